Context: an optimization exercise on an open-source flow, tuned for small area. The choices shown serve that exercise and are no tape-out recipe.
The RTL was checked by simulation tests, not by an equivalence proof against the original design.
Order is by start time. A run may have started before the one above it ended, and the first run may already hold edits.
The series may have gaps, and a smaller design here may also do less where the tests do not look.
Power figures rest on the tool's default switching activity, not on a simulated workload.

==> flow/constraint.sdc <==
create_clock -name core_clock -period 20.0 [get_ports {clk}]
set_input_delay 4.0000 -clock core_clock [delete_from_list [all_inputs] [get_ports {clk}]]
set_output_delay 4.0000 -clock core_clock [all_outputs]
set_load 0.01 [all_outputs]
==> flow/config.mk <==
export PLATFORM = sky130hd
export DESIGN_NAME = zmr8_fltch
export DESIGN_NICKNAME = zmr8_fltch
export VERILOG_FILES = /design/flow/design.v
export SDC_FILE = /design/flow/constraint.sdc
export NUM_CORES = 4
export LEC_CHECK = 0
export ABC_AREA = 1
export CAP_MARGIN = 20
export CORE_MARGIN = 2
export CORE_UTILIZATION = 40
export SLEW_MARGIN = 20
export SYNTH_HIERARCHICAL = 1
==> flow/run.sh <==
#!/bin/bash
# synth_recipe.tcl (not shown) runs the flow's synth.tcl, then flattens the netlist and writes it again
# the make line also repeats each setting of config.mk as NAME=value (left out here)
make -C /OpenROAD-flow-scripts/flow DESIGN_CONFIG=/design/flow/config.mk WORK_HOME=/design/flow/orfs CLKGATE_MAP_FILE= SYNTH_SCRIPT=/design/flow/synth_recipe.tcl finish
==> flow/design.v <==
module zmr8_add22 (
    input  wire [21:0] a,
    input  wire [21:0] b,
    input  wire        ci,
    output wire [21:0] s
);
    wire [22:0] c;
    assign c[0] = ci;
    genvar k;
    generate
        for (k = 0; k < 22; k = k + 1) begin : g
            assign s[k]   = a[k] ^ b[k] ^ c[k];
            assign c[k+1] = (a[k] & b[k]) | (c[k] & (a[k] ^ b[k]));
        end
    endgenerate
endmodule
module zmr8_fltch (
    input  wire        clk,
    input  wire        rst,             
    input  wire [3:0]  pkt,             
    input  wire        pkt_ovr,         
    input  wire        clamp_i,         
    input  wire        sync,            
    input  wire [1:0]  cfg_preset,      
    input  wire [1:0]  cfg_rank,        
    input  wire [23:0] cfg_calg,        
    input  wire [23:0] cfg_calo,        
    input  wire [1:0]  cfg_then,        
    input  wire [1:0]  cfg_th0_mode,
    input  wire [23:0] cfg_th0_level,
    input  wire [15:0] cfg_th0_hyst,    
    input  wire [15:0] cfg_th0_dur,
    input  wire [1:0]  cfg_th1_mode,
    input  wire [23:0] cfg_th1_level,
    input  wire [15:0] cfg_th1_hyst,
    input  wire [15:0] cfg_th1_dur,
    output reg         out_valid,
    output reg  [23:0] out_value,
    output reg         out_ovr,
    output reg         out_disturb,
    output reg         out_settling,
    output reg         out_clamped,
    output wire [1:0]  th_active,
    output reg  [1:0]  th_rise,
    output reg  [1:0]  th_fall,
    output reg  [15:0] th0_count,
    output reg  [15:0] th1_count
);
    localparam H = 27;                  
    function [56:0] f_add;
        input [55:0] a;
        input [55:0] b;
        input        ci;
        integer i;
        reg c;
        begin
            c = ci;
            for (i = 0; i < 56; i = i + 1) begin
                f_add[i] = a[i] ^ b[i] ^ c;
                c = (a[i] & b[i]) | (c & (a[i] ^ b[i]));
            end
            f_add[56] = c;
        end
    endfunction
    function [16:0] f_inc;
        input [15:0] a;
        input        ci;
        integer i;
        reg c;
        begin
            c = ci;
            for (i = 0; i < 16; i = i + 1) begin
                f_inc[i] = a[i] ^ c;
                c = a[i] & c;
            end
            f_inc[16] = c;
        end
    endfunction
    function f_geu;
        input [25:0] a;
        input [25:0] b;
        integer i;
        reg c;
        begin
            c = 1'b1;
            for (i = 0; i < 26; i = i + 1)
                c = (a[i] & ~b[i]) | (c & (a[i] | ~b[i]));
            f_geu = c;
        end
    endfunction
    function [16:0] f_det;
        input [23:0] y;
        input [1:0]  mode;
        input [23:0] lev;
        input [15:0] hys;
        input [15:0] dur;
        input        st;
        input [15:0] run;
        input        en;
        input        fire;
        reg        m3, sub_h, neg, ge, meet, done;
        reg [18:0] hx;
        reg [56:0] th, zz;
        reg [26:0] t_ext, z;
        reg [16:0] r1;
        begin
            m3    = (mode == 2'd3);
            sub_h = st & !m3;
            hx    = st ? ({3'b000, hys} ^ {19{sub_h}}) : 19'd0;
            th    = f_add({39'd0, lev[23:7]}, {37'd0, hx}, sub_h);
            t_ext = {th[18], th[18:0], lev[6:0]};
            neg   = (mode == 2'd2) || ((mode == 2'd0 || m3) && y[23]);
            zz    = f_add({29'd0, {3{y[23]}}, y}, {29'd0, t_ext ^ {27{!neg}}}, !neg);
            z     = zz[26:0];
            ge    = neg ? (z[26] | (z == 27'd0)) : !z[26];
            meet  = ge ^ st ^ m3;
            r1    = f_inc(run, 1'b1);
            done  = f_geu({10'd0, r1[15:0]}, {10'd0, dur});    
            f_det[16]   = en & fire & meet & done;
            f_det[15:0] = !en ? 16'd0 :
                          !fire ? run :
                          (!meet || done) ? 16'd0 : r1[15:0];
        end
    endfunction
    reg [1:0]  preset_q;
    reg [1:0]  rank_q;
    reg [23:0] calg_q;
    reg [23:0] calo_q;
    reg [1:0]  then_q;
    reg [1:0]  mode0_q, mode1_q;
    reg [23:0] lev0_q, lev1_q;
    reg [15:0] hys0_q, hys1_q;
    reg [15:0] dur0_q, dur1_q;
    reg [3:0]  settle_cnt;
    wire [1:0] rank_next = (cfg_rank == 2'd3) ? rank_q : cfg_rank;
    always @(posedge clk) begin
        if (rst) begin
            preset_q <= 2'd1;
            rank_q   <= 2'd0;
            calg_q   <= 24'h40_0000;
            calo_q   <= 24'd0;
            then_q   <= 2'b00;
            mode0_q  <= 2'd0;  mode1_q <= 2'd0;
            lev0_q   <= 24'h7F_FFFF;  lev1_q <= 24'h7F_FFFF;
            hys0_q   <= 16'h0010;  hys1_q <= 16'h0010;
            dur0_q   <= 16'h0001;  dur1_q <= 16'h0001;
        end else if (sync) begin
            preset_q <= cfg_preset;
            rank_q   <= rank_next;
            calg_q   <= cfg_calg;
            calo_q   <= cfg_calo;
            then_q   <= cfg_then;
            mode0_q  <= cfg_th0_mode;   mode1_q <= cfg_th1_mode;
            lev0_q   <= cfg_th0_level;  lev1_q  <= cfg_th1_level;
            hys0_q   <= cfg_th0_hyst;   hys1_q  <= cfg_th1_hyst;
            dur0_q   <= cfg_th0_dur;    dur1_q  <= cfg_th1_dur;
        end
    end
    wire n5 = (preset_q == 2'd0);
    wire n3 = (preset_q == 2'd3);
    wire n4 = !n5 && !n3;
    wire [9:0] dec_mask = {~preset_q[1] & ~preset_q[0], ~preset_q[1], ~(preset_q[1] & preset_q[0]), 7'h7F};
    wire restart = rst | sync;
    reg  [9:0] ph;
    wire [16:0] ph_i = f_inc({6'd0, ph}, 1'b1);
    wire [9:0]  ph_inc = ph_i[9:0];
    wire [9:0] pm = ph & dec_mask;      
    wire dec_now = !restart && (pm == dec_mask);
    reg        run;                     
    wire       lowp = run && !restart && (pm[9:5] == 5'd0);
    wire [4:0] p = pm[4:0];
    always @(posedge clk) begin
        if (restart) begin
            ph  <= 10'd0;
            run <= 1'b0;
        end else begin
            ph  <= ph_inc;
            if (dec_now) run <= 1'b1;
        end
    end
    reg  [H-1:0] l0, l1, l2, l3, l4;
    reg  [H-1:0] h0, h1, h2, h3, h4;
    reg          g0, g1, g2, g3, g4;
    reg          xs;                    
    wire [H-1:0] l0n, l1n, l2n, l3n, l4n, h0n, h1n, h2n, h3n, h4n;
    wire         g0n, g1n, g2n, g3n, g4n;
    wire [56:0] sl0 = f_add({29'd0, l0}, {29'd0, {(H-4){pkt[3]}}, pkt}, 1'b0);
    wire [56:0] sl1 = f_add({29'd0, l1}, {29'd0, l0}, 1'b0);
    wire [56:0] sl2 = f_add({29'd0, l2}, {29'd0, l1}, 1'b0);
    wire [56:0] sl3 = f_add({29'd0, l3}, {29'd0, l2}, 1'b0);
    wire [56:0] sl4 = f_add({29'd0, l4}, {29'd0, l3}, 1'b0);
    wire [56:0] sh0 = f_add({29'd0, h0}, {29'd0, {H{xs}}}, g0);
    wire [56:0] sh1 = f_add({29'd0, h1}, {29'd0, h0}, g1);
    wire [56:0] sh2 = f_add({29'd0, h2}, {29'd0, h1}, g2);
    wire [56:0] sh3 = f_add({29'd0, h3}, {29'd0, h2}, g3);
    wire [56:0] sh4 = f_add({29'd0, h4}, {29'd0, h3}, g4);
    assign {g0n, l0n} = sl0[H:0];
    assign {g1n, l1n} = sl1[H:0];
    assign {g2n, l2n} = sl2[H:0];
    assign {g3n, l3n} = sl3[H:0];
    assign {g4n, l4n} = sl4[H:0];
    assign h0n = sh0[H-1:0];
    assign h1n = sh1[H-1:0];
    assign h2n = sh2[H-1:0];
    assign h3n = sh3[H-1:0];
    assign h4n = sh4[H-1:0];
    always @(posedge clk) begin
        l0 <= l0n; l1 <= l1n; l2 <= l2n; l3 <= l3n; l4 <= l4n;
        h0 <= h0n; h1 <= h1n; h2 <= h2n; h3 <= h3n; h4 <= h4n;
        g0 <= g0n; g1 <= g1n; g2 <= g2n; g3 <= g3n; g4 <= g4n;
        xs <= pkt[3];
    end
    reg [H-1:0] cl0, cl1, cl2, cl3, cl4;
    reg [H-1:0] ch0, ch1, ch2, ch3, ch4;
    reg [H-1:0] wl, wh;                 
    reg         cq;                     
    wire lo0 = dec_now;
    wire lo_s = lo0 || (lowp && (p[4:2] == 3'd0));
    wire lo_c = lo0 || (lowp && ((p == 5'd0) || (p == 5'd1) || (p == 5'd2 && !n3) || (p == 5'd3 && n5)));
    wire hi0 = lowp && (p == 5'd0);
    wire hi_s = lowp && ((p[4:2] == 3'd0) || (p == 5'd4));
    wire hi_c = lowp && ((p == 5'd0) || (p == 5'd1) || (p == 5'd2) || (p == 5'd3 && !n3) || (p == 5'd4 && n5));
    wire [H-1:0] al = lo0 ? (n5 ? l4 : n3 ? l2 : l3) : wl;
    wire [H-1:0] ah = hi0 ? (n5 ? h4 : n3 ? h2 : h3) : wh;
    wire [H-1:0] dl, dh;
    wire         dlc;
    wire [56:0] scl = f_add({29'd0, al}, {29'd0, ~cl0}, 1'b1);
    wire [56:0] sch = f_add({29'd0, ah}, {29'd0, ~ch0}, cq);
    assign {dlc, dl} = scl[H:0];
    assign dh = sch[H-1:0];
    always @(posedge clk) begin
        cq <= dlc;
        if (lo_s) begin
            cl0 <= cl1; cl1 <= cl2; cl2 <= cl3; cl3 <= cl4;
            cl4 <= lo_c ? al : cl0;
        end
        if (hi_s) begin
            ch0 <= ch1; ch1 <= ch2; ch2 <= ch3; ch3 <= ch4;
            ch4 <= hi_c ? ah : ch0;
        end
    end
    reg       ovr_acc;
    reg [3:0] ovr_hist;
    wire      ovr_period = ovr_acc | pkt_ovr;
    wire span_ovr = ovr_period | ovr_hist[0] | ovr_hist[1] | (ovr_hist[2] & !n3) | (ovr_hist[3] & n5);
    always @(posedge clk) begin
        if (restart) begin
            ovr_acc  <= 1'b0;
            ovr_hist <= 4'd0;
        end else if (dec_now) begin
            ovr_acc  <= 1'b0;
            ovr_hist <= {ovr_hist[2:0], ovr_period};
        end else begin
            ovr_acc  <= ovr_period;
        end
    end
    reg       clamp_seen;
    reg [1:0] dist_after;
    wire      clamp_period = clamp_seen | clamp_i;
    wire      dist_now = clamp_period | (dist_after != 2'd0);
    always @(posedge clk) begin
        if (rst) begin
            clamp_seen <= 1'b0;
            dist_after <= 2'd0;
        end else if (dec_now) begin
            clamp_seen <= 1'b0;
            if (clamp_period)            dist_after <= 2'd2;
            else if (dist_after != 2'd0) dist_after <= {1'b0, dist_after[1]};
        end else begin
            clamp_seen <= clamp_period;
        end
    end
    reg [4:0] win_ovr, win_dist;
    always @(posedge clk) begin
        if (restart) begin
            win_ovr  <= 5'd0;
            win_dist <= 5'd0;
        end else if (dec_now) begin
            win_ovr  <= {win_ovr[3:0], span_ovr};
            win_dist <= {win_dist[3:0], dist_now};
        end
    end
    reg  [55:0] acc;
    wire [55:0] w_ext = {{2{wh[H-1]}}, wh, wl};
    wire s_neg = wh[H-1];
    reg [55:0] r_scale;
    integer k;
    always @(*) begin
        for (k = 0; k < 56; k = k + 1) begin
            case (preset_q)
                2'd0:    r_scale[k] = s_neg ? (k < 50) : (k == 50);
                2'd1:    r_scale[k] = s_neg ? (k < 36) : (k == 36);
                2'd2:    r_scale[k] = s_neg ? (k < 32) : (k == 32);
                default: r_scale[k] = s_neg ? (k < 21) : (k == 21);
            endcase
        end
    end
    reg [25:0] code;
    always @(*) begin
        case (preset_q)
            2'd0:    code = acc[54:29];
            2'd1:    code = acc[40:15];
            2'd2:    code = acc[36:11];
            default: code = acc[25:0];
        endcase
    end
    wire [26:0] d = wl;
    wire [3:0]  bi = p[3:0];
    wire [25:0] g_ext = {1'b0, calg_q, 1'b0};
    wire [2:0]  bdig = {g_ext[2*bi+2], g_ext[2*bi+1], g_ext[2*bi]};
    wire [55:0] r_cal = {calg_q[23] ? {{5{d[26]}}, d} : 32'd0, 2'b00, ~d[26], {21{d[26]}}};
    reg [55:0] a_op, b_op;
    reg        b_inv, acc_en;
    always @(*) begin
        acc_en = lowp;
        a_op   = {{3{acc[55]}}, acc[55:3]};
        b_op   = w_ext;
        b_inv  = 1'b0;
        case (p)
            5'd5:  a_op = r_scale;
            5'd6:  begin a_op = {{4{acc[55]}}, acc[55:4]}; b_inv = 1'b1; end
            5'd7:  ;
            5'd8:  b_inv = 1'b1;
            5'd9:  ;
            5'd10: b_inv = 1'b1;
            5'd11: ;
            5'd12: ;
            5'd13: begin
                a_op  = {{30{code[25]}}, code};
                b_op  = {{32{calo_q[23]}}, calo_q};
                b_inv = 1'b1;
            end
            5'd16, 5'd17, 5'd18, 5'd19, 5'd20, 5'd21,
            5'd22, 5'd23, 5'd24, 5'd25, 5'd26, 5'd27: begin
                a_op  = (p == 5'd16) ? r_cal : {{2{acc[55]}}, acc[55:2]};
                b_inv = bdig[2];
                case (bdig)
                    3'b001, 3'b010, 3'b101, 3'b110: b_op = {{29{d[26]}}, d};
                    3'b011, 3'b100:                 b_op = {{28{d[26]}}, d, 1'b0};
                    default:                        b_op = 56'd0;
                endcase
            end
            default: acc_en = 1'b0;
        endcase
    end
    wire [55:0] b_x = b_op ^ {56{b_inv}};
    wire [33:0] sum_lo;
    wire        c_lo;
    wire [21:0] sum_h0, sum_h1;
    wire [56:0] sal = f_add({22'd0, a_op[33:0]}, {22'd0, b_x[33:0]}, b_inv);
    assign {c_lo, sum_lo} = sal[34:0];
    zmr8_add22 u_ah0 (.a(a_op[55:34]), .b(b_x[55:34]), .ci(1'b0), .s(sum_h0));
    zmr8_add22 u_ah1 (.a(a_op[55:34]), .b(b_x[55:34]), .ci(1'b1), .s(sum_h1));
    wire [55:0] acc_nx = {c_lo ? sum_h1 : sum_h0, sum_lo};
    always @(posedge clk) begin
        if (acc_en) acc <= acc_nx;
    end
    reg  [25:0] v1, v2, v3, v4;
    reg  b12, b13, b14, b23, b24, b34;
    wire [25:0] x0 = acc[25:0];
    wire [25:0] x0f = {~x0[25], x0[24:0]};
    wire x_le1, x_le2, x_le3, x_le4;
    assign x_le1 = f_geu({~v1[25], v1[24:0]}, x0f);
    assign x_le2 = f_geu({~v2[25], v2[24:0]}, x0f);
    assign x_le3 = f_geu({~v3[25], v3[24:0]}, x0f);
    assign x_le4 = f_geu({~v4[25], v4[24:0]}, x0f);
    wire [2:0] r0_5 = {2'd0, !x_le1} + {2'd0, !x_le2} + {2'd0, !x_le3} + {2'd0, !x_le4};
    wire [2:0] r1_5 = {2'd0, x_le1} + {2'd0, !b12} + {2'd0, !b13} + {2'd0, !b14};
    wire [2:0] r2_5 = {2'd0, x_le2} + {2'd0, b12} + {2'd0, !b23} + {2'd0, !b24};
    wire [2:0] r3_5 = {2'd0, x_le3} + {2'd0, b13} + {2'd0, b23} + {2'd0, !b34};
    wire s0_3 = (x_le1 ^ x_le2);                   
    wire s1_3 = (x_le1 == b12);                    
    reg [25:0] med;
    always @(*) begin
        if (rank_q == 2'd1) begin
            med = s0_3 ? x0 : s1_3 ? v1 : v2;
        end else if (rank_q == 2'd2) begin
            med = (r0_5 == 3'd2) ? x0 : (r1_5 == 3'd2) ? v1 :
                  (r2_5 == 3'd2) ? v2 : (r3_5 == 3'd2) ? v3 : v4;
        end else begin
            med = x0;
        end
    end
    wire med_step = lowp && (p == 5'd14);
    always @(posedge clk) begin
        if (med_step) begin
            v1 <= x0; v2 <= v1; v3 <= v2; v4 <= v3;
            b12 <= x_le1; b13 <= x_le2; b14 <= x_le3;
            b23 <= b12;   b24 <= b13;   b34 <= b23;
        end
    end
    always @(posedge clk) begin
        if (lo_c)          wl <= dl;
        else if (med_step) wl <= {med[25], med};
        if (hi_c)          wh <= dh;
    end
    wire [27:0] y = acc[27:0];
    wire clamp_hi = !y[27] && (y[26:23] != 4'd0);
    wire clamp_lo =  y[27] && (y[26:23] != 4'hF);
    wire [23:0] clamped_val = clamp_hi ? 24'h7F_FFFF :
                              clamp_lo ? 24'h80_0000 : y[23:0];
    wire      settling_now = (settle_cnt != 4'd0);
    wire [23:0] y_out   = settling_now ? 24'd0 : clamped_val;
    wire        clp_out = !settling_now && (clamp_hi || clamp_lo);
    reg s3_ovr, s3_dist;
    always @(*) begin
        case (rank_q)
            2'd1:    begin s3_ovr = |win_ovr[2:0]; s3_dist = |win_dist[2:0]; end
            2'd2:    begin s3_ovr = |win_ovr;      s3_dist = |win_dist;      end
            default: begin s3_ovr = win_ovr[0];    s3_dist = win_dist[0];    end
        endcase
    end
    wire ovr_out = s3_ovr | clp_out;
    wire out_now = lowp && (p == 5'd31);
    always @(posedge clk) begin
        if (rst) begin
            settle_cnt <= 4'd4;            
        end else if (sync) begin
            settle_cnt <= ((cfg_preset == 2'd0) ? 4'd5 : (cfg_preset == 2'd3) ? 4'd3 : 4'd4) +
                          ((rank_next == 2'd1) ? 4'd3 : (rank_next == 2'd2) ? 4'd5 : 4'd0);
        end else if (out_now && settling_now) begin
            settle_cnt <= settle_cnt - 4'd1;
        end
    end
    reg         st0, st1;
    reg  [15:0] run0, run1;
    wire        fire = out_now && !settling_now;
    wire [1:0]  t_rise, t_fall;
    wire [15:0] run0_n, run1_n, cnt0_n, cnt1_n;
    wire        cnt0_sat, cnt1_sat;
    wire [16:0] det0 = f_det(y_out, mode0_q, lev0_q, hys0_q, dur0_q, st0, run0, then_q[0], fire);
    wire [16:0] det1 = f_det(y_out, mode1_q, lev1_q, hys1_q, dur1_q, st1, run1, then_q[1], fire);
    assign {t_rise[0], run0_n} = det0;
    assign {t_rise[1], run1_n} = det1;
    wire [16:0] cn0 = f_inc(th0_count, 1'b1);
    wire [16:0] cn1 = f_inc(th1_count, 1'b1);
    assign {cnt0_sat, cnt0_n} = cn0;
    assign {cnt1_sat, cnt1_n} = cn1;
    assign th_active = {st1, st0};
    always @(posedge clk) begin
        if (rst) begin
            st0 <= 1'b0; st1 <= 1'b0;
            run0 <= 16'd0; run1 <= 16'd0;
            th_rise   <= 2'b00;
            th_fall   <= 2'b00;
            th0_count <= 16'd0;
            th1_count <= 16'd0;
        end else begin
            run0 <= run0_n;
            run1 <= run1_n;
            if (t_rise[0]) st0 <= !st0; else if (!then_q[0]) st0 <= 1'b0;
            if (t_rise[1]) st1 <= !st1; else if (!then_q[1]) st1 <= 1'b0;
            th_rise <= {t_rise[1] & !st1, t_rise[0] & !st0};
            th_fall <= {t_rise[1] &  st1, t_rise[0] &  st0};
            if (t_rise[0] && !st0 && !cnt0_sat) th0_count <= cnt0_n;
            if (t_rise[1] && !st1 && !cnt1_sat) th1_count <= cnt1_n;
        end
    end
    always @(posedge clk) begin
        if (rst) begin
            out_valid    <= 1'b0;
            out_value    <= 24'd0;
            out_ovr      <= 1'b0;
            out_disturb  <= 1'b0;
            out_settling <= 1'b1;
            out_clamped  <= 1'b0;
        end else begin
            out_valid   <= out_now;
            out_clamped <= 1'b0;
            if (out_now) begin
                out_value    <= y_out;
                out_ovr      <= ovr_out;
                out_disturb  <= s3_dist;
                out_settling <= settling_now;
                out_clamped  <= clp_out;
            end
        end
    end
endmodule
==> results.cfg, run 1 <==
[outcome]
outcome = no timing/DRC/antenna violations

[power_and_ir_drop]
p_sw_mw = 1.916
power.density_mw_per_mm2 = 104.7
p_leak_nw = 24.37
worst_ir_drop_vdd_mv = 0.09168
combPwrFrac_pct = 19.4
p_seq_share_pct = 46.1
clkPwrFrac_pct = 34.5
intPower_mw = 4.619
power.total_mw = 6.535
switching_share_pct = 29.32

[cells_and_area]
final_common_cell = nand2_1
regMostFlops = acc
fillerInstances = 12260
areaGrowthSynthToFinish_pct = 15.32
final_area_mm2 = 0.06242
layout-drive-gt1-share_pct = 6.174
finalNetCount = 6116
largest_reg_flops = 56
postLayoutCoreUtil_pct = 46.59
layout_common_cells = nand2_1 (872), inv_1 (622), dfxtp_1 (578)

[min_path]
hp-class = reg -> reg

[die]
fp.dieW_um = 371.8
ioPinCount = 246
initial_utilization_pct = 40.40
num_rows = 134
die_height_um = 371.8
dieArea_mm2 = 0.1383
core_area_mm2 = 0.1340

[sta]
timing.fmax_mhz = 55.45
hold_ws_ps = 413.4
rsz0062_at_grt = false
setup_viol = 0
hold_violations = 0
skew_ps = 49.43
slew_headroom_pct = 16.28
period_needed_ps = 18040
tightest_slew_ps = 1243
min_period_over_period_pct = 90.18
tns_ps = 0
slew_violations = 0

[yosys]
synth_comb_area_leader = adder cells
synthXorXnorAreaFrac_pct = 2.007
synth_cells = 5193
yosys.area_share.adder_pct = 20.01
syn-cell-area_mm2 = 0.05412
synthSimpleGateAreaFrac_pct = 9.594
synth_compound_area_share_pct = 12.90
ys_ff_latch = 1069
async_flop_share_pct = 0
post_synth_num_cell_types = 55
muxShareOfSynthArea_pct = 0.5040
synth-seq-area-share_pct = 48.60
yosys_warnings = 7
synth-edff-count = 490
yosys_most_used_dff = dfxtp_1
synth_area_per_cell_um2 = 10.42

[cts]
worst_skew_pair.late_latency_ps = 750
post_cts_buffers = 0
cts_hold_buf = 0
clk_path_buf_depth = 3
cts-root-buf = clkbuf_16
cts_tree = done
htree_levels = 3
clk_pin_slew_worst_paths_ps = 70
clock_sink_count = 1069
numCtsBuffers = 115
cts_resized = 0

[setup_path]
max_stage_delay_ps = 850
crit_start = ph[0]
r2r-end = acc[53]
rrSetupSlack_ps = 1960
critPathCaptureType = register
r2r_cells = 50
cp-endpoint = acc[53]
cp.arrival_ps = 18490
timing.critical_path.mode_cell = fa_1
cp.required_ps = 20460
cp_max_fo = 33
critPathKind = reg -> reg
start_kind = register
crit_slowest_cell = fa_1
reg2reg_from = ph[0]

[global_routing]
grt_max_degree = 99
overflow = 0
track_usage_pct = 20.78
antenna_found_initial = 13
grt_pass1_wl_um = 220900
grt_pass1_vias = 36890

[placement]
placed_cell_area_mm2 = 0.05833
portBuffers = 245
gp_congestion = 0.9596
hpwl_um = 103000

[drt]
drc = 0
first_iter_violations = 3560
vias_per_cell = 5.122
drtAntennaViolNets = 0
first_pass_iters = 5
wirelength_um = 141900
routed-via-count = 37070
avgRoutedWirePerCell_um = 19.61

[run]
cap_violations = 0
==> area by class of cell <==
| class | count | area, µm² | share of cell area (%) |
|---|---|---|---|
| diodes | 11 | 27.53 | 0.04410 |
| clock buffers | 147 | 3257 | 5.218 |
| clock inverters | 71 | 800.8 | 1.283 |
| inverters | 651 | 2447 | 3.921 |
| multi-input cells | 3220 | 24510 | 39.26 |
| flip-flops and latches | 1069 | 26310 | 42.15 |
| well taps | 1768 | 2212 | 3.544 |
| repair buffers | 300 | 2860 | 4.582 |
==> cells in the mapped netlist, types with 79 or more instances <==
cell type	count	share of area, %
o21ai_0	527	4.9
dfxtp_1	579	21
clkbuf_1	197	1.4
o22ai_1	90	1.0
o211ai_1	79	1.1
ha_1	104	2.4
nor2_1	235	1.6
a21oi_1	286	2.6
nand2_1	876	6.1
nand3_1	120	1.1
inv_1	626	4.3
fa_1	476	18
edfxtp_1	490	27
==> metrics by stage <==
step,instances,setup slack (ps)
floorplan,5193,4084
global placement,7008,2183
detailed placement,7008,2022
CTS,7226,2024
global route,7237,1080
finish,7237,1964
==> modules after synthesis, one instance, submodules excluded <==
module	flip-flops and latches	cell area [µm²]	times used
zmr8_add22	0	479.2	2
zmr8_fltch	1069	53160	1
==> layer usage <==
layer	GRT usage [%]	part of all wire, %	vias to the layer above	routed length, µm
met5	0	0	-	0
met4	7.638	3.2	0	4486
met3	2.923	5.5	238	7832
met2	32.51	46	1043	65960
met1	29.42	45	18090	63660
li1	-	-	17690	-
==> worst max-delay path: cells and delay by family (launching register included) <==
kind,cells,cell delay [ps]
adder cells (fa/ha/maj),34,13540
AND/OR/NAND/NOR,6,1550
buffers and inverters,7,1110
flip-flops,1,790
multiplexers,1,420
AO/OA/AOI/OAI,2,300
==> worst min path at each step <==
stage                     cells after the start    start  slack [ps]  endpoint
final                                         0   ch2[1]         410    ch1[1]
after detailed placement                      0  ch1[13]         400   ch0[13]
after global routing                          0  ch2[24]         420   ch1[24]
after global placement                        0   cl3[6]         400    cl2[6]
after floorplan                               0   ch1[0]         400    ch0[0]
after CTS                                     0  cl4[20]         410   cl3[20]
==> logic make-up after synthesis <==
kind of cell / count (synthesis)
flip-flops: 1069
AND/OR/NAND/NOR: 1299
other: 2
multiplexers: 24
XOR/XNOR: 124
adder cells (fa/ha/maj): 580
buffers and inverters: 904
AO/OA/AOI/OAI: 1191
==> power groups by stage <==
stage	sequential (mW)	combinational, mW	clock (mW)
floorplan	3.00	0.927	0
global placement	3.06	1.21	0
detailed placement	3.07	1.30	0
CTS	3.03	1.33	2.31
global route	3.09	1.60	2.39
finish	3.01	1.27	2.26
==> inputs of run 2 (changes only) <==
--- a/flow/config.mk
+++ b/flow/config.mk
@@ -10,3 +10,6 @@
 export CORE_MARGIN = 2
-export CORE_UTILIZATION = 40
+export CORE_UTILIZATION = 60
+export CTS_BUF_LIST = sky130_fd_sc_hd__clkbuf_4 sky130_fd_sc_hd__clkbuf_8
+export CTS_CLUSTER_SIZE = 20
+export PLACE_DENSITY = 0.72
 export SLEW_MARGIN = 20
==> run 2 against run 1 <==
  * Synthesized cell count is the same
  * Critical path depth up 1
  * Power fell by 2.8%
  * Via count rose by 2.4%
  * Highest routed layer unchanged
  * Critical endpoint is now acc[50]
  * Maximum frequency is 0.97% lower
  * Worst setup slack worse by 180 ps
  * Still clean
  * Critical path type unchanged
  * Clock power decreased by 11%
==> results.cfg, run 2 <==
[setup_path]
timing.critical_path.mode_cell = fa_1
start_kind = register
max_stage_delay_ps = 840
cp_max_fo = 33
cp.required_ps = 20580
crit_slowest_cell = fa_1
critPathCaptureType = register
cp.arrival_ps = 18790
critPathKind = reg -> reg

[yosys]
yosys_most_used_dff = dfxtp_1
synth_area_per_cell_um2 = 10.42
netlist.area_leader.share_pct = 27.19
async_flop_share_pct = 0
syn-cell-area_mm2 = 0.05412
synth_cells = 5193
synth_area_leaders = edfxtp_1 (27%), dfxtp_1 (21%), fa_1 (18%), nand2_1 (6.1%), o21ai_0 (4.9%)
yosys_warnings = 7
yosysTopAreaCell = edfxtp_1
yosys-top-cells-count = nand2_1 (876), inv_1 (626), dfxtp_1 (579), o21ai_0 (527), edfxtp_1 (490)
synthMostInstantiatedCell = nand2_1
synth-seq-area-share_pct = 48.60
ys_ff_latch = 1069
synth-edff-count = 490
post_synth_num_cell_types = 55

[sta]
setup_viol = 0
tns_ps = 0
skew_ps = 48.75
tightest_slew_ps = 1070
slew_headroom_pct = 28.49
hold_violations = 0
rsz0062_at_grt = false
slew_violations = 0
min_period_over_period_pct = 91.06
timing.fmax_mhz = 54.91
period_needed_ps = 18210

[cells_and_area]
finalNetCount = 6172
final_common_cell = nand2_1
fillerInstances = 6859
layout-drive-gt1-share_pct = 7.863
largest_reg_flops = 56
regMostFlops = acc
final_area_mm2 = 0.06133
layout_common_cells = nand2_1 (874), inv_1 (622), dfxtp_1 (578)
areaGrowthSynthToFinish_pct = 13.32

[run]
cap_violations = 0

[cts]
htree_levels = 4
post_cts_buffers = 0
cts_resized = 0
numCtsBuffers = 172
worst_skew_pair.late_latency_ps = 860
cts_tree = done
cts-root-buf = clkbuf_8
clk_pin_slew_worst_paths_ps = 60
clk_path_buf_depth = 3
cts_hold_buf = 0
clock_sink_count = 1069

[power_and_ir_drop]
switching_share_pct = 30.05
p_leak_nw = 24.36
combPwrFrac_pct = 20.7
p_sw_mw = 1.910
power.density_mw_per_mm2 = 103.6
intPower_mw = 4.446
p_seq_share_pct = 47.4
worst_ir_drop_vdd_mv = 0.1149
clkPwrFrac_pct = 31.8

[drt]
drtAntennaViolNets = 0
vias_per_cell = 5.620
drc = 0
first_pass_iters = 6
first_iter_violations = 3999
avgRoutedWirePerCell_um = 20.25
routed-via-count = 37950
wirelength_um = 136700

[global_routing]
overflow = 0
track_usage_pct = 29.97
antenna_found_initial = 19
grt_max_degree = 105
grt_pass1_wl_um = 214700
grt_pass1_vias = 37660

[die]
initial_utilization_pct = 60.31
num_rows = 110
die_height_um = 304.3
ioPinCount = 246
dieArea_mm2 = 0.09262
fp.dieW_um = 304.3
core_area_mm2 = 0.08974

[placement]
portBuffers = 245
placed_cell_area_mm2 = 0.05754
hpwl_um = 98480
gp_congestion = 0.9745

[outcome]
outcome = no timing/DRC/antenna violations

[min_path]
hp-class = reg -> reg
## run 2: cell types whose count changed in the layout (fill, tap and decap cells not counted), sizes merged
cell / previous run / this run
dlymetal6s2s: 0 / 1
clkbuf: 147 / 263
inv: 641 / 636
clkinvlp: 10 / 4
buf: 56 / 54
diode: 11 / 19
clkinv: 58 / 59
bufinv: 13 / 8
## run 2: final timing paths
kind	depth (start not counted)	end	slack, ps	startpoint
worst max-delay path	51	acc[50]	1790	ph[0]
worst min-delay path	0	cl2[17]	390	cl3[17]
worst max register to register	51	acc[50]	1790	ph[0]
worst min register to register	0	cl2[17]	390	cl3[17]
## run 2: cell families (layout without fill, tap and decap cells)
group                    Yosys count  count (layout)  synth area share (%)
AND/OR/NAND/NOR                 1299            1299                 9.594
AO/OA/AOI/OAI                   1191            1191                 12.90
flip-flops                      1069            1069                 48.60
buffers and inverters            904            1269                 6.371
adder cells (fa/ha/maj)          580             580                 20.01
XOR/XNOR                         124             124                 2.007
multiplexers                      24              24                0.5040
other                              2              21               0.01388
## run 2: routing by layer
metal	vias to the layer above	GRT usage [%]	wire length [µm]	part of all wire [%]
met5	-	0	0	0
met4	0	12.19	4911	3.6
met3	286	5.390	9748	7.1
met2	1388	47.17	64130	47
met1	18450	41.59	57950	42
li1	17830	-	-	-
## run 2: cell type report
type                       count  area, µm²  area share [%]
inverter                     651       2446           3.988
antenna                       19      47.55         0.07752
sequential                  1069      26310           42.89
clock buffer                 263       3213           5.239
multi-input combinational   3220      24480           39.91
timing repair buffer         299       2858           4.659
clock inverter                56      510.5          0.8323
tap                         1176       1471           2.399
## run 2: stage by stage
| stage | hold slack (ps) | instances | setup slack (ps) | utilization (%) | power (mW) |
|---|---|---|---|---|---|
| 6_report | 390.1 | 6753 | 1788 | 68.35 | 6.355 |
| 5_1_grt | 394.7 | 6752 | 1048 | 68.35 | 6.867 |
| 4_1_cts | 385.9 | 6733 | 1903 | 68.27 | 6.443 |
| 3_5_place_dp | 404.5 | 6414 | 1978 | 64.12 | 4.406 |
| 3_3_place_gp | 400.6 | 6414 | 2193 | 64.12 | 4.230 |
| 2_1_floorplan | 400.3 | 5193 | 4084 | - | 3.927 |
## run 2: per-module statistics from Yosys (local to each module, per instance)
module / flip-flops and latches / copies in the design / area, µm² / cells inside
zmr8_add22: 0 / 2 / 479.2 / 36
zmr8_fltch: 1069 / 1 / 53160 / 5121
## run 2: worst max-delay path: cells and delay by family (launching register included)
family | cells | cell delay [ps]
compound gates | 2 | 290
fa+ha+maj | 34 | 13600
buf+inv | 8 | 1330
flops | 1 | 800
mux | 1 | 420
simple gates | 6 | 1450
## run 2: power groups by stage
stage,Sequential [mW],Clock [mW],Combinational (mW)
6_report,3.01,2.02,1.32
5_1_grt,3.09,2.15,1.62
4_1_cts,3.03,2.05,1.36
3_5_place_dp,3.08,0,1.33
3_3_place_gp,3.05,0,1.18
2_1_floorplan,3.00,0,0.927
==> inputs of run 3 (changes only) <==
--- a/flow/design.v
+++ b/flow/design.v
@@ -90,3 +90,3 @@
     endfunction
-    function [16:0] f_det;
+    function f_meet;
         input [23:0] y;
@@ -95,8 +95,4 @@
         input [15:0] hys;
-        input [15:0] dur;
         input        st;
-        input [15:0] run;
-        input        en;
-        input        fire;
-        reg        m3, sub_h, neg, ge, meet, done;
+        reg        m3, sub_h, neg, ge;
         reg [18:0] hx;
@@ -104,3 +100,2 @@
         reg [26:0] t_ext, z;
-        reg [16:0] r1;
         begin
@@ -115,7 +110,18 @@
             ge    = neg ? (z[26] | (z == 27'd0)) : !z[26];
-            meet  = ge ^ st ^ m3;
+            f_meet = ge ^ st ^ m3;
+        end
+    endfunction
+    function [16:0] f_run;
+        input        meet;
+        input [15:0] dur;
+        input [15:0] run;
+        input        en;
+        input        fire;
+        reg        done;
+        reg [16:0] r1;
+        begin
             r1    = f_inc(run, 1'b1);
             done  = f_geu({10'd0, r1[15:0]}, {10'd0, dur});    
-            f_det[16]   = en & fire & meet & done;
-            f_det[15:0] = !en ? 16'd0 :
+            f_run[16]   = en & fire & meet & done;
+            f_run[15:0] = !en ? 16'd0 :
                           !fire ? run :
@@ -171,2 +177,3 @@
     wire [4:0] p = pm[4:0];
+    wire       lowd = run && (pm[9:5] == 5'd0);    
     always @(posedge clk) begin
@@ -312,17 +319,14 @@
     reg [55:0] a_op, b_op;
-    reg        b_inv, acc_en;
+    reg        b_inv;
     always @(*) begin
-        acc_en = lowp;
-        a_op   = {{3{acc[55]}}, acc[55:3]};
-        b_op   = w_ext;
+        a_op   = acc;
+        b_op   = 56'd0;
         b_inv  = 1'b0;
-        case (p)
-            5'd5:  a_op = r_scale;
-            5'd6:  begin a_op = {{4{acc[55]}}, acc[55:4]}; b_inv = 1'b1; end
-            5'd7:  ;
-            5'd8:  b_inv = 1'b1;
-            5'd9:  ;
-            5'd10: b_inv = 1'b1;
-            5'd11: ;
-            5'd12: ;
+        if (lowd) case (p)
+            5'd5:  begin a_op = r_scale; b_op = w_ext; end
+            5'd6:  begin a_op = {{4{acc[55]}}, acc[55:4]}; b_op = w_ext; b_inv = 1'b1; end
+            5'd7, 5'd9, 5'd11, 5'd12:
+                   begin a_op = {{3{acc[55]}}, acc[55:3]}; b_op = w_ext; end
+            5'd8, 5'd10:
+                   begin a_op = {{3{acc[55]}}, acc[55:3]}; b_op = w_ext; b_inv = 1'b1; end
             5'd13: begin
@@ -342,3 +346,3 @@
             end
-            default: acc_en = 1'b0;
+            default: ;
         endcase
@@ -355,3 +359,3 @@
     always @(posedge clk) begin
-        if (acc_en) acc <= acc_nx;
+        acc <= acc_nx;
     end
@@ -430,4 +434,12 @@
     wire        cnt0_sat, cnt1_sat;
-    wire [16:0] det0 = f_det(y_out, mode0_q, lev0_q, hys0_q, dur0_q, st0, run0, then_q[0], fire);
-    wire [16:0] det1 = f_det(y_out, mode1_q, lev1_q, hys1_q, dur1_q, st1, run1, then_q[1], fire);
+    reg  meet0, meet1;
+    wire sel1 = !p[0];                  
+    wire m_sh = f_meet(y_out, sel1 ? mode1_q : mode0_q, sel1 ? lev1_q : lev0_q,
+                       sel1 ? hys1_q : hys0_q, sel1 ? st1 : st0);
+    always @(posedge clk) begin
+        if (lowp && p == 5'd29) meet0 <= m_sh;
+        if (lowp && p == 5'd30) meet1 <= m_sh;
+    end
+    wire [16:0] det0 = f_run(meet0, dur0_q, run0, then_q[0], fire);
+    wire [16:0] det1 = f_run(meet1, dur1_q, run1, then_q[1], fire);
     assign {t_rise[0], run0_n} = det0;
==> flow/config.mk (replaced) <==
export PLATFORM = sky130hd
export DESIGN_NAME = zmr8_fltch
export DESIGN_NICKNAME = zmr8_fltch
export VERILOG_FILES = /design/flow/design.v
export SDC_FILE = /design/flow/constraint.sdc
export NUM_CORES = 4
export LEC_CHECK = 0
export ABC_AREA = 1
export CAP_MARGIN = 0
export CORE_MARGIN = 2
export CORE_UTILIZATION = 40
export CTS_BUF_LIST = sky130_fd_sc_hd__clkbuf_16
export CTS_CLUSTER_SIZE = 30
export GPL_TIMING_DRIVEN = 0
export SLEW_MARGIN = 0
export SYNTH_HIERARCHICAL = 1
==> run 3 against run 2 <==
  * Highest routed layer is now met5
  * Global-route usage is 6.3 points lower
  * Critical path type unchanged
  * Maximum frequency is 2.1% lower
  * Area after synthesis shrank 1.5%
  * Cell area increased by 1.5%
  * Power is 5.7% higher
==> results.cfg, run 3 <==
[outcome]
outcome = no timing/DRC/antenna violations

[yosys]
async_flop_share_pct = 0
yosys_warnings = 7
synth_area_leaders = edfxtp_1 (25%), dfxtp_1 (24%), fa_1 (16%), nand2_1 (6.2%), inv_1 (4.6%)
synth_cells = 5255
yosysTopAreaCell = edfxtp_1
yosys_most_used_dff = dfxtp_1
synthMostInstantiatedCell = nand2_1
synth_area_per_cell_um2 = 10.14
synth-seq-area-share_pct = 48.40
syn-cell-area_mm2 = 0.05331
post_synth_num_cell_types = 58
ys_ff_latch = 1071
netlist.area_leader.share_pct = 24.56
synth-edff-count = 436
yosys-top-cells-count = nand2_1 (878), inv_1 (656), dfxtp_1 (635), edfxtp_1 (436), fa_1 (434)

[die]
num_rows = 133
dieArea_mm2 = 0.1362
die_height_um = 369.1
initial_utilization_pct = 40.45
core_area_mm2 = 0.1318
ioPinCount = 246
fp.dieW_um = 369.1

[cells_and_area]
areaGrowthSynthToFinish_pct = 16.72
largest_reg_flops = 56
antenna_cells = 0
finalNetCount = 6362
layout_common_cells = nand2_1 (877), inv_1 (671), dfxtp_1 (634)
final_area_mm2 = 0.06222
final_common_cell = nand2_1
fillerInstances = 12340
regMostFlops = acc
layout-drive-gt1-share_pct = 5.789

[sta]
setup_viol = 0
timing.fmax_mhz = 53.74
slew_violations = 0
skew_ps = 29.11
period_needed_ps = 18610
min_period_over_period_pct = 93.04
hold_ws_ps = 404.1
tightest_slew_ps = 1224
rsz0062_at_grt = false
slew_headroom_pct = 18.41
hold_violations = 0

[drt]
first_iter_violations = 3277
first_pass_iters = 6
routed-via-count = 39110
drc = 0
avgRoutedWirePerCell_um = 21.44
vias_per_cell = 5.209
drtAntennaViolNets = 0
wirelength_um = 160900

[cts]
numCtsBuffers = 117
cts_resized = 0
post_cts_buffers = 0
cts-root-buf = clkbuf_16
htree_levels = 3
cts_tree = done
clk_path_buf_depth = 3
clk_pin_slew_worst_paths_ps = 60
clock_sink_count = 1071
cts_hold_buf = 0
worst_skew_pair.late_latency_ps = 760

[power_and_ir_drop]
combPwrFrac_pct = 22.0
power.total_mw = 6.718
p_sw_mw = 2.101
switching_share_pct = 31.28
worst_ir_drop_vdd_mv = 0.07829
intPower_mw = 4.617
power.density_mw_per_mm2 = 108.0
p_leak_nw = 24.66
p_seq_share_pct = 45.5
clkPwrFrac_pct = 32.6

[placement]
placed_cell_area_mm2 = 0.05830
portBuffers = 244
hpwl_um = 126200
gp_congestion = 0.9751

[setup_path]
cp_max_fo = 11
max_stage_delay_ps = 860
critPathCaptureType = register
cp.arrival_ps = 19230
timing.critical_path.mode_cell = fa_1
start_kind = register
critPathKind = reg -> reg
cp.required_ps = 20630
rrSetupSlack_ps = 1390
crit_slowest_cell = nor3_2

[global_routing]
grt_pass1_wl_um = 242900
grt_max_degree = 77
overflow = 0
antenna_found_initial = 3
grt_pass1_vias = 38990
track_usage_pct = 23.65

[min_path]
hp-class = reg -> reg

[run]
cap_violations = 0
-- run 3: kinds of logic (layout without fill, tap and decap cells) --
group / Yosys count / in the layout / synth area share (%)
compound gates: 1290 / 1290 / 14.47
simple gates: 1283 / 1283 / 9.768
flops: 1071 / 1071 / 48.40
buf+inv: 977 / 1474 / 6.982
fa+ha+maj: 535 / 535 / 18.67
xor+xnor: 75 / 75 / 1.232
mux: 22 / 22 / 0.4647
other cells: 2 / 2 / 0.01409
-- run 3: final cells by class --
class / count / area, µm² / area share (%)
sequential: 1071 / 25810 / 41.47
multi-input combinational: 3207 / 23820 / 38.28
clock buffer: 121 / 3028 / 4.866
timing repair buffer: 274 / 2760 / 4.436
inverter: 694 / 2605 / 4.187
tap: 1755 / 2196 / 3.529
buffer: 283 / 1117 / 1.796
clock inverter: 102 / 890.9 / 1.432
-- run 3: per-module statistics from Yosys, one instance, submodules excluded --
| module | area, µm² | copies in the design | cells |
|---|---|---|---|
| zmr8_add22 | 479.2 | 2 | 36 |
| zmr8_fltch | 52350 | 1 | 5183 |
-- run 3: power by group through the flow --
stage / Sequential (mW) / Combinational [mW] / Clock [mW]
finish: 3.05 / 1.47 / 2.19
global route: 3.13 / 1.80 / 2.32
CTS: 3.07 / 1.51 / 2.24
detailed placement: 3.12 / 1.48 / 0
global placement: 3.10 / 1.36 / 0
floorplan: 3.02 / 1.02 / 0
-- run 3: path summary, 6_finish.rpt --
path | start | end | cells past startpoint
hold / removal | ch3[16] | ch2[16] | 0
setup / recovery | ph[0] | acc[47] | 56
hold reg to reg | ch3[16] | ch2[16] | 0
setup reg to reg | ph[0] | acc[47] | 56
-- run 3: metal layers --
metal  share of wire [%]  global-route usage (%)  routed length (µm)
met1                  43                   31.55               69020
met2                  46                   38.15               74670
met3                 6.3                   4.183               10110
met4                 4.4                   9.545                7107
met5               0.020                       0                  32
-- run 3: per-stage QoR --
stage / TNS [ps] / cells / setup WS, ps / util [%]
after floorplan: 0 / 5255 / 3075 / -
after global placement: -405220 / 7254 / -4153 / 43.97
after detailed placement: 0 / 7284 / 1598 / 44.24
after CTS: 0 / 7507 / 1548 / 47.21
after global routing: 0 / 7507 / 781.4 / 47.21
final: 0 / 7507 / 1393 / 47.21
-- run 3: critical path: cells and delay by family, from the launching register on --
family | cells | cell delay (ps)
adder cells (fa/ha/maj) | 34 | 13190
buffers and inverters | 13 | 2920
AND/OR/NAND/NOR | 7 | 1530
multiplexers | 1 | 410
flip-flops | 1 | 340
AO/OA/AOI/OAI | 1 | 110
==> inputs of run 4 (changes only) <==
==> flow/flow/run.sh (new file) <==
#!/bin/bash
# Layout: the standard flow (standard.sh, its synthesis unchanged), with
# two changes: the port buffers are the smallest buffer (buf_1), and clock
# tree synthesis uses large sink clusters on clkbuf_16 leaf buffers and
# inserts no dummy loads. The tools' output goes to standard.log and to the
# ORFS logs under orfs/logs.
export BUFFER_PORTS_ARGS="-buffer_cell sky130_fd_sc_hd__buf_1"
export CTS_ARGS="-sink_clustering_enable -repair_clock_nets -buf_list {sky130_fd_sc_hd__clkbuf_16} -sink_clustering_size 25 -sink_clustering_max_diameter 80 -dont_use_dummy_load"
bash standard.sh > standard.log 2>&1
==> flow/standard.sh (new file) <==
#!/bin/bash
# synth_recipe.tcl (not shown) runs the flow's synth.tcl, then flattens the netlist and writes it again
# the make line also repeats each setting of config.mk as NAME=value (left out here)
make -C /OpenROAD-flow-scripts/flow DESIGN_CONFIG=/design/flow/config.mk WORK_HOME=/design/flow/orfs CLKGATE_MAP_FILE= SYNTH_SCRIPT=/design/flow/synth_recipe.tcl "${@:-finish}"
--- a/flow/config.mk
+++ b/flow/config.mk
@@ -8,9 +8,8 @@
 export ABC_AREA = 1
-export CAP_MARGIN = 0
+export CAP_MARGIN = 20
 export CORE_MARGIN = 2
-export CORE_UTILIZATION = 40
-export CTS_BUF_LIST = sky130_fd_sc_hd__clkbuf_16
-export CTS_CLUSTER_SIZE = 30
+export CORE_UTILIZATION = 65
 export GPL_TIMING_DRIVEN = 0
-export SLEW_MARGIN = 0
+export PLACE_DENSITY = 0.75
+export SLEW_MARGIN = 20
 export SYNTH_HIERARCHICAL = 1
removed: flow/run.sh
==> run 4 against run 3 <==
  * Still clean on timing, DRC and antenna
  * Cell area decreased by 8.0%
  * Largest cell class unchanged
  * Maximum frequency increased by 1.4%
  * Register-to-register slack improved by 260 ps
  * Sequential cell count unchanged
  * Largest power group unchanged
  * Die area decreased by 38%
  * Combinational power increased by 16%
  * Clock power decreased by 47%
==> results.cfg, run 4 <==
[outcome]
outcome = no timing/DRC/antenna violations

[cells_and_area]
layout-drive-gt1-share_pct = 3.902
regMostFlops = acc
seqCellArea_mm2 = 0.02581
largest_reg_flops = 56
layout_common_cells = nand2_1 (877), inv_1 (655), dfxtp_1 (634)
areaGrowthSynthToFinish_pct = 7.421
final_common_cell = nand2_1
finalNetCount = 6303
multiInputGateArea_mm2 = 0.02383
final_cells = 6663
final_area_mm2 = 0.05727
fillerInstances = 5959

[setup_path]
timing.critical_path.mode_cell = fa_1
critPathKind = reg -> reg
cp.required_ps = 20520
cp.arrival_ps = 18860
r2r_cells = 56
crit_slowest_cell = nor3_2
cp_max_fo = 11
crit_start = ph[0]
max_stage_delay_ps = 790
critPathCaptureType = register
reg2reg_from = ph[0]
start_kind = register

[power_and_ir_drop]
combPwrFrac_pct = 28.7
intPower_mw = 3.906
worst_ir_drop_vdd_mv = 0.1347
p_sw_mw = 2.031
p_leak_nw = 22.76
power.density_mw_per_mm2 = 103.7
p_seq_share_pct = 52.0
clkPwrFrac_pct = 19.3
switching_share_pct = 34.21

[drt]
routed-via-count = 40190
avgRoutedWirePerCell_um = 23.37
wirelength_um = 155700
first_iter_violations = 4402
vias_per_cell = 6.032
drtAntennaViolNets = 0
drc = 0
first_pass_iters = 8

[placement]
portBuffers = 244
dpl.cell_count = 6603
gp_congestion = 1.026
placed_cell_area_mm2 = 0.05591
hpwl_um = 118300

[yosys]
synth_cells = 5255
yosys-top-cells-count = nand2_1 (878), inv_1 (656), dfxtp_1 (635), edfxtp_1 (436), fa_1 (434)
syn-cell-area_mm2 = 0.05331
yosys_most_used_dff = dfxtp_1
async_flop_share_pct = 0
synthMostInstantiatedCell = nand2_1
post_synth_num_cell_types = 58
ys_ff_latch = 1071
netlist.area_leader.share_pct = 24.56
yosys_warnings = 7
synth_area_per_cell_um2 = 10.14
synth-edff-count = 436
synth_area_leaders = edfxtp_1 (25%), dfxtp_1 (24%), fa_1 (16%), nand2_1 (6.2%), inv_1 (4.6%)
yosysTopAreaCell = edfxtp_1
synth-seq-area-share_pct = 48.40

[cts]
clk_pin_slew_worst_paths_ps = 90
cts_hold_buf = 0
htree_levels = 2
post_cts_buffers = 0
cts_tree = done
cts-root-buf = clkbuf_16
numCtsBuffers = 53
cts_resized = 0
worst_skew_pair.late_latency_ps = 650
clock_sink_count = 1071
clk_path_buf_depth = 3

[die]
die_height_um = 290.4
fp.dieW_um = 290.4
initial_utilization_pct = 65.34
dieArea_mm2 = 0.08432
ioPinCount = 246
num_rows = 105
core_area_mm2 = 0.08158

[sta]
min_period_over_period_pct = 91.73
slew_violations = 0
slew_headroom_pct = 24.14
hold_violations = 0
tightest_slew_ps = 1134
timing.fmax_mhz = 54.51
setup_viol = 0
period_needed_ps = 18350
skew_ps = 54.80
rsz0062_at_grt = false

[global_routing]
grt_max_degree = 64
overflow = 0
grt_pass1_vias = 39990
antenna_found_initial = 4
track_usage_pct = 37.09
grt_pass1_wl_um = 237400

[min_path]
whs_path_depth = 0
hp-start = cl2[16]
hp-class = reg -> reg

[run]
cap_violations = 0
run 4: cell type report:
cell class	count	share of cell area (%)
buffer	283	1.953
clock buffer	53	2.316
multi-input combinational	3207	41.60
inverter	694	4.549
timing repair buffer	279	2.152
antenna	6	0.02622
tap	1070	2.338
sequential	1071	45.06
run 4: worst max-delay path: cells and delay by family (launching register included):
kind / cells / cell delay [ps]
adders and majority gates: 34 / 13130
buffers and inverters: 13 / 2760
and+or+nand+nor: 7 / 1450
muxes: 1 / 410
DFF: 1 / 350
AOI/OAI and AO/OA: 1 / 110
run 4: logic make-up (layout without fill, tap and decap cells):
kind of cell,Yosys count,after routing,synth area share [%]
compound gates,1290,1290,14.47
xor+xnor,75,75,1.232
fa+ha+maj,535,535,18.67
buf+inv,977,1309,6.982
flops,1071,1071,48.40
mux,22,22,0.4647
other cells,2,8,0.01409
simple gates,1283,1283,9.768
run 4: final timing paths:
| check | to | slack (ps) |
|---|---|---|
| hold reg to reg | cl1[16] | 410 |
| setup / recovery | acc[42] | 1650 |
| setup reg to reg | acc[42] | 1650 |
| hold / removal | cl1[16] | 410 |
run 4: per-module statistics from Yosys (local to each module, per instance):
module | cells inside | area, µm² | flops+latches
zmr8_fltch | 5183 | 52350 | 1071
zmr8_add22 | 36 | 479.2 | 0
run 4: stage by stage:
stage / total power [mW] / util [%] / hold slack (ps) / worst slack [ps] / TNS, ps
after global routing: 6.301 / 70.18 / 410.6 / 905.2 / 0
after floorplan: 4.044 / - / 400.3 / 3075 / 0
after detailed placement: 4.681 / 68.53 / 404.5 / 1950 / 0
after CTS: 5.948 / 70.15 / 410.0 / 1868 / 0
after global placement: 4.401 / 68.12 / 400.0 / -2884 / -240940
final: 5.937 / 70.19 / 408.6 / 1655 / 0
run 4: power by group through the flow:
stage,Combinational (mW),Clock [mW],Sequential [mW]
2_1_floorplan,1.02,0,3.02
3_3_place_gp,1.31,0,3.09
3_5_place_dp,1.56,0,3.12
4_1_cts,1.70,1.15,3.09
5_1_grt,1.94,1.22,3.15
6_report,1.70,1.15,3.09
run 4: layer usage:
metal / wire [µm] / track usage, % / part of all wire [%]
met5: 29 / 0 / 0.019
met4: 7242 / 14.85 / 4.7
met3: 12920 / 5.116 / 8.3
met2: 74060 / 61.06 / 48
met1: 61490 / 50.25 / 39
==> inputs of run 5 (changes only) <==
--- a/flow/flow/run.sh
+++ b/flow/flow/run.sh
@@ -7,3 +7,3 @@
 export BUFFER_PORTS_ARGS="-buffer_cell sky130_fd_sc_hd__buf_1"
-export CTS_ARGS="-sink_clustering_enable -repair_clock_nets -buf_list {sky130_fd_sc_hd__clkbuf_16} -sink_clustering_size 25 -sink_clustering_max_diameter 80 -dont_use_dummy_load"
+export CTS_ARGS="-sink_clustering_enable -repair_clock_nets -buf_list {sky130_fd_sc_hd__clkbuf_16} -sink_clustering_size 18 -sink_clustering_max_diameter 60 -dont_use_dummy_load"
 bash standard.sh > standard.log 2>&1
==> run 5 against run 4 <==
  * Hold slack worse by 33 ps
  * Critical endpoint unchanged
  * Critical path depth unchanged
  * Still clean on timing, DRC and antenna
  * Utilization up 0.96 points
  * Synthesized cell count unchanged
  * Die area unchanged
==> results.cfg, run 5 <==
[cts]
clk_path_buf_depth = 3
cts_hold_buf = 0
cts_resized = 0
worst_skew_pair.late_latency_ps = 690
clk_pin_slew_worst_paths_ps = 70
cts-root-buf = clkbuf_16
post_cts_buffers = 0
htree_levels = 3
numCtsBuffers = 85
cts_tree = done
clock_sink_count = 1071

[sta]
slew_headroom_pct = 21.83
setup_ws_ps = 1659
skew_ps = 98.26
timing.fmax_mhz = 54.52
tightest_slew_ps = 1172
tns_ps = 0
hold_ws_ps = 375.5
min_period_over_period_pct = 91.71
setup_viol = 0
hold_violations = 0
rsz0062_at_grt = false
period_needed_ps = 18340
slew_violations = 0

[global_routing]
track_usage_pct = 37.80
grt_pass1_vias = 40700
grt_max_degree = 64
overflow = 0
grt_pass1_wl_um = 241100
antenna_found_initial = 3

[placement]
hpwl_um = 118300
pre_cts_slack_ps = 1950
portBuffers = 244
placed_cell_area_mm2 = 0.05591
gp_congestion = 1.026
dpl.cell_count = 6603

[setup_path]
critPathKind = reg -> reg
start_kind = register
cp.required_ps = 20510
cp_max_fo = 11
crit_slowest_cell = nor3_2
critPathCaptureType = register
max_stage_delay_ps = 770
cp.arrival_ps = 18850
timing.critical_path.mode_cell = fa_1

[cells_and_area]
regMostFlops = acc
areaGrowthSynthToFinish_pct = 8.895
final_area_mm2 = 0.05805
largest_reg_flops = 56
layout_common_cells = nand2_1 (877), inv_1 (655), dfxtp_1 (634)
final_cells = 6692
layout-drive-gt1-share_pct = 4.450
postLayoutCoreUtil_pct = 71.16
finalNetCount = 6334
final_common_cell = nand2_1

[die]
die_height_um = 290.4
initial_utilization_pct = 65.34
dieArea_mm2 = 0.08432
num_rows = 105
fp.dieW_um = 290.4
ioPinCount = 246
core_area_mm2 = 0.08158

[yosys]
synth_area_per_cell_um2 = 10.14
synth-edff-count = 436
synth-seq-area-share_pct = 48.40
yosys-top-cells-count = nand2_1 (878), inv_1 (656), dfxtp_1 (635), edfxtp_1 (436), fa_1 (434)
yosys_most_used_dff = dfxtp_1
ys_ff_latch = 1071
yosys_warnings = 7
synth_cells = 5255
async_flop_share_pct = 0
yosysTopAreaCell = edfxtp_1
syn-cell-area_mm2 = 0.05331
synthMostInstantiatedCell = nand2_1
synth_area_leaders = edfxtp_1 (25%), dfxtp_1 (24%), fa_1 (16%), nand2_1 (6.2%), inv_1 (4.6%)
post_synth_num_cell_types = 58
netlist.area_leader.share_pct = 24.56

[power_and_ir_drop]
power.density_mw_per_mm2 = 109.1
worst_ir_drop_vdd_mv = 0.1308
p_leak_nw = 23.15
power.total_mw = 6.331

[run]
cap_violations = 0

[drt]
drc = 0
vias_per_cell = 6.066
avgRoutedWirePerCell_um = 23.71
wirelength_um = 158700
first_pass_iters = 6
drtAntennaViolNets = 0
routed-via-count = 40590
first_iter_violations = 4383

[min_path]
hp-class = reg -> reg

[outcome]
outcome = no timing/DRC/antenna violations
-- run 5: report_power, final --
| group | internal (mW) | total, mW | leakage [nW] | switching, mW |
|---|---|---|---|---|
| Sequential | 2.68 | 3.09 | 9.18 | 0.416 |
| Clock | 0.747 | 1.49 | 1.05 | 0.746 |
| Combinational | 0.770 | 1.74 | 12.9 | 0.972 |
| Total | 4.20 | 6.33 | 23.2 | 2.13 |
-- run 5: cell families after synthesis --
group,synth area share (%)
buffers and inverters,6.982
multiplexers,0.4647
flip-flops,48.40
adder cells (fa/ha/maj),18.67
other,0.01409
XOR/XNOR,1.232
AO/OA/AOI/OAI,14.47
AND/OR/NAND/NOR,9.768
-- run 5: cell type report --
class                   instances  area, µm²
diodes                          4      10.01
multi-input cells            3207      23830
plain buffers                 283       1120
repair buffers                278       1221
fillers                      5852      23530
inverters                     694       2605
flip-flops and latches       1071      25810
well taps                    1070       1339
clock buffers                  85       2127
-- run 5: critical path, delay by kind of cell (launching register included) --
kind	cells	cell delay, ps
compound gates	1	110
flops	1	350
buf+inv	13	2760
fa+ha+maj	34	13160
simple gates	7	1430
mux	1	410
-- run 5: final timing paths --
kind | start | slack (ps) | endpoint | cells after the start
setup reg to reg | ph[0] | 1660 | acc[42] | 56
setup / recovery | ph[0] | 1660 | acc[42] | 56
hold reg to reg | ch4[3] | 380 | ch3[3] | 0
hold / removal | ch4[3] | 380 | ch3[3] | 0
-- run 5: metal layers --
layer	GRT usage, %	routed length (µm)	up-vias
met5	0	15	-
met4	17.91	8311	2
met3	5.705	12870	440
met2	61.35	74860	2070
met1	50.49	62620	19780
li1	-	-	18300
-- run 5: modules after synthesis (local to each module, per instance) --
| module | flops+latches | copies in the design | cells inside |
|---|---|---|---|
| zmr8_add22 | 0 | 2 | 36 |
| zmr8_fltch | 1071 | 1 | 5183 |
==> inputs of run 6 (changes only) <==
--- a/flow/flow/run.sh
+++ b/flow/flow/run.sh
@@ -7,3 +7,3 @@
 export BUFFER_PORTS_ARGS="-buffer_cell sky130_fd_sc_hd__buf_1"
-export CTS_ARGS="-sink_clustering_enable -repair_clock_nets -buf_list {sky130_fd_sc_hd__clkbuf_16} -sink_clustering_size 18 -sink_clustering_max_diameter 60 -dont_use_dummy_load"
+export CTS_ARGS="-sink_clustering_enable -repair_clock_nets -buf_list {sky130_fd_sc_hd__clkbuf_16} -sink_clustering_size 25 -sink_clustering_max_diameter 80 -dont_use_dummy_load"
 bash standard.sh > standard.log 2>&1
--- a/flow/config.mk
+++ b/flow/config.mk
@@ -11,3 +11,2 @@
 export CORE_UTILIZATION = 65
-export GPL_TIMING_DRIVEN = 0
 export PLACE_DENSITY = 0.75
==> run 6 against run 5 <==
  * Non-clock buffer count shrank 267
  * Hold slack better by 44 ps
  * Sequential power barely moved
  * Utilization shrank 2.2 points
  * Die area unchanged
  * Sequential share of layout area increased by 1.4 points
  * Synthesized cell count unchanged
  * Maximum frequency grew 0.83%
  * Critical path depth fell by 4
  * Via count shrank 7.3%
  * Global-route usage down 6.3 points
  * Critical endpoint is now acc[43]
  * Largest cell class unchanged
  * Largest power group unchanged
==> results.cfg, run 6 <==
[outcome]
outcome = no timing/DRC/antenna violations

[cells_and_area]
postLayoutCoreUtil_pct = 68.94
final_common_cell = nand2_1
seqCellArea_mm2 = 0.02581
multiInputGateArea_mm2 = 0.02388
regMostFlops = acc
areaGrowthSynthToFinish_pct = 5.501
layout_common_cells = nand2_1 (876), inv_1 (654), dfxtp_1 (633)
fillerInstances = 6259
largest_reg_flops = 56
finalNetCount = 6034
final_cells = 6390
layout-drive-gt1-share_pct = 3.930

[sta]
slew_headroom_pct = 24.27
hold_violations = 0
period_needed_ps = 18190
slew_violations = 0
skew_ps = 68.35
setup_viol = 0
tightest_slew_ps = 1129
rsz0062_at_grt = false
min_period_over_period_pct = 90.95
tns_ps = 0
hold_ws_ps = 419.6
timing.fmax_mhz = 54.98

[yosys]
netlist.area_leader.share_pct = 24.56
yosysTopAreaCell = edfxtp_1
ys_ff_latch = 1071
syn-cell-area_mm2 = 0.05331
synth-seq-area-share_pct = 48.40
synth_area_per_cell_um2 = 10.14
synth-edff-count = 436
yosys_most_used_dff = dfxtp_1
async_flop_share_pct = 0
yosys-top-cells-count = nand2_1 (878), inv_1 (656), dfxtp_1 (635), edfxtp_1 (436), fa_1 (434)
synth_cells = 5255
yosys_warnings = 7
synthMostInstantiatedCell = nand2_1
post_synth_num_cell_types = 58
synth_area_leaders = edfxtp_1 (25%), dfxtp_1 (24%), fa_1 (16%), nand2_1 (6.2%), inv_1 (4.6%)

[drt]
wirelength_um = 132600
vias_per_cell = 5.890
first_pass_iters = 6
first_iter_violations = 4289
detailroute.wirelength.met3_um = 11320
avgRoutedWirePerCell_um = 20.75
drtAntennaViolNets = 0
wl_met1_um = 54490
routed-via-count = 37640
met2_length_um = 61230
top_layer_used = met5
drc = 0

[setup_path]
critPathBufInv = 10
rrSetupSlack_ps = 1810
crit_slowest_cell = fa_1
critical_path.top_delay_family = adder cells
cp_max_fo = 66
timing.critical_path.mode_cell = fa_1
cp.required_ps = 20530
critPathKind = reg -> reg
cp.arrival_ps = 18720
start_kind = register
critPathCaptureType = register
max_stage_delay_ps = 880

[die]
die_height_um = 290.4
fp.dieW_um = 290.4
dieArea_mm2 = 0.08432
core_area_mm2 = 0.08158
ioPinCount = 246
initial_utilization_pct = 65.34
num_rows = 105

[global_routing]
overflow = 0
grt_pass1_vias = 36550
grt_pass1_wl_um = 206900
grt_max_degree = 93
track_usage_pct = 31.50
antenna_found_initial = 3

[cts]
worst_skew_pair.late_latency_ps = 670
clk_pin_slew_worst_paths_ps = 100
numCtsBuffers = 52
post_cts_buffers = 0
clk_path_buf_depth = 3
htree_levels = 2
cts_tree = done
clock_sink_count = 1071
cts-root-buf = clkbuf_16
cts_hold_buf = 0
cts_resized = 0

[power_and_ir_drop]
worst_ir_drop_vdd_mv = 0.1045
p_leak_nw = 22.35
power.density_mw_per_mm2 = 100.4

[placement]
gp_congestion = 0.9936
portBuffers = 245
dpl.cell_count = 6334
hpwl_um = 96810

[run]
cap_violations = 0

[min_path]
hp-class = reg -> reg
[run 6: final timing paths]
check	from	to	depth (start not counted)
worst max-delay path	ph[0]	acc[43]	52
worst min-delay path	cl1[7]	cl0[7]	0
worst max register to register	ph[0]	acc[43]	52
worst min register to register	cl1[7]	cl0[7]	0
[run 6: kinds of logic (layout without fill, tap and decap cells)]
group	count (synthesis)	in the layout	share of synthesized area, %
buffers and inverters	977	1040	6.982
DFF	1071	1071	48.40
muxes	22	22	0.4647
adders and majority gates	535	535	18.67
and+or+nand+nor	1283	1283	9.768
xor gates and xnor gates	75	75	1.232
other	2	4	0.01409
AOI/OAI and AO/OA	1290	1290	14.47
[run 6: metrics by stage]
| stage | cell area (µm²) | worst slack, ps | total power, mW |
|---|---|---|---|
| floorplan | 53320 | 3075 | 4.044 |
| global placement | 54900 | 2313 | 4.383 |
| detailed placement | 54900 | 1973 | 4.584 |
| CTS | 56200 | 2015 | 5.707 |
| global route | 56240 | 1119 | 6.115 |
| finish | 56240 | 1810 | 5.650 |
[run 6: area by class of cell]
cell class,instances,share of cell area [%]
inverters,694,4.641
clock buffers,52,2.314
multi-input cells,3207,42.45
repair buffers,294,2.318
diodes,2,0.008898
flip-flops and latches,1071,45.89
well taps,1070,2.380
[run 6: routing by layer]
metal | track usage, % | vias to the layer above
li1 | - | 17660
met1 | 43.68 | 18030
met2 | 50.28 | 1621
met3 | 5.483 | 326
met4 | 11.71 | 2
met5 | 0 | -
[run 6: power breakdown]
part           leakage [nW]  internal, mW  switching [mW]  total [mW]
logic                  12.5         0.669           0.792        1.46
registers              9.18          2.68           0.383        3.06
clock network         0.641         0.463           0.664        1.13
total                  22.4          3.81            1.84        5.65
[run 6: modules after synthesis, one instance, submodules excluded]
module	cells	flops+latches
zmr8_fltch	5183	1071
zmr8_add22	36	0
==> inputs of run 7 (changes only) <==
--- a/flow/flow/run.sh
+++ b/flow/flow/run.sh
@@ -4,5 +4,7 @@
 # tree synthesis uses large sink clusters on clkbuf_16 leaf buffers and
-# inserts no dummy loads. The tools' output goes to standard.log and to the
+# inserts no dummy loads; the buffers synthesis left are removed at the
+# floorplan (placement is not timing-driven, which would remove them). The tools' output goes to standard.log and to the
 # ORFS logs under orfs/logs.
 export BUFFER_PORTS_ARGS="-buffer_cell sky130_fd_sc_hd__buf_1"
+export REMOVE_ABC_BUFFERS=1
 export CTS_ARGS="-sink_clustering_enable -repair_clock_nets -buf_list {sky130_fd_sc_hd__clkbuf_16} -sink_clustering_size 25 -sink_clustering_max_diameter 80 -dont_use_dummy_load"
--- a/flow/config.mk
+++ b/flow/config.mk
@@ -11,2 +11,3 @@
 export CORE_UTILIZATION = 65
+export GPL_TIMING_DRIVEN = 0
 export PLACE_DENSITY = 0.75
==> run 7 against run 6 <==
  * Synthesized cell count did not move
  * First-iteration DRC count rose by 7.9%
  * Non-clock buffer count rose by 32
  * Sequential power barely moved
==> results.cfg, run 7 <==
[sta]
setup_ws_ps = 1220
slew_violations = 0
min_period_over_period_pct = 93.90
timing.fmax_mhz = 53.25
setup_viol = 0
rsz0062_at_grt = false
tightest_slew_ps = 1136
slew_headroom_pct = 24.18
hold_ws_ps = 386.6
tns_ps = 0
skew_ps = 60.82
hold_violations = 0
period_needed_ps = 18780

[power_and_ir_drop]
switching_share_pct = 32.33
p_sw_mw = 1.827
clkPwrFrac_pct = 20.2
worst_ir_drop_vdd_mv = 0.09544
p_leak_nw = 22.68
p_seq_share_pct = 54.0
intPower_mw = 3.825
power.total_mw = 5.652
combPwrFrac_pct = 25.8
power.density_mw_per_mm2 = 99.36

[placement]
hpwl_um = 95140
dpl.cell_count = 6367
placed_cell_area_mm2 = 0.05548
gp_congestion = 0.9420
portBuffers = 245
pre_cts_slack_ps = 1403

[min_path]
hp-class = reg -> reg
whs_path_depth = 0
min_to = ch1[18]
hp-start = ch2[18]

[die]
fp.dieW_um = 290.4
dieArea_mm2 = 0.08432
num_rows = 105
ioPinCount = 246
die_height_um = 290.4
initial_utilization_pct = 65.34
core_area_mm2 = 0.08158

[cts]
post_cts_buffers = 0
cts_hold_buf = 0
clk_pin_slew_worst_paths_ps = 100
clk_path_buf_depth = 3
cts_resized = 0
htree_levels = 2
clock_sink_count = 1071
numCtsBuffers = 53
worst_skew_pair.late_latency_ps = 670
cts_tree = done
cts-root-buf = clkbuf_16

[cells_and_area]
finalNetCount = 6067
layout_common_cells = nand2_1 (873), inv_1 (651), dfxtp_1 (633)
largest_reg_flops = 56
postLayoutCoreUtil_pct = 69.72
regMostFlops = acc
final_cells = 6438
final_common_cell = nand2_1
layout-drive-gt1-share_pct = 4.728
final_area_mm2 = 0.05688
areaGrowthSynthToFinish_pct = 6.696

[setup_path]
reg2reg_from = ph[0]
crit_slowest_cell = fa_1
max_stage_delay_ps = 840
r2r-end = acc[42]
timing.critical_path.mode_cell = fa_1
r2r_cells = 52
critPathKind = reg -> reg
cp.arrival_ps = 19280
cp_max_fo = 69
rrSetupSlack_ps = 1220
cp.required_ps = 20500
critPathCaptureType = register
start_kind = register

[yosys]
yosys-top-cells-count = nand2_1 (878), inv_1 (656), dfxtp_1 (635), edfxtp_1 (436), fa_1 (434)
synth_cells = 5255
syn-cell-area_mm2 = 0.05331
yosys_most_used_dff = dfxtp_1
post_synth_num_cell_types = 58
synth-edff-count = 436
yosys_warnings = 7
synth_area_per_cell_um2 = 10.14
netlist.area_leader.share_pct = 24.56
ys_ff_latch = 1071
async_flop_share_pct = 0
synth_area_leaders = edfxtp_1 (25%), dfxtp_1 (24%), fa_1 (16%), nand2_1 (6.2%), inv_1 (4.6%)
yosysTopAreaCell = edfxtp_1
synthMostInstantiatedCell = nand2_1
synth-seq-area-share_pct = 48.40

[global_routing]
grt_pass1_vias = 36730
grt_max_degree = 77
grt_pass1_wl_um = 203500
track_usage_pct = 30.75
antenna_found_initial = 17
overflow = 0

[outcome]
outcome = no timing/DRC/antenna violations

[drt]
avgRoutedWirePerCell_um = 20.00
drtAntennaViolNets = 0
first_pass_iters = 6
routed-via-count = 37760
wirelength_um = 128800
vias_per_cell = 5.865
first_iter_violations = 4629
drc = 0

[run]
cap_violations = 0
run 7: changes by cell type in the layout (fill, tap and decap cells not counted), moves of 3 or more:
cell     change
inv_1        -3
nand2_1      -3
diode_2     +15
buf_4       -30
buf_2       +35
buf_6        +5
buf_16       +7
buf_12      +17
run 7: per-module statistics from Yosys, one instance, submodules excluded:
| module | cells inside | copies in the design | cell area, µm² | flops+latches |
|---|---|---|---|---|
| zmr8_fltch | 5183 | 1 | 52350 | 1071 |
| zmr8_add22 | 36 | 2 | 479.2 | 0 |
run 7: final cells by class:
cell class / count / area (µm²)
Fill cell: 6212 / 24700
Antenna cell: 17 / 42.54
Tap cell: 1070 / 1339
Multi-Input combinational cell: 3207 / 23910
Clock buffer: 53 / 1326
Timing Repair Buffer: 326 / 1834
Inverter: 694 / 2621
Sequential cell: 1071 / 25810
run 7: kinds of logic after synthesis:
kind of cell             share of synthesized area (%)
AND/OR/NAND/NOR                                  9.768
flip-flops                                       48.40
XOR/XNOR                                         1.232
other                                          0.01409
multiplexers                                    0.4647
adder cells (fa/ha/maj)                          18.67
buffers and inverters                            6.982
AO/OA/AOI/OAI                                    14.47
run 7: how the worst max path moves through the flow:
stage	to	start	slack, ps
finish	acc[42]	ph[0]	1220
global placement	ch4[18]	rst	-22670
floorplan	ch0[0]	rst	-9960
global route	acc[34]	ph[0]	320
CTS	acc[42]	ph[0]	1330
detailed placement	acc[46]	ph[0]	1400
run 7: layer usage:
metal	up-vias	global-route usage [%]	share of wire, %
li1	17760	-	-
met1	18230	43.35	41
met2	1473	48.64	46
met3	304	4.351	8.3
met4	2	12.37	4.2
met5	-	0	0.0047
run 7: power groups by stage:
stage	Sequential [mW]	Clock, mW	Combinational (mW)
5_1_grt	3.13	1.23	1.76
3_5_place_dp	3.11	0	1.47
6_report	3.05	1.14	1.46
3_3_place_gp	3.09	0	1.28
4_1_cts	3.06	1.16	1.49
2_1_floorplan	3.03	0	1.01
run 7: worst max-delay path, delay by kind of cell (launching register included):
family,cells,cell delay [ps]
mux,1,430
simple gates,6,1740
fa+ha+maj,34,13640
compound gates,1,170
buf+inv,10,1830
flops,1,740
==> inputs of run 8 (changes only) <==
--- a/flow/design.v
+++ b/flow/design.v
@@ -326,8 +326,9 @@
             5'd5:  begin a_op = r_scale; b_op = w_ext; end
-            5'd6:  begin a_op = {{4{acc[55]}}, acc[55:4]}; b_op = w_ext; b_inv = 1'b1; end
-            5'd7, 5'd9, 5'd11, 5'd12:
+            5'd6:  a_op = {{2{acc[55]}}, acc[55:2]};
+            5'd7:  begin a_op = {{2{acc[55]}}, acc[55:2]}; b_op = w_ext; b_inv = 1'b1; end
+            5'd8, 5'd10, 5'd12, 5'd13:
                    begin a_op = {{3{acc[55]}}, acc[55:3]}; b_op = w_ext; end
-            5'd8, 5'd10:
+            5'd9, 5'd11:
                    begin a_op = {{3{acc[55]}}, acc[55:3]}; b_op = w_ext; b_inv = 1'b1; end
-            5'd13: begin
+            5'd14: begin
                 a_op  = {{30{code[25]}}, code};
@@ -387,3 +388,3 @@
     end
-    wire med_step = lowp && (p == 5'd14);
+    wire med_step = lowp && (p == 5'd15);
     always @(posedge clk) begin
==> flow/flow/run.sh (replaced) <==
#!/bin/bash
# Layout: the standard flow (standard.sh, its synthesis unchanged), with
# two changes: the port buffers are the smallest buffer (buf_1), and clock
# tree synthesis uses large sink clusters on clkbuf_16 leaf buffers and
# inserts no dummy loads. The tools' output goes to standard.log and to the
# ORFS logs under orfs/logs.
export BUFFER_PORTS_ARGS="-buffer_cell sky130_fd_sc_hd__buf_1"
export CTS_ARGS="-sink_clustering_enable -repair_clock_nets -buf_list {sky130_fd_sc_hd__clkbuf_16} -sink_clustering_size 25 -sink_clustering_max_diameter 80 -dont_use_dummy_load"
bash standard.sh > standard.log 2>&1
--- a/flow/config.mk
+++ b/flow/config.mk
@@ -11,3 +11,2 @@
 export CORE_UTILIZATION = 65
-export GPL_TIMING_DRIVEN = 0
 export PLACE_DENSITY = 0.75
==> run 8 against run 7 <==
  * Sequential cell count is the same
  * Maximum frequency is 5.1% higher
  * Critical path type unchanged
  * Die area decreased by 0.94%
  * Still clean
  * First-iteration DRC count shrank 13%
==> results.cfg, run 8 <==
[outcome]
outcome = no timing/DRC/antenna violations

[power_and_ir_drop]
p_leak_nw = 22.29
intPower_mw = 3.823
p_seq_share_pct = 53.4
p_sw_mw = 1.886
power.total_mw = 5.709
combPwrFrac_pct = 26.8
worst_ir_drop_vdd_mv = 0.1369
power.density_mw_per_mm2 = 102.2
clkPwrFrac_pct = 19.7
switching_share_pct = 33.04

[placement]
hpwl_um = 100900
gp_congestion = 0.9819
portBuffers = 245
placed_cell_area_mm2 = 0.05459

[drt]
first_pass_iters = 8
drc = 0
vias_per_cell = 5.905
avgRoutedWirePerCell_um = 22.05
drtAntennaViolNets = 0
first_iter_violations = 4048
wirelength_um = 139100
routed-via-count = 37230

[yosys]
yosys_most_used_dff = dfxtp_1
async_flop_share_pct = 0
synthMostInstantiatedCell = nand2_1
synth-edff-count = 436
yosys-top-cells-count = nand2_1 (893), inv_1 (661), dfxtp_1 (635), o21ai_0 (500), edfxtp_1 (436)
post_synth_num_cell_types = 61
synth_area_per_cell_um2 = 10.25
synth_cells = 5150
syn-cell-area_mm2 = 0.05280
yosysTopAreaCell = edfxtp_1
synth-seq-area-share_pct = 48.87
ys_ff_latch = 1071
netlist.area_leader.share_pct = 24.80
yosys_warnings = 7
synth_area_leaders = edfxtp_1 (25%), dfxtp_1 (24%), fa_1 (16%), nand2_1 (6.3%), o21ai_0 (4.7%)

[run]
cap_violations = 0

[setup_path]
timing.critical_path.mode_cell = fa_1
critPathKind = reg -> reg
start_kind = register
critPathCaptureType = register
critPathBufInv = 9
cp.arrival_ps = 18350
crit_slowest_cell = fa_1
max_stage_delay_ps = 880
critical_path.top_delay_family = adder cells
cp_max_fo = 28
cp.required_ps = 20490

[global_routing]
antenna_found_initial = 1
grt_max_degree = 87
track_usage_pct = 33.69
overflow = 0
grt_pass1_wl_um = 213700
grt_pass1_vias = 36120

[sta]
min_period_over_period_pct = 89.31
tns_ps = 0
timing.fmax_mhz = 55.99
slew_headroom_pct = 23.40
slew_violations = 0
setup_viol = 0
period_needed_ps = 17860
hold_violations = 0
rsz0062_at_grt = false
tightest_slew_ps = 1148
skew_ps = 66.27

[die]
initial_utilization_pct = 65.66
num_rows = 104
dieArea_mm2 = 0.08353
core_area_mm2 = 0.08042
ioPinCount = 246
fp.dieW_um = 289.0
die_height_um = 289.0

[cts]
worst_skew_pair.late_latency_ps = 660
cts_hold_buf = 0
clk_path_buf_depth = 3
cts-root-buf = clkbuf_16
cts_tree = done
clk_pin_slew_worst_paths_ps = 100
numCtsBuffers = 51
cts_resized = 0
clock_sink_count = 1071
post_cts_buffers = 0
htree_levels = 2

[min_path]
hp-class = reg -> reg

[cells_and_area]
final_area_mm2 = 0.05587
regMostFlops = acc
areaGrowthSynthToFinish_pct = 5.815
finalNetCount = 5960
final_common_cell = nand2_1
largest_reg_flops = 56
layout-drive-gt1-share_pct = 3.738
layout_common_cells = nand2_1 (893), inv_1 (658), dfxtp_1 (633)
-- run 8: changes by cell type in the layout (fill, tap and decap cells not counted), moves of 29 or more --
| cell | before | now |
|---|---|---|
| a211oi_1 | 45 | 5 |
| a31oi_1 | 52 | 6 |
| buf_2 | 35 | 0 |
| buf_4 | 17 | 60 |
| nor2_1 | 207 | 167 |
| o2111ai_1 | 11 | 40 |
| o211ai_1 | 97 | 46 |
| o21ai_0 | 385 | 497 |
| o21ai_1 | 116 | 22 |
-- run 8: final timing paths --
path,startpoint,endpoint,slack [ps],depth (start not counted)
max,ph[1],acc[54],2140,52
min,cl4[13],cl3[13],420,0
max reg2reg,ph[1],acc[54],2140,52
min reg2reg,cl4[13],cl3[13],420,0
-- run 8: final cells by class --
type                       count  area (µm²)
fill                        5997       24540
clock buffer                  51        1276
multi-input combinational   3128       23500
sequential                  1071       25810
inverter                     689        2592
tap                         1060        1326
timing repair buffer         305        1371
antenna                        1       2.502
-- run 8: worst register-to-register path, delay by kind of cell (launching register included) --
kind	cells	cell delay [ps]
and+or+nand+nor	4	480
adders and majority gates	34	13600
muxes	1	440
DFF	1	630
xor gates and xnor gates	1	90
AOI/OAI and AO/OA	3	600
buffers and inverters	9	1870
-- run 8: logic make-up after synthesis --
| logic type | after synthesis | synth area share (%) |
|---|---|---|
| XOR/XNOR | 95 | 1.576 |
| flip-flops | 1071 | 48.87 |
| multiplexers | 23 | 0.4905 |
| buffers and inverters | 951 | 6.831 |
| AO/OA/AOI/OAI | 1217 | 13.79 |
| AND/OR/NAND/NOR | 1256 | 9.585 |
| other | 2 | 0.01422 |
| adder cells (fa/ha/maj) | 535 | 18.85 |
-- run 8: per-layer routing --
layer	GRT usage, %	share of wire [%]	vias to the layer above
met2	54.56	47	1605
met3	4.244	7.9	266
met5	0	0	-
met4	10.89	3.7	0
li1	-	-	17280
met1	47.85	41	18090
-- run 8: power groups by stage --
stage	clock network (mW)	registers, mW	logic, mW
after detailed placement	0	3.10	1.46
after CTS	1.14	3.06	1.56
after global routing	1.21	3.12	1.79
final	1.13	3.05	1.53
after floorplan	0	3.00	0.974
after global placement	0	3.07	1.24
-- run 8: stage by stage --
step                hold slack (ps)  util [%]  cells  worst slack, ps
floorplan                     400.3         -   5150             4149
global placement              400.2     67.89   6253             2412
detailed placement            404.5     67.89   6253             2300
CTS                           420.8     69.48   6304             2216
global route                  427.5     69.48   6305             1483
finish                        420.3     69.48   6305             2139
-- run 8: per-module statistics from Yosys, one instance, submodules excluded --
module | flops+latches | cell area (µm²)
zmr8_fltch | 1071 | 51840
zmr8_add22 | 0 | 479.2
==> inputs of run 9 (changes only) <==
--- a/flow/flow/run.sh
+++ b/flow/flow/run.sh
@@ -7,3 +7,3 @@
 export BUFFER_PORTS_ARGS="-buffer_cell sky130_fd_sc_hd__buf_1"
-export CTS_ARGS="-sink_clustering_enable -repair_clock_nets -buf_list {sky130_fd_sc_hd__clkbuf_16} -sink_clustering_size 25 -sink_clustering_max_diameter 80 -dont_use_dummy_load"
+export CTS_ARGS="-sink_clustering_enable -repair_clock_nets -buf_list {sky130_fd_sc_hd__clkbuf_16} -sink_clustering_size 28 -sink_clustering_max_diameter 80 -dont_use_dummy_load"
 bash standard.sh > standard.log 2>&1
--- a/flow/config.mk
+++ b/flow/config.mk
@@ -10,4 +10,4 @@
 export CORE_MARGIN = 2
-export CORE_UTILIZATION = 65
-export PLACE_DENSITY = 0.75
+export CORE_UTILIZATION = 75
+export PLACE_DENSITY = 0.85
 export SLEW_MARGIN = 20
==> run 9 against run 8 <==
  * Largest cell class unchanged
  * Combinational power grew 16%
  * Critical endpoint is now acc[34]
  * Die area shrank 13%
  * Cell count shrank 2.0%
  * Power grew 4.4%
  * Critical path type unchanged
  * Sequential share of layout area grew 0.22 points
==> results.cfg, run 9 <==
[outcome]
outcome = no timing/DRC/antenna violations

[setup_path]
rrSetupSlack_ps = 1940
cp.arrival_ps = 18550
crit_slowest_cell = fa_1
max_stage_delay_ps = 850
cp.required_ps = 20480
start_kind = register
critPathCaptureType = register
critPathKind = reg -> reg
critical_path.top_delay_family = adder cells
critPathBufInv = 8
timing.critical_path.mode_cell = fa_1
cp_max_fo = 28

[sta]
period_needed_ps = 18060
setup_ws_ps = 1937
setup_viol = 0
rsz0062_at_grt = false
hold_ws_ps = 423.5
tightest_slew_ps = 1039
tns_ps = 0
min_period_over_period_pct = 90.32
hold_violations = 0
skew_ps = 80.71
timing.fmax_mhz = 55.36
slew_headroom_pct = 30.72
slew_violations = 0

[power_and_ir_drop]
combPwrFrac_pct = 29.7
power.density_mw_per_mm2 = 107.2
intPower_mw = 3.874
switching_share_pct = 35.04
p_leak_nw = 22.21
worst_ir_drop_vdd_mv = 0.1209
clkPwrFrac_pct = 18.4
p_sw_mw = 2.090
p_seq_share_pct = 51.9

[global_routing]
antenna_found_initial = 5
grt_pass1_wl_um = 226600
track_usage_pct = 41.05
overflow = 0
grt_pass1_vias = 38420
grt_max_degree = 92

[cts]
cts_tree = done
cts-root-buf = clkbuf_16
cts_resized = 0
post_cts_buffers = 0
numCtsBuffers = 47
clk_path_buf_depth = 3
clock_sink_count = 1071
worst_skew_pair.late_latency_ps = 670
cts_hold_buf = 0
clk_pin_slew_worst_paths_ps = 110
htree_levels = 2

[drt]
drc = 0
drtAntennaViolNets = 0
first_pass_iters = 7
vias_per_cell = 6.364
first_iter_violations = 5544
wirelength_um = 149100
routed-via-count = 39300
avgRoutedWirePerCell_um = 24.13

[yosys]
yosys_warnings = 7
synth_area_per_cell_um2 = 10.25
ys_ff_latch = 1071
netlist.area_leader.share_pct = 24.80
synth_area_leaders = edfxtp_1 (25%), dfxtp_1 (24%), fa_1 (16%), nand2_1 (6.3%), o21ai_0 (4.7%)
post_synth_num_cell_types = 61
yosys-top-cells-count = nand2_1 (893), inv_1 (661), dfxtp_1 (635), o21ai_0 (500), edfxtp_1 (436)
synth-edff-count = 436
synth_cells = 5150
syn-cell-area_mm2 = 0.05280
synthMostInstantiatedCell = nand2_1
yosys_most_used_dff = dfxtp_1
async_flop_share_pct = 0
synth-seq-area-share_pct = 48.87
yosysTopAreaCell = edfxtp_1

[die]
die_height_um = 269.3
num_rows = 97
fp.dieW_um = 269.3
initial_utilization_pct = 75.53
ioPinCount = 246
dieArea_mm2 = 0.07254
core_area_mm2 = 0.06991

[cells_and_area]
largest_reg_flops = 56
layout_common_cells = nand2_1 (893), inv_1 (657), dfxtp_1 (633)
layout-drive-gt1-share_pct = 3.535
final_common_cell = nand2_1
regMostFlops = acc
postLayoutCoreUtil_pct = 79.56
finalNetCount = 5949
areaGrowthSynthToFinish_pct = 5.324

[min_path]
hp-class = reg -> reg

[placement]
portBuffers = 245
hpwl_um = 104200
pre_cts_slack_ps = 2277
gp_congestion = 1.035

[run]
cap_violations = 0
## run 9: cell counts after synthesis
No cell type changed its count.
## run 9: final timing paths
path	cells past startpoint	start	end
hold reg to reg	0	cl3[24]	cl2[24]
hold / removal	0	cl3[24]	cl2[24]
setup / recovery	51	ph[1]	acc[34]
setup reg to reg	51	ph[1]	acc[34]
## run 9: kinds of logic after synthesis
kind of cell	count (synthesis)	share of synthesized area [%]
XOR/XNOR	95	1.576
flip-flops	1071	48.87
adder cells (fa/ha/maj)	535	18.85
buffers and inverters	951	6.831
AND/OR/NAND/NOR	1256	9.585
other	2	0.01422
multiplexers	23	0.4905
AO/OA/AOI/OAI	1217	13.79
## run 9: routing by layer
metal | track usage [%] | vias to the layer above | share of wire [%]
li1 | - | 17260 | -
met1 | 54.72 | 18770 | 36
met2 | 65.45 | 2680 | 47
met3 | 7.507 | 596 | 11
met4 | 20.91 | 2 | 6.2
met5 | 0 | - | 0.0087
## run 9: final cells by class
cell class                      count  area [µm²]
Timing Repair Buffer              298        1359
Inverter                          689        2591
Antenna cell                        3       7.507
Tap cell                          940        1176
Clock buffer                       47        1176
Multi-Input combinational cell   3128       23500
Sequential cell                  1071       25810
Fill cell                        4035       14290
## run 9: metrics by stage
stage | area (µm²) | cells | total power, mW
5_1_grt | 55610 | 6176 | 6.241
3_5_place_dp | 54380 | 6124 | 4.661
2_1_floorplan | 52800 | 5150 | 3.978
4_1_cts | 55550 | 6171 | 5.926
6_report | 55610 | 6176 | 5.963
3_3_place_gp | 54380 | 6124 | 4.296
## run 9: Yosys stat by module (local to each module, per instance)
module,copies in the design,flip-flops and latches
zmr8_add22,2,0
zmr8_fltch,1,1071
## run 9: power groups by stage
| stage | combinational, mW | clock, mW | sequential [mW] |
|---|---|---|---|
| final | 1.77 | 1.10 | 3.09 |
| after global routing | 1.94 | 1.16 | 3.14 |
| after CTS | 1.75 | 1.09 | 3.09 |
| after detailed placement | 1.55 | 0 | 3.11 |
| after global placement | 1.23 | 0 | 3.07 |
| after floorplan | 0.974 | 0 | 3.00 |
==> inputs of run 10 (changes only) <==
==> flow/flow/run.sh (replaced) <==
#!/bin/bash
# Layout: the standard flow (standard.sh, its synthesis unchanged), with
# two changes: the port buffers are the smallest buffer (buf_1), and clock
# tree synthesis uses sink clusters of 14 on clkbuf_8 buffers and
# inserts no dummy loads. The tools' output goes to standard.log and to the
# ORFS logs under orfs/logs.
export BUFFER_PORTS_ARGS="-buffer_cell sky130_fd_sc_hd__buf_1"
export CTS_ARGS="-sink_clustering_enable -repair_clock_nets -buf_list {sky130_fd_sc_hd__clkbuf_8} -sink_clustering_size 14 -sink_clustering_max_diameter 60 -dont_use_dummy_load"
bash standard.sh > standard.log 2>&1
==> run 10 against run 9 <==
  * Power decreased by 1.3%
  * Synthesized cell count is the same
  * Via count barely moved
  * Area after synthesis did not move
  * Count of clock-buffer cells in the layout is 44 higher
  * Non-clock buffer count stayed put
==> results.cfg, run 10 <==
[yosys]
ys_ff_latch = 1071
netlist.area_leader.share_pct = 24.80
synthSimpleGateAreaFrac_pct = 9.585
muxShareOfSynthArea_pct = 0.4905
yosys-top-cells-count = nand2_1 (893), inv_1 (661), dfxtp_1 (635), o21ai_0 (500), edfxtp_1 (436)
synth_area_per_cell_um2 = 10.25
yosys_warnings = 7
synthMostInstantiatedCell = nand2_1
synth-seq-area-share_pct = 48.87
yosys_most_used_dff = dfxtp_1
synth_area_leaders = edfxtp_1 (25%), dfxtp_1 (24%), fa_1 (16%), nand2_1 (6.3%), o21ai_0 (4.7%)
synth-edff-count = 436
yosys.area_share.adder_pct = 18.85
post_synth_num_cell_types = 61
syn-cell-area_mm2 = 0.05280
synth_compound_area_share_pct = 13.79
synth_cells = 5150
synth_comb_area_leader = adder cells
async_flop_share_pct = 0
synthXorXnorAreaFrac_pct = 1.576
yosysTopAreaCell = edfxtp_1

[sta]
period_needed_ps = 17920
timing.fmax_mhz = 55.81
tns_ps = 0
hold_violations = 0
skew_ps = 91.81
tightest_slew_ps = 1028
slew_headroom_pct = 31.43
setup_ws_ps = 2081
rsz0062_at_grt = false
slew_violations = 0
setup_viol = 0
min_period_over_period_pct = 89.59

[cells_and_area]
finalNetCount = 5993
largest_reg_flops = 56
areaGrowthSynthToFinish_pct = 5.474
final_common_cell = nand2_1
layout-drive-gt1-share_pct = 4.340
seqCellArea_mm2 = 0.02581
multiInputGateArea_mm2 = 0.02350
layout_common_cells = nand2_1 (893), inv_1 (657), dfxtp_1 (633)
regMostFlops = acc
fillerInstances = 4132

[power_and_ir_drop]
p_leak_nw = 22.29
combPwrFrac_pct = 28.8
p_seq_share_pct = 52.3
clkPwrFrac_pct = 18.9
worst_ir_drop_vdd_mv = 0.1320
power.density_mw_per_mm2 = 105.7
intPower_mw = 3.831
switching_share_pct = 34.94
p_sw_mw = 2.057
power.total_mw = 5.888

[placement]
pre_cts_slack_ps = 2277
gp_congestion = 1.035
hpwl_um = 104200
portBuffers = 245

[run]
cap_violations = 0

[setup_path]
rrSetupSlack_ps = 2080
cp_max_fo = 28
cp.required_ps = 20600
critPathCaptureType = register
critPathBufInv = 8
critPathKind = reg -> reg
critical_path.top_delay_family = adder cells
r2r_cells = 51
cp.arrival_ps = 18520
r2r-end = acc[44]
reg2reg_from = ph[1]
crit_slowest_cell = fa_1
start_kind = register
max_stage_delay_ps = 820
timing.critical_path.mode_cell = fa_1

[drt]
avgRoutedWirePerCell_um = 23.44
first_pass_iters = 9
routed-via-count = 39270
drtAntennaViolNets = 0
wirelength_um = 145800
first_iter_violations = 5640
drc = 0
vias_per_cell = 6.313

[global_routing]
track_usage_pct = 40.14
grt_max_degree = 92
antenna_found_initial = 6
grt_pass1_vias = 38530
overflow = 0
grt_pass1_wl_um = 222700

[cts]
clock_sink_count = 1071
cts_tree = done
clk_path_buf_depth = 3
worst_skew_pair.late_latency_ps = 760
cts-root-buf = clkbuf_8
clk_pin_slew_worst_paths_ps = 90
cts_resized = 0
numCtsBuffers = 91
cts_hold_buf = 0
post_cts_buffers = 0
htree_levels = 3

[die]
dieArea_mm2 = 0.07254
core_area_mm2 = 0.06991
initial_utilization_pct = 75.53
ioPinCount = 246
num_rows = 97
die_height_um = 269.3
fp.dieW_um = 269.3

[min_path]
whs_path_depth = 0
hp-class = reg -> reg
min_to = cl0[21]
hp-start = cl1[21]

[outcome]
outcome = no timing/DRC/antenna violations
run 10: cell counts after synthesis:
Identical to the previous run, type by type.
run 10: worst max-delay path by stage:
stage | start | end | slack (ps) | depth (start not counted)
floorplan | ph[0] | acc[35] | 4150 | 52
global placement | ph[1] | acc[42] | 2440 | 51
detailed placement | ph[1] | acc[42] | 2280 | 51
CTS | ph[1] | acc[44] | 2240 | 51
global route | ph[1] | acc[44] | 1360 | 51
finish | ph[1] | acc[44] | 2080 | 51
run 10: logic make-up after synthesis:
group	count (synthesis)
AOI/OAI and AO/OA	1217
xor gates and xnor gates	95
adders and majority gates	535
buffers and inverters	951
DFF	1071
muxes	23
other	2
and+or+nand+nor	1256
run 10: cell type report:
type | instances | area share, %
repair buffers | 298 | 2.440
multi-input cells | 3128 | 42.19
well taps | 940 | 2.112
diodes | 4 | 0.01797
inverters | 689 | 4.653
flip-flops and latches | 1071 | 46.34
clock buffers | 91 | 2.249
run 10: modules after synthesis (local to each module, per instance):
module / copies in the design / flops+latches
zmr8_add22: 2 / 0
zmr8_fltch: 1 / 1071
run 10: through the flow:
stage	hold slack [ps]	instance area (µm²)	instances	util (%)
after detailed placement	404.5	54380	6124	77.78
final	391.2	55690	6221	79.67
after CTS	384.6	55630	6215	79.57
after floorplan	400.3	52800	5150	-
after global placement	400.3	54380	6124	77.78
after global routing	400.8	55690	6221	79.67
run 10: routing by layer:
layer / vias up / global-route usage [%] / routed length, µm
li1: 17350 / - / -
met1: 18870 / 53.74 / 53620
met2: 2547 / 63.75 / 68780
met3: 510 / 7.490 / 15200
met4: 0 / 20.20 / 8181
met5: - / 0 / 0
run 10: power by group through the flow:
stage | Combinational [mW] | Sequential, mW | Clock (mW)
floorplan | 0.974 | 3.00 | 0
global placement | 1.23 | 3.07 | 0
detailed placement | 1.55 | 3.11 | 0
CTS | 1.68 | 3.08 | 1.10
global route | 1.89 | 3.14 | 1.17
finish | 1.70 | 3.08 | 1.11

==> port drivers added, routing unchanged <==
The flow's constraints put no driver on any port. The routed layouts listed below were extracted and timed again, unchanged, in two steps. Step 1, drivers: a clkbuf_16 drives clk and a buf_2 each remaining input, both assumed. Step 2 also shifts input and output timing later by t, the mid clock arrival at the registers, as if the neighbouring blocks saw the same clock. Slacks: ideal ports / drivers / drivers and shift; pairs: ideal ports / drivers.
| run | t, ns | setup WS [ns] | hold WS [ns] | clock arrival spread, ns | cell pins on the clock port's net |
|---|---|---|---|---|---|
| run 1 | 0.804 | 1.964 / 1.964 / 1.964 | 0.413 / 0.413 / 0.413 | 0.051 / 0.051 | 1 |
| run 2 | 0.907 | 1.788 / 1.788 / 1.788 | 0.390 / 0.390 / 0.390 | 0.051 / 0.051 | 1 |
| run 3 | 0.812 | 1.393 / 1.393 / 1.393 | 0.404 / 0.404 / 0.404 | 0.047 / 0.046 | 1 |
| run 4 | 0.699 | 1.655 / 1.655 / 1.655 | 0.409 / 0.409 / 0.409 | 0.060 / 0.060 | 1 |
| run 5 | 0.707 | 1.659 / 1.659 / 1.659 | 0.375 / 0.375 / 0.375 | 0.104 / 0.105 | 1 |
| run 6 | 0.703 | 1.810 / 1.810 / 1.810 | 0.420 / 0.420 / 0.420 | 0.073 / 0.073 | 1 |
| run 7 | 0.708 | 1.220 / 1.220 / 1.220 | 0.387 / 0.387 / 0.387 | 0.061 / 0.061 | 1 |
| run 8 | 0.695 | 2.139 / 2.139 / 2.139 | 0.420 / 0.420 / 0.420 | 0.068 / 0.069 | 1 |
| run 9 | 0.701 | 1.937 / 1.937 / 1.937 | 0.424 / 0.424 / 0.424 | 0.081 / 0.081 | 1 |
| run 10 | 0.778 | 2.081 / 2.081 / 2.081 | 0.391 / 0.391 / 0.391 | 0.091 / 0.092 | 1 |
After both steps every run listed still meets setup and hold.
